What follows belongs to an exercise in optimizing a design on an open flow for small area, a short achievable clock period and few clock cycles; a production flow would make more cautious choices. Where RTL was checked, it was by simulation tests only, not by an equivalence proof against the original. Runs are listed by start time; runs that overlapped did not see each other's results, and the first one shown may already differ from the original design. Not every run is shown, and edits may drop behaviour that the tests do not exercise. Function not checked in run 1: the RTL went through the layout flow alone.

==> design/flow/design.v <==
module kk7_elem_decode (
    input  wire [15:0]       code,
    input  wire [3:0]        afmt,
    output reg               sign,
    output reg  [7:0]        mant,
    output wire signed [9:0] exp,
    output wire              nonzero,
    output reg               is_nan,
    output reg               is_inf
);
    reg  [7:0]        m;
    reg  signed [9:0] e;
    reg  [7:0]        i8;
    always @* begin
        sign = 1'b0; m = 8'd0; e = 10'sd0; is_nan = 1'b0; is_inf = 1'b0;
        i8 = 8'd0;
        case (afmt)
            4'h0, 4'h2: begin                                    
                sign = code[7];
                if (code[6:3] == 4'hF && code[2:0] == 3'h7) is_nan = 1'b1;
                else if (code[6:3] == 4'h0) begin m = {5'd0, code[2:0]}; e = -10'sd9; end
                else begin m = {4'd0, 1'b1, code[2:0]}; e = $signed({6'd0, code[6:3]}) - 10'sd10; end
            end
            4'h1, 4'h3: begin                                    
                sign = code[7];
                if (code[6:2] == 5'h1F) begin
                    if (code[1:0] == 2'd0) begin is_inf = 1'b1; m = 8'd7; e = 10'sd13; end
                    else is_nan = 1'b1;
                end
                else if (code[6:2] == 5'h00) begin m = {6'd0, code[1:0]}; e = -10'sd16; end
                else begin m = {5'd0, 1'b1, code[1:0]}; e = $signed({5'd0, code[6:2]}) - 10'sd17; end
            end
            4'h4: begin                                          
                sign = code[5];
                if (code[4:2] == 3'h0) begin m = {6'd0, code[1:0]}; e = -10'sd4; end
                else begin m = {5'd0, 1'b1, code[1:0]}; e = $signed({7'd0, code[4:2]}) - 10'sd5; end
            end
            4'h5: begin                                          
                sign = code[5];
                if (code[4:3] == 2'h0) begin m = {5'd0, code[2:0]}; e = -10'sd3; end
                else begin m = {4'd0, 1'b1, code[2:0]}; e = $signed({8'd0, code[4:3]}) - 10'sd4; end
            end
            4'h6: begin                                          
                sign = code[3];
                if (code[2:1] == 2'h0) begin m = {7'd0, code[0]}; e = -10'sd1; end
                else begin m = {6'd0, 1'b1, code[0]}; e = $signed({8'd0, code[2:1]}) - 10'sd2; end
            end
            4'h7, 4'h8: begin                                    
                sign = code[7];
                i8 = code[7] ? -code[7:0] : code[7:0];
                m = i8;
                e = (afmt == 4'h7) ? -10'sd6 : 10'sd0;
            end
            4'h9: begin                                          
                sign = code[15];
                if (code[14:7] == 8'hFF) begin
                    if (code[6:0] == 7'd0) begin is_inf = 1'b1; m = 8'hFF; e = 10'sd120; end
                    else is_nan = 1'b1;
                end
                else if (code[14:7] == 8'h00) begin m = {1'b0, code[6:0]}; e = -10'sd133; end
                else begin m = {1'b1, code[6:0]}; e = $signed({2'd0, code[14:7]}) - 10'sd134; end
            end
            default: ;
        endcase
    end
    reg [2:0] lz;
    integer i;
    always @* begin
        lz = 3'd0;
        for (i = 0; i < 8; i = i + 1)
            if (m[i]) lz = 3'd7 - i[2:0];
        mant = m << lz;
    end
    assign nonzero = (m != 8'd0);
    assign exp     = e + 10'sd7 - $signed({7'd0, lz});
endmodule
module kk7_align (
    input  wire         clk,
    input  wire         rst,
    input  wire         in_valid,
    output wire         in_ready,
    input  wire [511:0] in_elem,      
    input  wire [3:0]   in_afmt,
    input  wire [7:0]   in_ascale,
    input  wire [7:0]   in_mscale,
    output reg          out_valid,
    output reg  [383:0] out_q,        
    output reg  [9:0]   out_ea,       
    output reg  [16:0]  out_sum,      
    output reg          out_nan,
    output reg  [5:0]   out_zeroed,
    output reg  [5:0]   out_clipped
);
    reg         v1;
    reg [511:0] elem;
    reg [3:0]   afmt;
    reg [7:0]   ascale, mscale;
    always @(posedge clk) begin
        if (rst) v1 <= 1'b0;
        else     v1 <= in_valid;
        if (in_valid) begin
            elem   <= in_elem;
            afmt   <= in_afmt;
            ascale <= in_ascale;
            mscale <= in_mscale;
        end
    end
    assign in_ready = 1'b1;
    wire        mx       = (afmt >= 4'h2) && (afmt <= 4'h7);
    wire        reserved = (afmt >= 4'hA);
    wire [31:0] sgn, nz, isnan, isinf;
    wire [7:0]  mant [0:31];
    wire signed [9:0] ex [0:31];
    genvar g;
    generate
        for (g = 0; g < 32; g = g + 1) begin : dec
            kk7_elem_decode u_dec (
                .code    (elem[16*g +: 16]),
                .afmt    (afmt),
                .sign    (sgn[g]),
                .mant    (mant[g]),
                .exp     (ex[g]),
                .nonzero (nz[g]),
                .is_nan  (isnan[g]),
                .is_inf  (isinf[g])
            );
        end
    endgenerate
    wire signed [10:0] scale_exp = $signed({3'd0, ascale}) - 11'sd127 +
                                   (mx ? $signed({3'd0, mscale}) - 11'sd127 : 11'sd0);
    wire nan_blk  = reserved || (mx && mscale == 8'hFF) || (!(mx && mscale == 8'h00) && (|isnan));
    wire zero_blk = mx && mscale == 8'h00;
    reg signed [9:0] emax;
    reg              any_nz;
    integer k;
    always @* begin
        emax = -10'sd512;
        any_nz = 1'b0;
        for (k = 0; k < 32; k = k + 1)
            if (nz[k]) begin
                any_nz = 1'b1;
                if (ex[k] > emax) emax = ex[k];
            end
    end
    reg  [11:0] q    [0:31];
    reg  [10:0] qmag;
    reg  [10:0] d;
    reg  [22:0] sh;
    reg         rnd;
    reg  [5:0]  zeroed, clipped;
    reg  signed [16:0] sum;
    always @* begin
        zeroed = 6'd0;
        clipped = 6'd0;
        sum = 17'sd0;
        for (k = 0; k < 32; k = k + 1) begin
            d    = emax - ex[k];                       
            sh   = {mant[k], 3'b000, 12'd0} >> ((d > 11'd23) ? 11'd23 : d);
            rnd  = sh[11] & ((|sh[10:0]) | sh[12]);
            qmag = sh[22:12] + {10'd0, rnd};
            if (!nz[k] || nan_blk || zero_blk) qmag = 11'd0;
            q[k] = sgn[k] ? -{1'b0, qmag} : {1'b0, qmag};
            if (nz[k] && qmag == 11'd0 && !nan_blk && !zero_blk) zeroed = zeroed + 6'd1;
            if (isinf[k] && !nan_blk && !zero_blk) clipped = clipped + 6'd1;
            sum = sum + {{5{q[k][11]}}, q[k]};
        end
    end
    wire signed [11:0] e_full = $signed({emax[9], emax}) + $signed(scale_exp) - 12'sd10;
    wire [9:0] ea = (nan_blk || zero_blk || !any_nz) ? 10'd0 : e_full[9:0];
    integer m;
    always @(posedge clk) begin
        if (rst) out_valid <= 1'b0;
        else     out_valid <= v1;
        if (v1) begin
            for (m = 0; m < 32; m = m + 1)
                out_q[12*m +: 12] <= q[m];
            out_ea      <= ea;
            out_sum     <= sum;
            out_nan     <= nan_blk;
            out_zeroed  <= zeroed;
            out_clipped <= clipped;
        end
    end
endmodule
==> design/flow/run.sh <==
#!/bin/bash
# synth_recipe.tcl (not shown) runs the flow's synth.tcl, then flattens the netlist and writes it again
# the make line also repeats each setting of config.mk as NAME=value (left out here)
make -C /OpenROAD-flow-scripts/flow DESIGN_CONFIG=/design/flow/config.mk WORK_HOME=/design/flow/orfs CLKGATE_MAP_FILE= SYNTH_SCRIPT=/design/flow/synth_recipe.tcl finish
==> design/flow/config.mk <==
export PLATFORM = sky130hd
export DESIGN_NAME = kk7_align
export DESIGN_NICKNAME = kk7_align
export VERILOG_FILES = /design/flow/design.v
export SDC_FILE = /design/flow/constraint.sdc
export NUM_CORES = 4
export LEC_CHECK = 0
export CAP_MARGIN = 20
export CORE_MARGIN = 2
export CORE_UTILIZATION = 40
export SLEW_MARGIN = 20
==> design/flow/constraint.sdc <==
create_clock -name core_clock -period 110.0 [get_ports {clk}]
set_input_delay 22.0000 -clock core_clock [delete_from_list [all_inputs] [get_ports {clk}]]
set_output_delay 22.0000 -clock core_clock [all_outputs]
set_load 0.01 [all_outputs]
==> results.sh, run 1 <==
export IMPL_synth_edff_count=956
export IMPL_required_ns=110.63
export IMPL_io_pins=961
export IMPL_via_per_inst=6.04
export IMPL_vias=149000
export IMPL_grt_usage=0.353
export IMPL_max_slew_margin_rel=0.0985
export IMPL_grt_overflow=0
export IMPL_hold_viol=0
export IMPL_drtAntennaViolNets=0
export IMPL_synth_top_area_frac=0.196
export IMPL_setup_violations=0
export IMPL_cts_tree="done"
export IMPL_r2r_cells=410
export IMPL_drc=0
export IMPL_synth_area_top_cells="edfxtp_1 20%, ha_1 12%, fa_1 6.2%"
export IMPL_ys_warn_count=4
export IMPL_portBuffers=959
export IMPL_dp_hpwl_mm=564
export IMPL_fin_skew_ns=0.0799
export IMPL_dr_pass1_iters=9
export IMPL_dr_first_iter_drc_count=17400
export IMPL_maxCapViolCount=0
export IMPL_die_w_um=609
export IMPL_cpPeakStageDelay_ns=0.78
export IMPL_clkLatencyLatePin_ns=0.92
export IMPL_slew_viol_final=0
export IMPL_dieArea_um2=371000
export IMPL_cts_buffers_inserted=113
export IMPL_worstSetupPathType="reg2reg"
export IMPL_min_from="v1$_SDFF_PP0_"
export IMPL_period_needed_ns=101.66
export IMPL_worstMarginPinSlew_ns=1.34
export IMPL_hold_ws_ns=0.737
export IMPL_start_kind="flip-flop"
export IMPL_drive_above_1_share=0.0493
export IMPL_post_route_period_util=0.924
export IMPL_antenna_found_initial=94
export IMPL_synth_top_flop_cell="edfxtp_1"
export IMPL_ys_types=135
export IMPL_final_setup_tns_ns=0
export IMPL_worstReg2RegStart="afmt[0]$_DFFE_PP_"
export IMPL_seq_area_frac_synth=0.197
export IMPL_syn_area_per_cell_um2=7.68
export IMPL_status="finished clean"
export IMPL_wl_per_cell_um=27.6
export IMPL_finish_utilization=0.454
export IMPL_hp_class="reg2reg"
export IMPL_core_area_um2=365000
export IMPL_clock_sinks=958
export IMPL_cts_path_max_buffers=4
export IMPL_hold_buffers=0
export IMPL_rrSetupSlack_ns=8.34
export IMPL_cts_htree_levels=3
export IMPL_arrival_ns=102.29
export IMPL_grt_start_max_net_pins=83
export IMPL_nNetsFinal=22100
export IMPL_clockRootBuffer="clkbuf_16"
export IMPL_gp_congestion=1.05
export IMPL_yosys_area_top_type="edfxtp_1"
export IMPL_max_freq_mhz=9.84
export IMPL_cpMostUsedCell="ha_1"
export IMPL_rsz0062_at_grt="false"
export IMPL_cts_setup_buffers=0
export IMPL_whs_path_depth=0
export IMPL_syn_area_um2=146000
export IMPL_reg2reg_to="out_zeroed[5]$_DFFE_PP_"
export IMPL_grt_pass1_wl_mm=962
export IMPL_crit_path_end_kind="flip-flop"
export IMPL_cts_resized=0
export IMPL_syn_inst=19000
export IMPL_area_delta_synth_final_pct=13.2
export IMPL_clk_pin_slew_worst_paths_ns=0.07
export IMPL_start_util=0.401
export IMPL_synth_seq_cells=958
export IMPL_rows=222
export IMPL_grt_pass1_vias=138000
export IMPL_async_reset_ff_frac=0
export IMPL_stdcell_area_um2=166000
export IMPL_slowest_stage="buf_4"
export IMPL_die_height_um=609
export IMPL_cp_max_fo=47
export IMPL_placed_area_um2=162000
export IMPL_drt_total_wl_mm=682
export IMPL_hold_end="out_q[190]$_DFFE_PP_"
layout by cell type, fill, tap and decap left out, drive strengths merged, types with 236 or more instances in the layout:
cell type and n:
nor2b 247, nand3 528, a21oi 1462, fa 453
o21ai 1200, buf 236, xnor2 847, clkdlybuf4s50 958
nor3 580, nand2 1908, mux2 273, xor2 464
a21o 448, nor2 1992, mux2i 431, ha 1391
edfxtp 956, inv 2073, nand4 263
stage by stage:
stage | worst slack [ns] | instances
after floorplan | 14.76 | 19000
after global placement | 10.64 | 24500
after detailed placement | 9.75 | 24500
after CTS | 9.52 | 24700
after global routing | 0.972 | 24700
final | 8.34 | 24700
critical path: cells and delay by family, from the launching register on:
family          cells  cell delay, ns
compound gates    136           35.11
mux                39           12.47
fa+ha+maj          67           21.15
flops               1            0.34
xor+xnor            4            0.70
simple gates      149           27.38
buf+inv            15            4.10
cells by family (layout without fill, tap and decap cells):
logic type / count (synthesis) / count (layout) / synth area share
other: 1 / 62 / 0.0000256
AOI/OAI and AO/OA: 4665 / 4665 / 0.200
and+or+nand+nor: 6881 / 6881 / 0.223
adders and majority gates: 1850 / 1850 / 0.181
buffers and inverters: 2677 / 3476 / 0.0691
muxes: 704 / 704 / 0.0510
DFF: 958 / 958 / 0.197
xor gates and xnor gates: 1311 / 1311 / 0.0785
state kept, by name, indices dropped and copies added, names as in the netlist:
signal and flops:
elem 512, out_q 384, out_sum 17, out_ea 10, ascale 8, mscale 8
out_clipped 6, out_zeroed 6, afmt 4, out_nan 1, out_valid 1, v1 1
worst max-delay path by stage:
stage,from,end,slack [ns],cells after the start
2_1_floorplan,afmt[1]$_DFFE_PP_,out_zeroed[5]$_DFFE_PP_,14.76,464
3_3_place_gp,afmt[0]$_DFFE_PP_,out_zeroed[5]$_DFFE_PP_,10.64,409
3_5_place_dp,afmt[0]$_DFFE_PP_,out_zeroed[5]$_DFFE_PP_,9.75,407
4_1_cts,afmt[0]$_DFFE_PP_,out_zeroed[5]$_DFFE_PP_,9.52,407
5_1_grt,afmt[0]$_DFFE_PP_,out_zeroed[5]$_DFFE_PP_,0.97,412
6_report,afmt[0]$_DFFE_PP_,out_zeroed[5]$_DFFE_PP_,8.34,410
cell usage after synthesis (all sizes together) (448+ instances only):
cell,count
a21o,448
a21oi,1462
clkbuf,514
edfxtp,956
fa,453
ha,1391
inv,2060
nand2,1908
nand3,528
nor2,1992
nor3,580
o21ai,1200
xnor2,847
xor2,464
layout make-up:
class | instances | area [um^2]
diodes | 61 | 153
clock buffers | 126 | 2880
clock inverters | 76 | 783
fillers | 36700 | 199000
inverters | 2080 | 7810
multi-input cells | 15400 | 108000
flip-flops and latches | 958 | 28800
well taps | 4816 | 6030
repair buffers | 1194 | 11500
routing by layer:
metal  vias up  track usage  part of all wire
li1      69100            -                 -
met1     71400        0.447              0.40
met2      7447        0.543              0.43
met3      1489       0.0692             0.094
met4        18        0.236             0.077
met5         -            0           0.00016
Power of run 1 is not shown: default switching activity piles up to over one toggle a cycle in this logic, so the estimate is an artifact.
==> inputs of run 2 (changes only) <==
==> design/flow/design.v (replaced) <==
module kk7_elem_decode (
    input  wire [15:0] code,
    input  wire        f43,      
    input  wire        f52,      
    input  wire        f32,      
    input  wire        f23,      
    input  wire        f21,      
    input  wire        fint,     
    input  wire        fbf,      
    output wire        sign,
    output wire [7:0]  eeff,     
    output wire [7:0]  x,
    output wire        is_nan,
    output wire        is_inf
);
    wire [15:0] c = code;
    wire f4x = f43 | f23;        
    wire f5x = f52 | f32;        
    wire [7:0] ef;
    assign ef[0] = (f4x & c[3]) | (f5x & c[2]) | (f21 & c[1]) | (fbf & c[7]);
    assign ef[1] = (f4x & c[4]) | (f5x & c[3]) | (f21 & c[2]) | (fbf & c[8]);
    assign ef[2] = (f43 & c[5]) | (f5x & c[4]) | (fbf & c[9]);
    assign ef[3] = (f43 & c[6]) | (f52 & c[5]) | (fbf & c[10]);
    assign ef[4] = (f52 & c[6]) | (fbf & c[11]);
    assign ef[7:5] = fbf ? c[14:12] : 3'd0;
    wire h = |ef;
    wire top = (f52 & (&c[6:2])) | (fbf & (&c[14:7]));
    wire mz  = fbf ? (c[6:0] == 7'd0) : (c[1:0] == 2'd0);
    assign is_inf = top & mz;
    assign is_nan = (top & ~mz) | (f43 & (&c[6:0]));
    assign eeff = {ef[7:1], (ef[0] & ~top) | ~h};
    wire [6:0] u = c[6:0] ^ {7{c[7]}};
    wire [7:0] mag = {1'b0, u} + {7'd0, c[7]};
    assign x[0] = fint ? mag[0] : (c[0] | top);
    assign x[1] = fint ? mag[1] : f21 ? h : (c[1] | top);
    assign x[2] = fint ? mag[2] : f5x ? h : (f4x | fbf) & (c[2] | top);
    assign x[3] = fint ? mag[3] : f4x ? h : fbf & (c[3] | top);
    assign x[6:4] = fint ? mag[6:4] : {3{fbf}} & (c[6:4] | {3{top}});
    assign x[7] = fint ? mag[7] : fbf & h;
    assign sign = (f43 | f52 | fint) ? c[7] : (f32 | f23) ? c[5] : f21 ? c[3] : c[15];
endmodule
module kk7_align (
    input  wire         clk,
    input  wire         rst,
    input  wire         in_valid,
    output wire         in_ready,
    input  wire [511:0] in_elem,      
    input  wire [3:0]   in_afmt,
    input  wire [7:0]   in_ascale,
    input  wire [7:0]   in_mscale,
    output reg          out_valid,
    output reg  [383:0] out_q,        
    output reg  [9:0]   out_ea,       
    output reg  [16:0]  out_sum,      
    output reg          out_nan,
    output reg  [5:0]   out_zeroed,
    output reg  [5:0]   out_clipped
);
    reg         v1;
    reg [511:0] elem;
    reg [3:0]   afmt;
    reg [7:0]   ascale, mscale;
    always @(posedge clk) begin
        v1     <= in_valid & ~rst;
        elem   <= in_elem;
        afmt   <= in_afmt;
        ascale <= in_ascale;
        mscale <= in_mscale;
    end
    assign in_ready = 1'b1;
    wire f43  = (afmt == 4'h0) | (afmt == 4'h2);
    wire f52  = (afmt == 4'h1) | (afmt == 4'h3);
    wire f32  = (afmt == 4'h4);
    wire f23  = (afmt == 4'h5);
    wire f21  = (afmt == 4'h6);
    wire fint = (afmt == 4'h7) | (afmt == 4'h8);
    wire fbf  = (afmt == 4'h9);
    wire rsv  = afmt[3] & (afmt[2] | afmt[1]);
    wire mx   = ~afmt[3] & (afmt[2] | afmt[1]);
    wire [31:0] sgn, isnan, isinf, nz;
    wire [7:0]  ee [0:31];
    wire [7:0]  xs [0:31];
    genvar g;
    generate
        for (g = 0; g < 32; g = g + 1) begin : dec
            kk7_elem_decode u_dec (
                .code   (elem[16*g +: 16]),
                .f43    (f43), .f52 (f52), .f32 (f32), .f23 (f23), .f21 (f21),
                .fint   (fint), .fbf (fbf),
                .sign   (sgn[g]),
                .eeff   (ee[g]),
                .x      (xs[g]),
                .is_nan (isnan[g]),
                .is_inf (isinf[g])
            );
            assign nz[g] = |xs[g];
        end
    endgenerate
    wire zero_blk = mx & (mscale == 8'h00);
    wire nan_blk  = rsv | (mx & (mscale == 8'hFF)) | (~zero_blk & (|isnan));
    wire kill     = nan_blk | zero_blk;
    function [7:0] max8(input [7:0] a, input [7:0] b);
        reg c;
        integer i;
        begin
            c = 1'b1;                                    
            for (i = 0; i < 8; i = i + 1)
                c = (a[i] & ~b[i]) | (a[i] & c) | (~b[i] & c);
            max8 = c ? a : b;
        end
    endfunction
    reg [7:0] mt [0:63];
    reg [7:0] orx;
    integer k;
    always @* begin
        for (k = 0; k < 32; k = k + 1) mt[32 + k] = ee[k];
        for (k = 31; k >= 1; k = k - 1) mt[k] = max8(mt[2*k], mt[2*k + 1]);
        orx = 8'd0;
        for (k = 0; k < 32; k = k + 1) orx = orx | xs[k];
    end
    wire [7:0] maxe = mt[1];
    wire [2:0] p = orx[7] ? 3'd7 : orx[6] ? 3'd6 : orx[5] ? 3'd5 : orx[4] ? 3'd4 :
                   orx[3] ? 3'd3 : orx[2] ? 3'd2 : orx[1] ? 3'd1 : 3'd0;
    wire any_nz = |orx;
    wire [8:0] gsh = {1'b0, maxe} + {6'd0, p};
    function [8:0] sub9(input [8:0] a, input [7:0] b);    
        reg c;
        integer i;
        reg [8:0] bb;
        begin
            bb = {1'b0, b};
            c = 1'b1;
            for (i = 0; i < 9; i = i + 1) begin
                sub9[i] = a[i] ^ ~bb[i] ^ c;
                c = (a[i] & ~bb[i]) | (a[i] & c) | (~bb[i] & c);
            end
        end
    endfunction
    reg  [11:0] q [0:31];
    reg  [8:0]  r;
    reg  [25:0] sh;
    reg  [10:0] t;
    reg         rb, zr;
    reg  [31:0] zeroed_v, clipped_v;
    always @* begin
        for (k = 0; k < 32; k = k + 1) begin
            r  = sub9(gsh, ee[k]);
            zr = kill | (r > 9'd18);
            sh = {xs[k], 18'd0} >> r[4:0];
            t  = zr ? 11'd0 : sh[18:8];
            rb = ~zr & sh[7] & ((|sh[6:0]) | sh[8]);
            q[k] = {sgn[k], t ^ {11{sgn[k]}}} + {11'd0, rb ^ sgn[k]};
            zeroed_v[k]  = nz[k] & ~kill & (t == 11'd0) & ~rb;
            clipped_v[k] = isinf[k] & ~kill;
        end
    end
    reg [16:0] sum;
    reg [5:0]  zeroed, clipped;
    always @* begin
        sum = 17'd0;
        zeroed = 6'd0;
        clipped = 6'd0;
        for (k = 0; k < 32; k = k + 1) begin
            sum = sum + {{5{q[k][11]}}, q[k]};
            zeroed = zeroed + {5'd0, zeroed_v[k]};
            clipped = clipped + {5'd0, clipped_v[k]};
        end
    end
    reg [9:0] cst;
    always @* begin
        case (afmt)
            4'h0: cst = -10'sd147;
            4'h1: cst = -10'sd154;
            4'h2: cst = -10'sd274;
            4'h3: cst = -10'sd281;
            4'h4: cst = -10'sd269;
            4'h5: cst = -10'sd268;
            4'h6: cst = -10'sd266;
            4'h7: cst = -10'sd271;
            4'h8: cst = -10'sd138;
            default: cst = -10'sd271;
        endcase
    end
    wire [9:0] ea = {1'b0, gsh} + {2'd0, ascale} + (mx ? {2'd0, mscale} : 10'd0) + cst;
    integer m;
    always @(posedge clk) begin
        out_valid <= v1 & ~rst;
        for (m = 0; m < 32; m = m + 1)
            out_q[12*m +: 12] <= q[m];
        out_ea      <= (kill | ~any_nz) ? 10'd0 : ea;
        out_sum     <= sum;
        out_nan     <= nan_blk;
        out_zeroed  <= zeroed;
        out_clipped <= clipped;
    end
endmodule
==> results.sh, run 2 <==
export IMPL_required_ns=110.70
export IMPL_slew_viol_final=0
export IMPL_largest_reg_flops=512
export IMPL_start_kind="flip-flop"
export IMPL_maxCapViolCount=0
export IMPL_grt_usage=0.439
export IMPL_final_cell_mix="1599 x nand2_1, 1190 x nor2_1, 1064 x inv_1"
export IMPL_grt_start_max_net_pins=129
export IMPL_via_per_inst=6.37
export IMPL_synth_edff_count=0
export IMPL_cts_resized=0
export IMPL_drive_above_1_share=0.0655
export IMPL_grt_overflow=0
export IMPL_top_regs="elem (512), out_q (384), out_sum (17)"
export IMPL_status="finished clean"
export IMPL_crit_family="adder cells"
export IMPL_post_place_ws_ns=83.19
export IMPL_grt_pass1_vias=101000
export IMPL_fin_skew_ns=0.0692
export IMPL_top_register="elem"
export IMPL_arrival_ns=28.40
export IMPL_max_freq_mhz=36.1
export IMPL_dr_pass1_iters=7
export IMPL_portBuffers=959
export IMPL_slowest_stage="fa_1"
export IMPL_gp_congestion=1.11
export IMPL_period_needed_ns=27.70
export IMPL_wl_per_cell_um=34.0
export IMPL_hold_viol=0
export IMPL_yosys_area_top_type="dfxtp_1"
export IMPL_seq_area_frac_synth=0.186
export IMPL_dp_hpwl_mm=501
export IMPL_dr_first_iter_drc_count=16600
export IMPL_ys_warn_count=5
export IMPL_async_reset_ff_frac=0
export IMPL_clkLatencyLatePin_ns=0.85
export IMPL_hp_class="reg2reg"
export IMPL_vias=113000
export IMPL_cts_tree="done"
export IMPL_die_w_um=513
export IMPL_dieArea_um2=263000
export IMPL_clockRootBuffer="clkbuf_16"
export IMPL_synth_most_common_cell="nand2_1"
export IMPL_post_route_period_util=0.252
export IMPL_worst_path_buf_inv=15
export IMPL_ys_types=145
export IMPL_nNetsFinal=15700
export IMPL_syn_area_per_cell_um2=7.54
export IMPL_syn_inst=13800
export IMPL_worstMarginPinSlew_ns=1.32
export IMPL_synth_area_top_cells="dfxtp_1 19%, fa_1 13%, nand2_1 5.8%"
export IMPL_hold_buffers=0
export IMPL_clock_sinks=965
export IMPL_rsz0062_at_grt="false"
export IMPL_io_pins=961
export IMPL_drc=0
export IMPL_die_height_um=513
export IMPL_synth_top_flop_cell="dfxtp_1"
export IMPL_area_delta_synth_final_pct=16.3
export IMPL_cp_max_fo=55
export IMPL_crit_path_end_kind="flip-flop"
export IMPL_final_common_cell="nand2_1"
export IMPL_cts_htree_levels=3
export IMPL_syn_area_um2=104000
export IMPL_synth_top_area_frac=0.186
export IMPL_cpMostUsedCell="fa_1"
export IMPL_drtAntennaViolNets=0
export IMPL_finish_utilization=0.469
export IMPL_cts_setup_buffers=0
export IMPL_cpPeakStageDelay_ns=0.92
export IMPL_max_slew_margin_rel=0.122
export IMPL_grt_pass1_wl_mm=816
export IMPL_synth_common_cells="1605 x nand2_1, 1195 x nor2_1, 1066 x inv_1, 965 x dfxtp_1, 910 x a21oi_1"
export IMPL_cts_buffers_inserted=104
export IMPL_layout_setup_ws_ns=82.30
export IMPL_rows=186
export IMPL_nFillCells=25900
export IMPL_worstSetupPathType="reg2reg"
export IMPL_cts_path_max_buffers=3
export IMPL_start_util=0.403
export IMPL_synth_seq_cells=965
export IMPL_clk_pin_slew_worst_paths_ns=0.09
export IMPL_setup_violations=0
export IMPL_final_setup_tns_ns=0
export IMPL_antenna_found_initial=66
export IMPL_core_area_um2=257000
export IMPL_drt_total_wl_mm=603
run 2: layer usage:
layer,up-vias,global-route usage,routed length (um)
li1,49600,-,-
met1,54400,0.598,248000
met4,40,0.291,48000
met5,-,0,264
met2,7527,0.576,226000
met3,1394,0.153,81300
run 2: worst paths after layout:
path | depth (start not counted) | slack, ns | end | start
worst max register to register | 85 | 82.30 | out_sum[16]$_DFF_P_ | afmt[0]$_DFF_P_
worst min-delay path | 1 | 0.50 | out_valid$_DFF_P_ | v1$_DFF_P_
worst min register to register | 1 | 0.50 | out_valid$_DFF_P_ | v1$_DFF_P_
worst max-delay path | 85 | 82.30 | out_sum[16]$_DFF_P_ | afmt[0]$_DFF_P_
run 2: final cells by class:
type	count	area, um^2	share of cell area
multi-input combinational	10900	77500	0.642
inverter	1079	4050	0.0336
tap	3384	4230	0.0351
antenna	25	62.6	0.000519
clock inverter	54	708	0.00587
timing repair buffer	1249	11900	0.0982
clock buffer	141	2920	0.0242
sequential	965	19300	0.160
run 2: kinds of logic after synthesis:
group | count (synthesis) | synth area share
XOR/XNOR | 730 | 0.0618
AO/OA/AOI/OAI | 3729 | 0.238
AND/OR/NAND/NOR | 4995 | 0.233
other | 1 | 0.0000361
adder cells (fa/ha/maj) | 929 | 0.159
flip-flops | 965 | 0.186
buffers and inverters | 1948 | 0.0736
multiplexers | 471 | 0.0479
run 2: per-stage QoR:
stage / hold WS (ns) / cell area (um^2) / std cells
finish: 0.503 / 121000 / 17800
global route: 0.523 / 121000 / 17700
CTS: 0.522 / 120000 / 17700
global placement: 0.519 / 117000 / 17500
floorplan: 0.414 / 104000 / 13800
detailed placement: 0.517 / 117000 / 17500
Testbench counts for the RTL of run 2, summed over its fixed seeds: cycles 16,016.
Power of run 2 is left out for the same reason.
==> inputs of run 3 (changes only) <==
==> design/flow/design.v (replaced) <==
module kk7_elem_decode (
    input  wire [15:0] code,
    input  wire        f43,      
    input  wire        f52,      
    input  wire        f32,      
    input  wire        f23,      
    input  wire        f21,      
    input  wire        fint,     
    input  wire        fbf,      
    output wire        sign,
    output wire [7:0]  neeff,    
    output wire [7:0]  x,
    output wire        is_nan,
    output wire        is_inf
);
    wire [15:0] c = code;
    wire f4x = f43 | f23;        
    wire f5x = f52 | f32;        
    wire [7:0] ef;
    assign ef[0] = (f4x & c[3]) | (f5x & c[2]) | (f21 & c[1]) | (fbf & c[7]);
    assign ef[1] = (f4x & c[4]) | (f5x & c[3]) | (f21 & c[2]) | (fbf & c[8]);
    assign ef[2] = (f43 & c[5]) | (f5x & c[4]) | (fbf & c[9]);
    assign ef[3] = (f43 & c[6]) | (f52 & c[5]) | (fbf & c[10]);
    assign ef[4] = (f52 & c[6]) | (fbf & c[11]);
    assign ef[7:5] = fbf ? c[14:12] : 3'd0;
    wire h = |ef;
    wire top = (f52 & (&c[6:2])) | (fbf & (&c[14:7]));
    wire mz  = fbf ? (c[6:0] == 7'd0) : (c[1:0] == 2'd0);
    assign is_inf = top & mz;
    assign is_nan = (top & ~mz) | (f43 & (&c[6:0]));
    assign neeff = ~{ef[7:1], (ef[0] & ~top) | ~h};
    wire [6:0] u = c[6:0] ^ {7{c[7]}};
    wire [7:0] mag;
    wire [7:0] cy;
    assign cy[0] = c[7];
    genvar i;
    generate
        for (i = 0; i < 7; i = i + 1) begin : inc
            kk7_ha u_ha (.a(u[i]), .b(cy[i]), .s(mag[i]), .co(cy[i+1]));
        end
    endgenerate
    assign mag[7] = cy[7];
    assign x[0] = fint ? mag[0] : (c[0] | top);
    assign x[1] = fint ? mag[1] : f21 ? h : (c[1] | top);
    assign x[2] = fint ? mag[2] : f5x ? h : (f4x | fbf) & (c[2] | top);
    assign x[3] = fint ? mag[3] : f4x ? h : fbf & (c[3] | top);
    assign x[6:4] = fint ? mag[6:4] : {3{fbf}} & (c[6:4] | {3{top}});
    assign x[7] = fint ? mag[7] : fbf & h;
    assign sign = (f43 | f52 | fint) ? c[7] : (f32 | f23) ? c[5] : f21 ? c[3] : c[15];
endmodule
module kk7_elem_align (
    input  wire [8:0]  g14,
    input  wire [7:0]  neeff,
    input  wire [7:0]  x,
    input  wire        sgn,
    input  wire        kill,
    output wire [11:0] q,
    output wire [11:0] v,
    output wire        c,
    output wire        lost      
);
    wire [8:0] a;
    wire [8:0] cy;
    kk7_ha u_h0 (.a(g14[0]), .b(neeff[0]), .s(a[0]), .co(cy[1]));
    genvar i;
    generate
        for (i = 1; i < 8; i = i + 1) begin : sub
            kk7_fa u_fa (.a(g14[i]), .b(neeff[i]), .c(cy[i]), .s(a[i]), .co(cy[i+1]));
        end
    endgenerate
    assign a[8] = ~(g14[8] ^ cy[8]);
    wire far = |a[8:5];
    wire [10:0] t;
    wire        rb;
    kk7_shift u_sh (.a(a[4:0]), .far(far), .kill(kill), .x(x), .t(t), .rb(rb));
    wire [7:0]  xg = kill ? 8'd0 : x;
    assign v = {sgn, t ^ {11{sgn}}};
    assign c = rb ^ sgn;
    wire [11:0] cq;
    assign cq[0] = c;
    generate
        for (i = 0; i < 11; i = i + 1) begin : neg
            kk7_ha u_ha (.a(v[i]), .b(cq[i]), .s(q[i]), .co(cq[i+1]));
        end
    endgenerate
    assign q[11] = sgn ^ cq[11];
    assign lost = (|xg) & (t == 11'd0) & ~rb;
endmodule
module kk7_shift (
    input  wire [4:0]  a,
    input  wire        far,
    input  wire        kill,
    input  wire [7:0]  x,
    output wire [10:0] t,
    output wire        rb
);
    wire [7:0]  xg = kill ? 8'd0 : x;
    wire [38:0] sh = {xg, 31'd0} >> a;
    assign t  = far ? 11'd0 : sh[18:8];
    assign rb = ~far & sh[7] & ((|sh[6:0]) | sh[8]);
endmodule
module kk7_fmt_reg (
    input  wire       clk,
    input  wire [3:0] afmt,
    output reg        f43, f52, f32, f23, f21, fint, fbf
);
    always @(posedge clk) begin
        f43  <= (afmt == 4'h0) | (afmt == 4'h2);
        f52  <= (afmt == 4'h1) | (afmt == 4'h3);
        f32  <= (afmt == 4'h4);
        f23  <= (afmt == 4'h5);
        f21  <= (afmt == 4'h6);
        fint <= (afmt == 4'h7) | (afmt == 4'h8);
        fbf  <= (afmt == 4'h9);
    end
endmodule
module kk7_add17 (input wire [16:0] a, input wire [16:0] b, output wire [16:0] s);
    assign s = a + b;
endmodule
module kk7_fa (input wire a, input wire b, input wire c, output wire s, output wire co);
    assign s  = a ^ b ^ c;
    assign co = (a & b) | (a & c) | (b & c);
endmodule
module kk7_ha (input wire a, input wire b, output wire s, output wire co);
    assign s  = a ^ b;
    assign co = a & b;
endmodule
module kk7_align (
    input  wire         clk,
    input  wire         rst,
    input  wire         in_valid,
    output wire         in_ready,
    input  wire [511:0] in_elem,      
    input  wire [3:0]   in_afmt,
    input  wire [7:0]   in_ascale,
    input  wire [7:0]   in_mscale,
    output reg          out_valid,
    output reg  [383:0] out_q,        
    output reg  [9:0]   out_ea,       
    output reg  [16:0]  out_sum,      
    output reg          out_nan,
    output reg  [5:0]   out_zeroed,
    output reg  [5:0]   out_clipped
);
    reg         v1;
    reg [511:0] elem;
    reg [7:0]   ascale, mscale;
    reg         rsv, mx;
    always @(posedge clk) begin
        v1     <= in_valid & ~rst;
        elem   <= in_elem;
        ascale <= in_ascale;
        mscale <= in_mscale;
        rsv    <= in_afmt[3] & (in_afmt[2] | in_afmt[1]);
        mx     <= ~in_afmt[3] & (in_afmt[2] | in_afmt[1]);
    end
    assign in_ready = 1'b1;
    wire [3:0] f43, f52, f32, f23, f21, fint, fbf;
    genvar g;
    generate
        for (g = 0; g < 4; g = g + 1) begin : fmt
            kk7_fmt_reg u_fmt (.clk(clk), .afmt(in_afmt), .f43(f43[g]), .f52(f52[g]), .f32(f32[g]),
                               .f23(f23[g]), .f21(f21[g]), .fint(fint[g]), .fbf(fbf[g]));
        end
    endgenerate
    wire [31:0] sgn, isnan, isinf;
    wire [7:0]  ne [0:31];
    wire [7:0]  xs [0:31];
    generate
        for (g = 0; g < 32; g = g + 1) begin : dec
            kk7_elem_decode u_dec (
                .code   (elem[16*g +: 16]),
                .f43    (f43[g/8]), .f52 (f52[g/8]), .f32 (f32[g/8]), .f23 (f23[g/8]),
                .f21    (f21[g/8]), .fint (fint[g/8]), .fbf (fbf[g/8]),
                .sign   (sgn[g]),
                .neeff  (ne[g]),
                .x      (xs[g]),
                .is_nan (isnan[g]),
                .is_inf (isinf[g])
            );
        end
    endgenerate
    wire zero_blk = mx & (mscale == 8'h00);
    wire nan_blk  = rsv | (mx & (mscale == 8'hFF)) | (~zero_blk & (|isnan));
    wire kill     = nan_blk | zero_blk;
    reg [31:0] cand, h1, h0, h11;
    reg [7:0]  maxe;
    reg [7:0]  orx;
    reg        hi, lo;
    integer b, k;
    always @* begin
        cand = 32'hFFFFFFFF;
        for (b = 3; b >= 0; b = b - 1) begin
            for (k = 0; k < 32; k = k + 1) begin
                h1[k]  = cand[k] & ~ne[k][2*b+1];
                h11[k] = h1[k] & ~ne[k][2*b];
                h0[k]  = cand[k] & ~ne[k][2*b];
            end
            hi = |h1;
            lo = hi ? |h11 : |h0;
            maxe[2*b+1] = hi;
            maxe[2*b]   = lo;
            for (k = 0; k < 32; k = k + 1)
                cand[k] = cand[k] & (ne[k][2*b+1] ^ hi) & (ne[k][2*b] ^ lo);
        end
        orx = 8'd0;
        for (k = 0; k < 32; k = k + 1) orx = orx | xs[k];
    end
    wire [2:0] p = orx[7] ? 3'd7 : orx[6] ? 3'd6 : orx[5] ? 3'd5 : orx[4] ? 3'd4 :
                   orx[3] ? 3'd3 : orx[2] ? 3'd2 : orx[1] ? 3'd1 : 3'd0;
    wire any_nz = |orx;
    wire [8:0] g14 = {1'b0, maxe} + {5'd0, p} + 9'd14;      
    wire [11:0] q [0:31];
    wire [11:0] v [0:31];
    wire [31:0] c, lost, clip;
    generate
        for (g = 0; g < 32; g = g + 1) begin : aln
            kk7_elem_align u_al (.g14(g14), .neeff(ne[g]), .x(xs[g]), .sgn(sgn[g]), .kill(kill),
                                 .q(q[g]), .v(v[g]), .c(c[g]), .lost(lost[g]));
            assign clip[g] = isinf[g] & ~kill;
        end
    endgenerate
    wire [31:0] nq11;
    generate
        for (g = 0; g < 32; g = g + 1) begin : sgx
            assign nq11[g] = ~v[g][11];
        end
    endgenerate
    wire sa1, sa2;
    kk7_ha sa1_ha (.a(c[0]), .b(c[10]), .s(sa1), .co(sa2));
    wire sa3, sa4;
    kk7_fa sa3_fa (.a(c[11]), .b(c[12]), .c(c[13]), .s(sa3), .co(sa4));
    wire sa5, sa6;
    kk7_fa sa5_fa (.a(c[14]), .b(c[15]), .c(c[16]), .s(sa5), .co(sa6));
    wire sa7, sa8;
    kk7_fa sa7_fa (.a(c[17]), .b(c[18]), .c(c[19]), .s(sa7), .co(sa8));
    wire sa9, sa10;
    kk7_fa sa9_fa (.a(c[1]), .b(c[20]), .c(c[21]), .s(sa9), .co(sa10));
    wire sa11, sa12;
    kk7_fa sa11_fa (.a(c[22]), .b(c[23]), .c(c[24]), .s(sa11), .co(sa12));
    wire sa13, sa14;
    kk7_fa sa13_fa (.a(c[25]), .b(c[26]), .c(c[27]), .s(sa13), .co(sa14));
    wire sa15, sa16;
    kk7_fa sa15_fa (.a(c[28]), .b(c[29]), .c(c[2]), .s(sa15), .co(sa16));
    wire sa17, sa18;
    kk7_fa sa17_fa (.a(c[30]), .b(c[31]), .c(c[3]), .s(sa17), .co(sa18));
    wire sa19, sa20;
    kk7_fa sa19_fa (.a(c[4]), .b(c[5]), .c(c[6]), .s(sa19), .co(sa20));
    wire sa21, sa22;
    kk7_fa sa21_fa (.a(c[7]), .b(c[8]), .c(c[9]), .s(sa21), .co(sa22));
    wire sa23, sa24;
    kk7_ha sa23_ha (.a(v[0][0]), .b(v[10][0]), .s(sa23), .co(sa24));
    wire sa25, sa26;
    kk7_fa sa25_fa (.a(v[0][1]), .b(v[10][1]), .c(v[11][1]), .s(sa25), .co(sa26));
    wire sa27, sa28;
    kk7_fa sa27_fa (.a(v[11][0]), .b(v[12][0]), .c(v[13][0]), .s(sa27), .co(sa28));
    wire sa29, sa30;
    kk7_fa sa29_fa (.a(v[14][0]), .b(v[15][0]), .c(v[16][0]), .s(sa29), .co(sa30));
    wire sa31, sa32;
    kk7_fa sa31_fa (.a(v[17][0]), .b(v[18][0]), .c(v[19][0]), .s(sa31), .co(sa32));
    wire sa33, sa34;
    kk7_fa sa33_fa (.a(v[1][0]), .b(v[20][0]), .c(v[21][0]), .s(sa33), .co(sa34));
    wire sa35, sa36;
    kk7_fa sa35_fa (.a(v[22][0]), .b(v[23][0]), .c(v[24][0]), .s(sa35), .co(sa36));
    wire sa37, sa38;
    kk7_fa sa37_fa (.a(v[25][0]), .b(v[26][0]), .c(v[27][0]), .s(sa37), .co(sa38));
    wire sa39, sa40;
    kk7_fa sa39_fa (.a(v[28][0]), .b(v[29][0]), .c(v[2][0]), .s(sa39), .co(sa40));
    wire sa41, sa42;
    kk7_fa sa41_fa (.a(v[12][1]), .b(v[13][1]), .c(v[14][1]), .s(sa41), .co(sa42));
    wire sa43, sa44;
    kk7_fa sa43_fa (.a(v[15][1]), .b(v[16][1]), .c(v[17][1]), .s(sa43), .co(sa44));
    wire sa45, sa46;
    kk7_fa sa45_fa (.a(v[18][1]), .b(v[19][1]), .c(v[1][1]), .s(sa45), .co(sa46));
    wire sa47, sa48;
    kk7_fa sa47_fa (.a(v[20][1]), .b(v[21][1]), .c(v[22][1]), .s(sa47), .co(sa48));
    wire sa49, sa50;
    kk7_fa sa49_fa (.a(v[23][1]), .b(v[24][1]), .c(v[25][1]), .s(sa49), .co(sa50));
    wire sa51, sa52;
    kk7_fa sa51_fa (.a(v[26][1]), .b(v[27][1]), .c(v[28][1]), .s(sa51), .co(sa52));
    wire sa53, sa54;
    kk7_fa sa53_fa (.a(v[29][1]), .b(v[2][1]), .c(v[30][1]), .s(sa53), .co(sa54));
    wire sa55, sa56;
    kk7_fa sa55_fa (.a(v[31][1]), .b(v[3][1]), .c(v[4][1]), .s(sa55), .co(sa56));
    wire sa57, sa58;
    kk7_fa sa57_fa (.a(v[5][1]), .b(v[6][1]), .c(v[7][1]), .s(sa57), .co(sa58));
    wire sa59, sa60;
    kk7_fa sa59_fa (.a(v[8][1]), .b(v[9][1]), .c(sa10), .s(sa59), .co(sa60));
    wire sa61, sa62;
    kk7_ha sa61_ha (.a(sa12), .b(sa14), .s(sa61), .co(sa62));
    wire sa63, sa64;
    kk7_fa sa63_fa (.a(v[0][2]), .b(v[10][2]), .c(v[11][2]), .s(sa63), .co(sa64));
    wire sa65, sa66;
    kk7_fa sa65_fa (.a(v[12][2]), .b(v[13][2]), .c(v[14][2]), .s(sa65), .co(sa66));
    wire sa67, sa68;
    kk7_fa sa67_fa (.a(v[15][2]), .b(v[16][2]), .c(v[17][2]), .s(sa67), .co(sa68));
    wire sa69, sa70;
    kk7_fa sa69_fa (.a(v[18][2]), .b(v[19][2]), .c(v[1][2]), .s(sa69), .co(sa70));
    wire sa71, sa72;
    kk7_fa sa71_fa (.a(v[20][2]), .b(v[21][2]), .c(v[22][2]), .s(sa71), .co(sa72));
    wire sa73, sa74;
    kk7_fa sa73_fa (.a(v[23][2]), .b(v[24][2]), .c(v[25][2]), .s(sa73), .co(sa74));
    wire sa75, sa76;
    kk7_fa sa75_fa (.a(v[26][2]), .b(v[27][2]), .c(v[28][2]), .s(sa75), .co(sa76));
    wire sa77, sa78;
    kk7_fa sa77_fa (.a(v[29][2]), .b(v[2][2]), .c(v[30][2]), .s(sa77), .co(sa78));
    wire sa79, sa80;
    kk7_fa sa79_fa (.a(v[0][3]), .b(v[10][3]), .c(v[11][3]), .s(sa79), .co(sa80));
    wire sa81, sa82;
    kk7_fa sa81_fa (.a(v[12][3]), .b(v[13][3]), .c(v[14][3]), .s(sa81), .co(sa82));
    wire sa83, sa84;
    kk7_fa sa83_fa (.a(v[15][3]), .b(v[16][3]), .c(v[17][3]), .s(sa83), .co(sa84));
    wire sa85, sa86;
    kk7_fa sa85_fa (.a(v[18][3]), .b(v[19][3]), .c(v[1][3]), .s(sa85), .co(sa86));
    wire sa87, sa88;
    kk7_fa sa87_fa (.a(v[20][3]), .b(v[21][3]), .c(v[22][3]), .s(sa87), .co(sa88));
    wire sa89, sa90;
    kk7_fa sa89_fa (.a(v[23][3]), .b(v[24][3]), .c(v[25][3]), .s(sa89), .co(sa90));
    wire sa91, sa92;
    kk7_fa sa91_fa (.a(v[0][4]), .b(v[10][4]), .c(v[11][4]), .s(sa91), .co(sa92));
    wire sa93, sa94;
    kk7_fa sa93_fa (.a(v[12][4]), .b(v[13][4]), .c(v[14][4]), .s(sa93), .co(sa94));
    wire sa95, sa96;
    kk7_fa sa95_fa (.a(v[15][4]), .b(v[16][4]), .c(v[17][4]), .s(sa95), .co(sa96));
    wire sa97, sa98;
    kk7_fa sa97_fa (.a(v[18][4]), .b(v[19][4]), .c(v[1][4]), .s(sa97), .co(sa98));
    wire sa99, sa100;
    kk7_fa sa99_fa (.a(v[20][4]), .b(v[21][4]), .c(v[22][4]), .s(sa99), .co(sa100));
    wire sa101, sa102;
    kk7_fa sa101_fa (.a(v[0][5]), .b(v[10][5]), .c(v[11][5]), .s(sa101), .co(sa102));
    wire sa103, sa104;
    kk7_fa sa103_fa (.a(v[12][5]), .b(v[13][5]), .c(v[14][5]), .s(sa103), .co(sa104));
    wire sa105, sa106;
    kk7_fa sa105_fa (.a(v[15][5]), .b(v[16][5]), .c(v[17][5]), .s(sa105), .co(sa106));
    wire sa107, sa108;
    kk7_fa sa107_fa (.a(v[18][5]), .b(v[19][5]), .c(v[1][5]), .s(sa107), .co(sa108));
    wire sa109, sa110;
    kk7_ha sa109_ha (.a(v[20][5]), .b(v[21][5]), .s(sa109), .co(sa110));
    wire sa111, sa112;
    kk7_fa sa111_fa (.a(v[0][6]), .b(v[10][6]), .c(v[11][6]), .s(sa111), .co(sa112));
    wire sa113, sa114;
    kk7_fa sa113_fa (.a(v[12][6]), .b(v[13][6]), .c(v[14][6]), .s(sa113), .co(sa114));
    wire sa115, sa116;
    kk7_fa sa115_fa (.a(v[15][6]), .b(v[16][6]), .c(v[17][6]), .s(sa115), .co(sa116));
    wire sa117, sa118;
    kk7_fa sa117_fa (.a(v[18][6]), .b(v[19][6]), .c(v[1][6]), .s(sa117), .co(sa118));
    wire sa119, sa120;
    kk7_ha sa119_ha (.a(v[20][6]), .b(v[21][6]), .s(sa119), .co(sa120));
    wire sa121, sa122;
    kk7_fa sa121_fa (.a(v[0][7]), .b(v[10][7]), .c(v[11][7]), .s(sa121), .co(sa122));
    wire sa123, sa124;
    kk7_fa sa123_fa (.a(v[12][7]), .b(v[13][7]), .c(v[14][7]), .s(sa123), .co(sa124));
    wire sa125, sa126;
    kk7_fa sa125_fa (.a(v[15][7]), .b(v[16][7]), .c(v[17][7]), .s(sa125), .co(sa126));
    wire sa127, sa128;
    kk7_fa sa127_fa (.a(v[18][7]), .b(v[19][7]), .c(v[1][7]), .s(sa127), .co(sa128));
    wire sa129, sa130;
    kk7_ha sa129_ha (.a(v[20][7]), .b(v[21][7]), .s(sa129), .co(sa130));
    wire sa131, sa132;
    kk7_fa sa131_fa (.a(v[0][8]), .b(v[10][8]), .c(v[11][8]), .s(sa131), .co(sa132));
    wire sa133, sa134;
    kk7_fa sa133_fa (.a(v[12][8]), .b(v[13][8]), .c(v[14][8]), .s(sa133), .co(sa134));
    wire sa135, sa136;
    kk7_fa sa135_fa (.a(v[15][8]), .b(v[16][8]), .c(v[17][8]), .s(sa135), .co(sa136));
    wire sa137, sa138;
    kk7_fa sa137_fa (.a(v[18][8]), .b(v[19][8]), .c(v[1][8]), .s(sa137), .co(sa138));
    wire sa139, sa140;
    kk7_ha sa139_ha (.a(v[20][8]), .b(v[21][8]), .s(sa139), .co(sa140));
    wire sa141, sa142;
    kk7_fa sa141_fa (.a(v[0][9]), .b(v[10][9]), .c(v[11][9]), .s(sa141), .co(sa142));
    wire sa143, sa144;
    kk7_fa sa143_fa (.a(v[12][9]), .b(v[13][9]), .c(v[14][9]), .s(sa143), .co(sa144));
    wire sa145, sa146;
    kk7_fa sa145_fa (.a(v[15][9]), .b(v[16][9]), .c(v[17][9]), .s(sa145), .co(sa146));
    wire sa147, sa148;
    kk7_fa sa147_fa (.a(v[18][9]), .b(v[19][9]), .c(v[1][9]), .s(sa147), .co(sa148));
    wire sa149, sa150;
    kk7_ha sa149_ha (.a(v[20][9]), .b(v[21][9]), .s(sa149), .co(sa150));
    wire sa151, sa152;
    kk7_fa sa151_fa (.a(v[0][10]), .b(v[10][10]), .c(v[11][10]), .s(sa151), .co(sa152));
    wire sa153, sa154;
    kk7_fa sa153_fa (.a(v[12][10]), .b(v[13][10]), .c(v[14][10]), .s(sa153), .co(sa154));
    wire sa155, sa156;
    kk7_fa sa155_fa (.a(v[15][10]), .b(v[16][10]), .c(v[17][10]), .s(sa155), .co(sa156));
    wire sa157, sa158;
    kk7_fa sa157_fa (.a(v[18][10]), .b(v[19][10]), .c(v[1][10]), .s(sa157), .co(sa158));
    wire sa159, sa160;
    kk7_ha sa159_ha (.a(v[20][10]), .b(v[21][10]), .s(sa159), .co(sa160));
    wire sa161, sa162;
    kk7_fa sa161_fa (.a(nq11[0]), .b(nq11[10]), .c(nq11[11]), .s(sa161), .co(sa162));
    wire sa163, sa164;
    kk7_fa sa163_fa (.a(nq11[12]), .b(nq11[13]), .c(nq11[14]), .s(sa163), .co(sa164));
    wire sa165, sa166;
    kk7_fa sa165_fa (.a(nq11[15]), .b(nq11[16]), .c(nq11[17]), .s(sa165), .co(sa166));
    wire sa167, sa168;
    kk7_fa sa167_fa (.a(nq11[18]), .b(nq11[19]), .c(nq11[1]), .s(sa167), .co(sa168));
    wire sa169, sa170;
    kk7_ha sa169_ha (.a(nq11[20]), .b(nq11[21]), .s(sa169), .co(sa170));
    wire sa171, sa172;
    kk7_fa sa171_fa (.a(v[30][0]), .b(v[31][0]), .c(v[3][0]), .s(sa171), .co(sa172));
    wire sa173, sa174;
    kk7_fa sa173_fa (.a(v[4][0]), .b(v[5][0]), .c(v[6][0]), .s(sa173), .co(sa174));
    wire sa175, sa176;
    kk7_fa sa175_fa (.a(v[7][0]), .b(v[8][0]), .c(v[9][0]), .s(sa175), .co(sa176));
    wire sa177, sa178;
    kk7_fa sa177_fa (.a(sa1), .b(sa11), .c(sa13), .s(sa177), .co(sa178));
    wire sa179, sa180;
    kk7_ha sa179_ha (.a(sa15), .b(sa17), .s(sa179), .co(sa180));
    wire sa181, sa182;
    kk7_fa sa181_fa (.a(sa16), .b(sa18), .c(sa2), .s(sa181), .co(sa182));
    wire sa183, sa184;
    kk7_fa sa183_fa (.a(sa20), .b(sa22), .c(sa24), .s(sa183), .co(sa184));
    wire sa185, sa186;
    kk7_fa sa185_fa (.a(sa28), .b(sa30), .c(sa32), .s(sa185), .co(sa186));
    wire sa187, sa188;
    kk7_fa sa187_fa (.a(sa34), .b(sa36), .c(sa38), .s(sa187), .co(sa188));
    wire sa189, sa190;
    kk7_fa sa189_fa (.a(sa4), .b(sa40), .c(sa6), .s(sa189), .co(sa190));
    wire sa191, sa192;
    kk7_fa sa191_fa (.a(sa8), .b(sa25), .c(sa41), .s(sa191), .co(sa192));
    wire sa193, sa194;
    kk7_fa sa193_fa (.a(sa43), .b(sa45), .c(sa47), .s(sa193), .co(sa194));
    wire sa195, sa196;
    kk7_fa sa195_fa (.a(v[31][2]), .b(v[3][2]), .c(v[4][2]), .s(sa195), .co(sa196));
    wire sa197, sa198;
    kk7_fa sa197_fa (.a(v[5][2]), .b(v[6][2]), .c(v[7][2]), .s(sa197), .co(sa198));
    wire sa199, sa200;
    kk7_fa sa199_fa (.a(v[8][2]), .b(v[9][2]), .c(sa26), .s(sa199), .co(sa200));
    wire sa201, sa202;
    kk7_fa sa201_fa (.a(sa42), .b(sa44), .c(sa46), .s(sa201), .co(sa202));
    wire sa203, sa204;
    kk7_fa sa203_fa (.a(sa48), .b(sa50), .c(sa52), .s(sa203), .co(sa204));
    wire sa205, sa206;
    kk7_fa sa205_fa (.a(sa54), .b(sa56), .c(sa58), .s(sa205), .co(sa206));
    wire sa207, sa208;
    kk7_fa sa207_fa (.a(sa63), .b(sa65), .c(sa67), .s(sa207), .co(sa208));
    wire sa209, sa210;
    kk7_fa sa209_fa (.a(sa69), .b(sa71), .c(sa73), .s(sa209), .co(sa210));
    wire sa211, sa212;
    kk7_fa sa211_fa (.a(v[26][3]), .b(v[27][3]), .c(v[28][3]), .s(sa211), .co(sa212));
    wire sa213, sa214;
    kk7_fa sa213_fa (.a(v[29][3]), .b(v[2][3]), .c(v[30][3]), .s(sa213), .co(sa214));
    wire sa215, sa216;
    kk7_fa sa215_fa (.a(v[31][3]), .b(v[3][3]), .c(v[4][3]), .s(sa215), .co(sa216));
    wire sa217, sa218;
    kk7_fa sa217_fa (.a(v[5][3]), .b(v[6][3]), .c(v[7][3]), .s(sa217), .co(sa218));
    wire sa219, sa220;
    kk7_fa sa219_fa (.a(v[8][3]), .b(v[9][3]), .c(sa64), .s(sa219), .co(sa220));
    wire sa221, sa222;
    kk7_fa sa221_fa (.a(sa66), .b(sa68), .c(sa70), .s(sa221), .co(sa222));
    wire sa223, sa224;
    kk7_fa sa223_fa (.a(sa72), .b(sa74), .c(sa76), .s(sa223), .co(sa224));
    wire sa225, sa226;
    kk7_fa sa225_fa (.a(sa78), .b(sa79), .c(sa81), .s(sa225), .co(sa226));
    wire sa227, sa228;
    kk7_ha sa227_ha (.a(sa83), .b(sa85), .s(sa227), .co(sa228));
    wire sa229, sa230;
    kk7_fa sa229_fa (.a(v[23][4]), .b(v[24][4]), .c(v[25][4]), .s(sa229), .co(sa230));
    wire sa231, sa232;
    kk7_fa sa231_fa (.a(v[26][4]), .b(v[27][4]), .c(v[28][4]), .s(sa231), .co(sa232));
    wire sa233, sa234;
    kk7_fa sa233_fa (.a(v[29][4]), .b(v[2][4]), .c(v[30][4]), .s(sa233), .co(sa234));
    wire sa235, sa236;
    kk7_fa sa235_fa (.a(v[31][4]), .b(v[3][4]), .c(v[4][4]), .s(sa235), .co(sa236));
    wire sa237, sa238;
    kk7_fa sa237_fa (.a(v[5][4]), .b(v[6][4]), .c(v[7][4]), .s(sa237), .co(sa238));
    wire sa239, sa240;
    kk7_fa sa239_fa (.a(v[8][4]), .b(v[9][4]), .c(sa80), .s(sa239), .co(sa240));
    wire sa241, sa242;
    kk7_fa sa241_fa (.a(sa82), .b(sa84), .c(sa86), .s(sa241), .co(sa242));
    wire sa243, sa244;
    kk7_fa sa243_fa (.a(sa88), .b(sa90), .c(sa91), .s(sa243), .co(sa244));
    wire sa245, sa246;
    kk7_fa sa245_fa (.a(sa93), .b(sa95), .c(sa97), .s(sa245), .co(sa246));
    wire sa247, sa248;
    kk7_fa sa247_fa (.a(v[22][5]), .b(v[23][5]), .c(v[24][5]), .s(sa247), .co(sa248));
    wire sa249, sa250;
    kk7_fa sa249_fa (.a(v[25][5]), .b(v[26][5]), .c(v[27][5]), .s(sa249), .co(sa250));
    wire sa251, sa252;
    kk7_fa sa251_fa (.a(v[28][5]), .b(v[29][5]), .c(v[2][5]), .s(sa251), .co(sa252));
    wire sa253, sa254;
    kk7_fa sa253_fa (.a(v[30][5]), .b(v[31][5]), .c(v[3][5]), .s(sa253), .co(sa254));
    wire sa255, sa256;
    kk7_fa sa255_fa (.a(v[4][5]), .b(v[5][5]), .c(v[6][5]), .s(sa255), .co(sa256));
    wire sa257, sa258;
    kk7_fa sa257_fa (.a(v[7][5]), .b(v[8][5]), .c(v[9][5]), .s(sa257), .co(sa258));
    wire sa259, sa260;
    kk7_fa sa259_fa (.a(sa100), .b(sa92), .c(sa94), .s(sa259), .co(sa260));
    wire sa261, sa262;
    kk7_fa sa261_fa (.a(sa96), .b(sa98), .c(sa101), .s(sa261), .co(sa262));
    wire sa263, sa264;
    kk7_fa sa263_fa (.a(sa103), .b(sa105), .c(sa107), .s(sa263), .co(sa264));
    wire sa265, sa266;
    kk7_fa sa265_fa (.a(v[22][6]), .b(v[23][6]), .c(v[24][6]), .s(sa265), .co(sa266));
    wire sa267, sa268;
    kk7_fa sa267_fa (.a(v[25][6]), .b(v[26][6]), .c(v[27][6]), .s(sa267), .co(sa268));
    wire sa269, sa270;
    kk7_fa sa269_fa (.a(v[28][6]), .b(v[29][6]), .c(v[2][6]), .s(sa269), .co(sa270));
    wire sa271, sa272;
    kk7_fa sa271_fa (.a(v[30][6]), .b(v[31][6]), .c(v[3][6]), .s(sa271), .co(sa272));
    wire sa273, sa274;
    kk7_fa sa273_fa (.a(v[4][6]), .b(v[5][6]), .c(v[6][6]), .s(sa273), .co(sa274));
    wire sa275, sa276;
    kk7_fa sa275_fa (.a(v[7][6]), .b(v[8][6]), .c(v[9][6]), .s(sa275), .co(sa276));
    wire sa277, sa278;
    kk7_fa sa277_fa (.a(sa102), .b(sa104), .c(sa106), .s(sa277), .co(sa278));
    wire sa279, sa280;
    kk7_fa sa279_fa (.a(sa108), .b(sa110), .c(sa111), .s(sa279), .co(sa280));
    wire sa281, sa282;
    kk7_fa sa281_fa (.a(sa113), .b(sa115), .c(sa117), .s(sa281), .co(sa282));
    wire sa283, sa284;
    kk7_fa sa283_fa (.a(v[22][7]), .b(v[23][7]), .c(v[24][7]), .s(sa283), .co(sa284));
    wire sa285, sa286;
    kk7_fa sa285_fa (.a(v[25][7]), .b(v[26][7]), .c(v[27][7]), .s(sa285), .co(sa286));
    wire sa287, sa288;
    kk7_fa sa287_fa (.a(v[28][7]), .b(v[29][7]), .c(v[2][7]), .s(sa287), .co(sa288));
    wire sa289, sa290;
    kk7_fa sa289_fa (.a(v[30][7]), .b(v[31][7]), .c(v[3][7]), .s(sa289), .co(sa290));
    wire sa291, sa292;
    kk7_fa sa291_fa (.a(v[4][7]), .b(v[5][7]), .c(v[6][7]), .s(sa291), .co(sa292));
    wire sa293, sa294;
    kk7_fa sa293_fa (.a(v[7][7]), .b(v[8][7]), .c(v[9][7]), .s(sa293), .co(sa294));
    wire sa295, sa296;
    kk7_fa sa295_fa (.a(sa112), .b(sa114), .c(sa116), .s(sa295), .co(sa296));
    wire sa297, sa298;
    kk7_fa sa297_fa (.a(sa118), .b(sa120), .c(sa121), .s(sa297), .co(sa298));
    wire sa299, sa300;
    kk7_fa sa299_fa (.a(sa123), .b(sa125), .c(sa127), .s(sa299), .co(sa300));
    wire sa301, sa302;
    kk7_fa sa301_fa (.a(v[22][8]), .b(v[23][8]), .c(v[24][8]), .s(sa301), .co(sa302));
    wire sa303, sa304;
    kk7_fa sa303_fa (.a(v[25][8]), .b(v[26][8]), .c(v[27][8]), .s(sa303), .co(sa304));
    wire sa305, sa306;
    kk7_fa sa305_fa (.a(v[28][8]), .b(v[29][8]), .c(v[2][8]), .s(sa305), .co(sa306));
    wire sa307, sa308;
    kk7_fa sa307_fa (.a(v[30][8]), .b(v[31][8]), .c(v[3][8]), .s(sa307), .co(sa308));
    wire sa309, sa310;
    kk7_fa sa309_fa (.a(v[4][8]), .b(v[5][8]), .c(v[6][8]), .s(sa309), .co(sa310));
    wire sa311, sa312;
    kk7_fa sa311_fa (.a(v[7][8]), .b(v[8][8]), .c(v[9][8]), .s(sa311), .co(sa312));
    wire sa313, sa314;
    kk7_fa sa313_fa (.a(sa122), .b(sa124), .c(sa126), .s(sa313), .co(sa314));
    wire sa315, sa316;
    kk7_fa sa315_fa (.a(sa128), .b(sa130), .c(sa131), .s(sa315), .co(sa316));
    wire sa317, sa318;
    kk7_fa sa317_fa (.a(sa133), .b(sa135), .c(sa137), .s(sa317), .co(sa318));
    wire sa319, sa320;
    kk7_fa sa319_fa (.a(v[22][9]), .b(v[23][9]), .c(v[24][9]), .s(sa319), .co(sa320));
    wire sa321, sa322;
    kk7_fa sa321_fa (.a(v[25][9]), .b(v[26][9]), .c(v[27][9]), .s(sa321), .co(sa322));
    wire sa323, sa324;
    kk7_fa sa323_fa (.a(v[28][9]), .b(v[29][9]), .c(v[2][9]), .s(sa323), .co(sa324));
    wire sa325, sa326;
    kk7_fa sa325_fa (.a(v[30][9]), .b(v[31][9]), .c(v[3][9]), .s(sa325), .co(sa326));
    wire sa327, sa328;
    kk7_fa sa327_fa (.a(v[4][9]), .b(v[5][9]), .c(v[6][9]), .s(sa327), .co(sa328));
    wire sa329, sa330;
    kk7_fa sa329_fa (.a(v[7][9]), .b(v[8][9]), .c(v[9][9]), .s(sa329), .co(sa330));
    wire sa331, sa332;
    kk7_fa sa331_fa (.a(sa132), .b(sa134), .c(sa136), .s(sa331), .co(sa332));
    wire sa333, sa334;
    kk7_fa sa333_fa (.a(sa138), .b(sa140), .c(sa141), .s(sa333), .co(sa334));
    wire sa335, sa336;
    kk7_fa sa335_fa (.a(sa143), .b(sa145), .c(sa147), .s(sa335), .co(sa336));
    wire sa337, sa338;
    kk7_fa sa337_fa (.a(v[22][10]), .b(v[23][10]), .c(v[24][10]), .s(sa337), .co(sa338));
    wire sa339, sa340;
    kk7_fa sa339_fa (.a(v[25][10]), .b(v[26][10]), .c(v[27][10]), .s(sa339), .co(sa340));
    wire sa341, sa342;
    kk7_fa sa341_fa (.a(v[28][10]), .b(v[29][10]), .c(v[2][10]), .s(sa341), .co(sa342));
    wire sa343, sa344;
    kk7_fa sa343_fa (.a(v[30][10]), .b(v[31][10]), .c(v[3][10]), .s(sa343), .co(sa344));
    wire sa345, sa346;
    kk7_fa sa345_fa (.a(v[4][10]), .b(v[5][10]), .c(v[6][10]), .s(sa345), .co(sa346));
    wire sa347, sa348;
    kk7_fa sa347_fa (.a(v[7][10]), .b(v[8][10]), .c(v[9][10]), .s(sa347), .co(sa348));
    wire sa349, sa350;
    kk7_fa sa349_fa (.a(sa142), .b(sa144), .c(sa146), .s(sa349), .co(sa350));
    wire sa351, sa352;
    kk7_fa sa351_fa (.a(sa148), .b(sa150), .c(sa151), .s(sa351), .co(sa352));
    wire sa353, sa354;
    kk7_fa sa353_fa (.a(sa153), .b(sa155), .c(sa157), .s(sa353), .co(sa354));
    wire sa355, sa356;
    kk7_fa sa355_fa (.a(nq11[22]), .b(nq11[23]), .c(nq11[24]), .s(sa355), .co(sa356));
    wire sa357, sa358;
    kk7_fa sa357_fa (.a(nq11[25]), .b(nq11[26]), .c(nq11[27]), .s(sa357), .co(sa358));
    wire sa359, sa360;
    kk7_fa sa359_fa (.a(nq11[28]), .b(nq11[29]), .c(nq11[2]), .s(sa359), .co(sa360));
    wire sa361, sa362;
    kk7_fa sa361_fa (.a(nq11[30]), .b(nq11[31]), .c(nq11[3]), .s(sa361), .co(sa362));
    wire sa363, sa364;
    kk7_fa sa363_fa (.a(nq11[4]), .b(nq11[5]), .c(nq11[6]), .s(sa363), .co(sa364));
    wire sa365, sa366;
    kk7_fa sa365_fa (.a(nq11[7]), .b(nq11[8]), .c(nq11[9]), .s(sa365), .co(sa366));
    wire sa367, sa368;
    kk7_fa sa367_fa (.a(sa152), .b(sa154), .c(sa156), .s(sa367), .co(sa368));
    wire sa369, sa370;
    kk7_fa sa369_fa (.a(sa158), .b(sa160), .c(sa161), .s(sa369), .co(sa370));
    wire sa371, sa372;
    kk7_fa sa371_fa (.a(sa163), .b(sa165), .c(sa167), .s(sa371), .co(sa372));
    wire sa373, sa374;
    kk7_fa sa373_fa (.a(sa171), .b(sa173), .c(sa175), .s(sa373), .co(sa374));
    wire sa375, sa376;
    kk7_fa sa375_fa (.a(sa19), .b(sa21), .c(sa23), .s(sa375), .co(sa376));
    wire sa377, sa378;
    kk7_fa sa377_fa (.a(sa27), .b(sa29), .c(sa3), .s(sa377), .co(sa378));
    wire sa379, sa380;
    kk7_fa sa379_fa (.a(sa172), .b(sa174), .c(sa176), .s(sa379), .co(sa380));
    wire sa381, sa382;
    kk7_fa sa381_fa (.a(sa49), .b(sa51), .c(sa53), .s(sa381), .co(sa382));
    wire sa383, sa384;
    kk7_fa sa383_fa (.a(sa55), .b(sa57), .c(sa178), .s(sa383), .co(sa384));
    wire sa385, sa386;
    kk7_fa sa385_fa (.a(sa180), .b(sa181), .c(sa183), .s(sa385), .co(sa386));
    wire sa387, sa388;
    kk7_ha sa387_ha (.a(sa185), .b(sa187), .s(sa387), .co(sa388));
    wire sa389, sa390;
    kk7_fa sa389_fa (.a(sa195), .b(sa197), .c(sa75), .s(sa389), .co(sa390));
    wire sa391, sa392;
    kk7_fa sa391_fa (.a(sa77), .b(sa182), .c(sa184), .s(sa391), .co(sa392));
    wire sa393, sa394;
    kk7_fa sa393_fa (.a(sa186), .b(sa188), .c(sa190), .s(sa393), .co(sa394));
    wire sa395, sa396;
    kk7_fa sa395_fa (.a(sa60), .b(sa62), .c(sa192), .s(sa395), .co(sa396));
    wire sa397, sa398;
    kk7_fa sa397_fa (.a(sa194), .b(sa199), .c(sa201), .s(sa397), .co(sa398));
    wire sa399, sa400;
    kk7_ha sa399_ha (.a(sa203), .b(sa205), .s(sa399), .co(sa400));
    wire sa401, sa402;
    kk7_fa sa401_fa (.a(sa196), .b(sa198), .c(sa211), .s(sa401), .co(sa402));
    wire sa403, sa404;
    kk7_fa sa403_fa (.a(sa213), .b(sa215), .c(sa217), .s(sa403), .co(sa404));
    wire sa405, sa406;
    kk7_fa sa405_fa (.a(sa87), .b(sa89), .c(sa200), .s(sa405), .co(sa406));
    wire sa407, sa408;
    kk7_fa sa407_fa (.a(sa202), .b(sa204), .c(sa206), .s(sa407), .co(sa408));
    wire sa409, sa410;
    kk7_fa sa409_fa (.a(sa208), .b(sa210), .c(sa219), .s(sa409), .co(sa410));
    wire sa411, sa412;
    kk7_fa sa411_fa (.a(sa221), .b(sa223), .c(sa225), .s(sa411), .co(sa412));
    wire sa413, sa414;
    kk7_fa sa413_fa (.a(sa212), .b(sa214), .c(sa216), .s(sa413), .co(sa414));
    wire sa415, sa416;
    kk7_fa sa415_fa (.a(sa218), .b(sa229), .c(sa231), .s(sa415), .co(sa416));
    wire sa417, sa418;
    kk7_fa sa417_fa (.a(sa233), .b(sa235), .c(sa237), .s(sa417), .co(sa418));
    wire sa419, sa420;
    kk7_fa sa419_fa (.a(sa99), .b(sa220), .c(sa222), .s(sa419), .co(sa420));
    wire sa421, sa422;
    kk7_fa sa421_fa (.a(sa224), .b(sa226), .c(sa228), .s(sa421), .co(sa422));
    wire sa423, sa424;
    kk7_fa sa423_fa (.a(sa239), .b(sa241), .c(sa243), .s(sa423), .co(sa424));
    wire sa425, sa426;
    kk7_fa sa425_fa (.a(sa230), .b(sa232), .c(sa234), .s(sa425), .co(sa426));
    wire sa427, sa428;
    kk7_fa sa427_fa (.a(sa236), .b(sa238), .c(sa109), .s(sa427), .co(sa428));
    wire sa429, sa430;
    kk7_fa sa429_fa (.a(sa247), .b(sa249), .c(sa251), .s(sa429), .co(sa430));
    wire sa431, sa432;
    kk7_fa sa431_fa (.a(sa253), .b(sa255), .c(sa257), .s(sa431), .co(sa432));
    wire sa433, sa434;
    kk7_fa sa433_fa (.a(sa240), .b(sa242), .c(sa244), .s(sa433), .co(sa434));
    wire sa435, sa436;
    kk7_fa sa435_fa (.a(sa246), .b(sa259), .c(sa261), .s(sa435), .co(sa436));
    wire sa437, sa438;
    kk7_fa sa437_fa (.a(sa248), .b(sa250), .c(sa252), .s(sa437), .co(sa438));
    wire sa439, sa440;
    kk7_fa sa439_fa (.a(sa254), .b(sa256), .c(sa258), .s(sa439), .co(sa440));
    wire sa441, sa442;
    kk7_fa sa441_fa (.a(sa119), .b(sa265), .c(sa267), .s(sa441), .co(sa442));
    wire sa443, sa444;
    kk7_fa sa443_fa (.a(sa269), .b(sa271), .c(sa273), .s(sa443), .co(sa444));
    wire sa445, sa446;
    kk7_fa sa445_fa (.a(sa275), .b(sa260), .c(sa262), .s(sa445), .co(sa446));
    wire sa447, sa448;
    kk7_fa sa447_fa (.a(sa264), .b(sa277), .c(sa279), .s(sa447), .co(sa448));
    wire sa449, sa450;
    kk7_fa sa449_fa (.a(sa266), .b(sa268), .c(sa270), .s(sa449), .co(sa450));
    wire sa451, sa452;
    kk7_fa sa451_fa (.a(sa272), .b(sa274), .c(sa276), .s(sa451), .co(sa452));
    wire sa453, sa454;
    kk7_fa sa453_fa (.a(sa129), .b(sa283), .c(sa285), .s(sa453), .co(sa454));
    wire sa455, sa456;
    kk7_fa sa455_fa (.a(sa287), .b(sa289), .c(sa291), .s(sa455), .co(sa456));
    wire sa457, sa458;
    kk7_fa sa457_fa (.a(sa293), .b(sa278), .c(sa280), .s(sa457), .co(sa458));
    wire sa459, sa460;
    kk7_fa sa459_fa (.a(sa282), .b(sa295), .c(sa297), .s(sa459), .co(sa460));
    wire sa461, sa462;
    kk7_fa sa461_fa (.a(sa284), .b(sa286), .c(sa288), .s(sa461), .co(sa462));
    wire sa463, sa464;
    kk7_fa sa463_fa (.a(sa290), .b(sa292), .c(sa294), .s(sa463), .co(sa464));
    wire sa465, sa466;
    kk7_fa sa465_fa (.a(sa139), .b(sa301), .c(sa303), .s(sa465), .co(sa466));
    wire sa467, sa468;
    kk7_fa sa467_fa (.a(sa305), .b(sa307), .c(sa309), .s(sa467), .co(sa468));
    wire sa469, sa470;
    kk7_fa sa469_fa (.a(sa311), .b(sa296), .c(sa298), .s(sa469), .co(sa470));
    wire sa471, sa472;
    kk7_fa sa471_fa (.a(sa300), .b(sa313), .c(sa315), .s(sa471), .co(sa472));
    wire sa473, sa474;
    kk7_fa sa473_fa (.a(sa302), .b(sa304), .c(sa306), .s(sa473), .co(sa474));
    wire sa475, sa476;
    kk7_fa sa475_fa (.a(sa308), .b(sa310), .c(sa312), .s(sa475), .co(sa476));
    wire sa477, sa478;
    kk7_fa sa477_fa (.a(sa149), .b(sa319), .c(sa321), .s(sa477), .co(sa478));
    wire sa479, sa480;
    kk7_fa sa479_fa (.a(sa323), .b(sa325), .c(sa327), .s(sa479), .co(sa480));
    wire sa481, sa482;
    kk7_fa sa481_fa (.a(sa329), .b(sa314), .c(sa316), .s(sa481), .co(sa482));
    wire sa483, sa484;
    kk7_fa sa483_fa (.a(sa318), .b(sa331), .c(sa333), .s(sa483), .co(sa484));
    wire sa485, sa486;
    kk7_fa sa485_fa (.a(sa320), .b(sa322), .c(sa324), .s(sa485), .co(sa486));
    wire sa487, sa488;
    kk7_fa sa487_fa (.a(sa326), .b(sa328), .c(sa330), .s(sa487), .co(sa488));
    wire sa489, sa490;
    kk7_fa sa489_fa (.a(sa159), .b(sa337), .c(sa339), .s(sa489), .co(sa490));
    wire sa491, sa492;
    kk7_fa sa491_fa (.a(sa341), .b(sa343), .c(sa345), .s(sa491), .co(sa492));
    wire sa493, sa494;
    kk7_fa sa493_fa (.a(sa347), .b(sa332), .c(sa334), .s(sa493), .co(sa494));
    wire sa495, sa496;
    kk7_fa sa495_fa (.a(sa336), .b(sa349), .c(sa351), .s(sa495), .co(sa496));
    wire sa497, sa498;
    kk7_fa sa497_fa (.a(sa338), .b(sa340), .c(sa342), .s(sa497), .co(sa498));
    wire sa499, sa500;
    kk7_fa sa499_fa (.a(sa344), .b(sa346), .c(sa348), .s(sa499), .co(sa500));
    wire sa501, sa502;
    kk7_fa sa501_fa (.a(sa169), .b(sa355), .c(sa357), .s(sa501), .co(sa502));
    wire sa503, sa504;
    kk7_fa sa503_fa (.a(sa359), .b(sa361), .c(sa363), .s(sa503), .co(sa504));
    wire sa505, sa506;
    kk7_fa sa505_fa (.a(sa365), .b(sa350), .c(sa352), .s(sa505), .co(sa506));
    wire sa507, sa508;
    kk7_fa sa507_fa (.a(sa354), .b(sa367), .c(sa369), .s(sa507), .co(sa508));
    wire sa509, sa510;
    kk7_fa sa509_fa (.a(sa162), .b(sa164), .c(sa166), .s(sa509), .co(sa510));
    wire sa511, sa512;
    kk7_fa sa511_fa (.a(sa168), .b(sa170), .c(sa356), .s(sa511), .co(sa512));
    wire sa513, sa514;
    kk7_fa sa513_fa (.a(sa358), .b(sa360), .c(sa362), .s(sa513), .co(sa514));
    wire sa515, sa516;
    kk7_ha sa515_ha (.a(sa364), .b(sa366), .s(sa515), .co(sa516));
    wire sa517, sa518;
    kk7_fa sa517_fa (.a(sa31), .b(sa33), .c(sa35), .s(sa517), .co(sa518));
    wire sa519, sa520;
    kk7_fa sa519_fa (.a(sa37), .b(sa39), .c(sa5), .s(sa519), .co(sa520));
    wire sa521, sa522;
    kk7_fa sa521_fa (.a(sa189), .b(sa374), .c(sa376), .s(sa521), .co(sa522));
    wire sa523, sa524;
    kk7_fa sa523_fa (.a(sa378), .b(sa379), .c(sa59), .s(sa523), .co(sa524));
    wire sa525, sa526;
    kk7_fa sa525_fa (.a(sa61), .b(sa191), .c(sa193), .s(sa525), .co(sa526));
    wire sa527, sa528;
    kk7_fa sa527_fa (.a(sa380), .b(sa382), .c(sa207), .s(sa527), .co(sa528));
    wire sa529, sa530;
    kk7_fa sa529_fa (.a(sa209), .b(sa389), .c(sa384), .s(sa529), .co(sa530));
    wire sa531, sa532;
    kk7_fa sa531_fa (.a(sa386), .b(sa388), .c(sa391), .s(sa531), .co(sa532));
    wire sa533, sa534;
    kk7_ha sa533_ha (.a(sa393), .b(sa395), .s(sa533), .co(sa534));
    wire sa535, sa536;
    kk7_fa sa535_fa (.a(sa390), .b(sa227), .c(sa401), .s(sa535), .co(sa536));
    wire sa537, sa538;
    kk7_fa sa537_fa (.a(sa403), .b(sa392), .c(sa394), .s(sa537), .co(sa538));
    wire sa539, sa540;
    kk7_fa sa539_fa (.a(sa396), .b(sa398), .c(sa400), .s(sa539), .co(sa540));
    wire sa541, sa542;
    kk7_fa sa541_fa (.a(sa405), .b(sa407), .c(sa409), .s(sa541), .co(sa542));
    wire sa543, sa544;
    kk7_fa sa543_fa (.a(sa402), .b(sa404), .c(sa413), .s(sa543), .co(sa544));
    wire sa545, sa546;
    kk7_fa sa545_fa (.a(sa245), .b(sa415), .c(sa417), .s(sa545), .co(sa546));
    wire sa547, sa548;
    kk7_fa sa547_fa (.a(sa406), .b(sa408), .c(sa410), .s(sa547), .co(sa548));
    wire sa549, sa550;
    kk7_fa sa549_fa (.a(sa419), .b(sa412), .c(sa421), .s(sa549), .co(sa550));
    wire sa551, sa552;
    kk7_fa sa551_fa (.a(sa414), .b(sa416), .c(sa418), .s(sa551), .co(sa552));
    wire sa553, sa554;
    kk7_fa sa553_fa (.a(sa425), .b(sa263), .c(sa427), .s(sa553), .co(sa554));
    wire sa555, sa556;
    kk7_fa sa555_fa (.a(sa429), .b(sa431), .c(sa420), .s(sa555), .co(sa556));
    wire sa557, sa558;
    kk7_fa sa557_fa (.a(sa422), .b(sa424), .c(sa433), .s(sa557), .co(sa558));
    wire sa559, sa560;
    kk7_fa sa559_fa (.a(sa426), .b(sa428), .c(sa430), .s(sa559), .co(sa560));
    wire sa561, sa562;
    kk7_fa sa561_fa (.a(sa432), .b(sa437), .c(sa439), .s(sa561), .co(sa562));
    wire sa563, sa564;
    kk7_fa sa563_fa (.a(sa281), .b(sa441), .c(sa443), .s(sa563), .co(sa564));
    wire sa565, sa566;
    kk7_fa sa565_fa (.a(sa434), .b(sa436), .c(sa445), .s(sa565), .co(sa566));
    wire sa567, sa568;
    kk7_fa sa567_fa (.a(sa438), .b(sa440), .c(sa442), .s(sa567), .co(sa568));
    wire sa569, sa570;
    kk7_fa sa569_fa (.a(sa444), .b(sa449), .c(sa451), .s(sa569), .co(sa570));
    wire sa571, sa572;
    kk7_fa sa571_fa (.a(sa299), .b(sa453), .c(sa455), .s(sa571), .co(sa572));
    wire sa573, sa574;
    kk7_fa sa573_fa (.a(sa446), .b(sa448), .c(sa457), .s(sa573), .co(sa574));
    wire sa575, sa576;
    kk7_fa sa575_fa (.a(sa450), .b(sa452), .c(sa454), .s(sa575), .co(sa576));
    wire sa577, sa578;
    kk7_fa sa577_fa (.a(sa456), .b(sa461), .c(sa463), .s(sa577), .co(sa578));
    wire sa579, sa580;
    kk7_fa sa579_fa (.a(sa317), .b(sa465), .c(sa467), .s(sa579), .co(sa580));
    wire sa581, sa582;
    kk7_fa sa581_fa (.a(sa458), .b(sa460), .c(sa469), .s(sa581), .co(sa582));
    wire sa583, sa584;
    kk7_fa sa583_fa (.a(sa462), .b(sa464), .c(sa466), .s(sa583), .co(sa584));
    wire sa585, sa586;
    kk7_fa sa585_fa (.a(sa468), .b(sa473), .c(sa475), .s(sa585), .co(sa586));
    wire sa587, sa588;
    kk7_fa sa587_fa (.a(sa335), .b(sa477), .c(sa479), .s(sa587), .co(sa588));
    wire sa589, sa590;
    kk7_fa sa589_fa (.a(sa470), .b(sa472), .c(sa481), .s(sa589), .co(sa590));
    wire sa591, sa592;
    kk7_fa sa591_fa (.a(sa474), .b(sa476), .c(sa478), .s(sa591), .co(sa592));
    wire sa593, sa594;
    kk7_fa sa593_fa (.a(sa480), .b(sa485), .c(sa487), .s(sa593), .co(sa594));
    wire sa595, sa596;
    kk7_fa sa595_fa (.a(sa353), .b(sa489), .c(sa491), .s(sa595), .co(sa596));
    wire sa597, sa598;
    kk7_fa sa597_fa (.a(sa482), .b(sa484), .c(sa493), .s(sa597), .co(sa598));
    wire sa599, sa600;
    kk7_fa sa599_fa (.a(sa486), .b(sa488), .c(sa490), .s(sa599), .co(sa600));
    wire sa601, sa602;
    kk7_fa sa601_fa (.a(sa492), .b(sa497), .c(sa499), .s(sa601), .co(sa602));
    wire sa603, sa604;
    kk7_fa sa603_fa (.a(sa371), .b(sa501), .c(sa503), .s(sa603), .co(sa604));
    wire sa605, sa606;
    kk7_fa sa605_fa (.a(sa494), .b(sa496), .c(sa505), .s(sa605), .co(sa606));
    wire sa607, sa608;
    kk7_fa sa607_fa (.a(sa368), .b(sa498), .c(sa500), .s(sa607), .co(sa608));
    wire sa609, sa610;
    kk7_fa sa609_fa (.a(sa370), .b(sa372), .c(sa502), .s(sa609), .co(sa610));
    wire sa611, sa612;
    kk7_fa sa611_fa (.a(sa504), .b(sa509), .c(sa511), .s(sa611), .co(sa612));
    wire sa613, sa614;
    kk7_fa sa613_fa (.a(sa513), .b(sa515), .c(sa506), .s(sa613), .co(sa614));
    wire sa615, sa616;
    kk7_fa sa615_fa (.a(sa7), .b(sa9), .c(sa177), .s(sa615), .co(sa616));
    wire sa617, sa618;
    kk7_ha sa617_ha (.a(sa179), .b(sa373), .s(sa617), .co(sa618));
    wire sa619, sa620;
    kk7_fa sa619_fa (.a(sa518), .b(sa520), .c(sa381), .s(sa619), .co(sa620));
    wire sa621, sa622;
    kk7_fa sa621_fa (.a(sa383), .b(sa385), .c(sa387), .s(sa621), .co(sa622));
    wire sa623, sa624;
    kk7_ha sa623_ha (.a(sa521), .b(sa523), .s(sa623), .co(sa624));
    wire sa625, sa626;
    kk7_fa sa625_fa (.a(sa522), .b(sa524), .c(sa397), .s(sa625), .co(sa626));
    wire sa627, sa628;
    kk7_fa sa627_fa (.a(sa399), .b(sa526), .c(sa527), .s(sa627), .co(sa628));
    wire sa629, sa630;
    kk7_fa sa629_fa (.a(sa529), .b(sa531), .c(sa533), .s(sa629), .co(sa630));
    wire sa631, sa632;
    kk7_fa sa631_fa (.a(sa528), .b(sa411), .c(sa535), .s(sa631), .co(sa632));
    wire sa633, sa634;
    kk7_fa sa633_fa (.a(sa530), .b(sa532), .c(sa537), .s(sa633), .co(sa634));
    wire sa635, sa636;
    kk7_fa sa635_fa (.a(sa534), .b(sa539), .c(sa541), .s(sa635), .co(sa636));
    wire sa637, sa638;
    kk7_fa sa637_fa (.a(sa536), .b(sa543), .c(sa423), .s(sa637), .co(sa638));
    wire sa639, sa640;
    kk7_fa sa639_fa (.a(sa538), .b(sa545), .c(sa540), .s(sa639), .co(sa640));
    wire sa641, sa642;
    kk7_fa sa641_fa (.a(sa542), .b(sa547), .c(sa549), .s(sa641), .co(sa642));
    wire sa643, sa644;
    kk7_fa sa643_fa (.a(sa544), .b(sa546), .c(sa551), .s(sa643), .co(sa644));
    wire sa645, sa646;
    kk7_fa sa645_fa (.a(sa435), .b(sa553), .c(sa548), .s(sa645), .co(sa646));
    wire sa647, sa648;
    kk7_fa sa647_fa (.a(sa555), .b(sa550), .c(sa557), .s(sa647), .co(sa648));
    wire sa649, sa650;
    kk7_fa sa649_fa (.a(sa552), .b(sa554), .c(sa559), .s(sa649), .co(sa650));
    wire sa651, sa652;
    kk7_fa sa651_fa (.a(sa561), .b(sa447), .c(sa556), .s(sa651), .co(sa652));
    wire sa653, sa654;
    kk7_fa sa653_fa (.a(sa563), .b(sa558), .c(sa565), .s(sa653), .co(sa654));
    wire sa655, sa656;
    kk7_fa sa655_fa (.a(sa560), .b(sa562), .c(sa564), .s(sa655), .co(sa656));
    wire sa657, sa658;
    kk7_fa sa657_fa (.a(sa567), .b(sa569), .c(sa459), .s(sa657), .co(sa658));
    wire sa659, sa660;
    kk7_fa sa659_fa (.a(sa571), .b(sa566), .c(sa573), .s(sa659), .co(sa660));
    wire sa661, sa662;
    kk7_fa sa661_fa (.a(sa568), .b(sa570), .c(sa572), .s(sa661), .co(sa662));
    wire sa663, sa664;
    kk7_fa sa663_fa (.a(sa575), .b(sa577), .c(sa471), .s(sa663), .co(sa664));
    wire sa665, sa666;
    kk7_fa sa665_fa (.a(sa579), .b(sa574), .c(sa581), .s(sa665), .co(sa666));
    wire sa667, sa668;
    kk7_fa sa667_fa (.a(sa576), .b(sa578), .c(sa580), .s(sa667), .co(sa668));
    wire sa669, sa670;
    kk7_fa sa669_fa (.a(sa583), .b(sa585), .c(sa483), .s(sa669), .co(sa670));
    wire sa671, sa672;
    kk7_fa sa671_fa (.a(sa587), .b(sa582), .c(sa589), .s(sa671), .co(sa672));
    wire sa673, sa674;
    kk7_fa sa673_fa (.a(sa584), .b(sa586), .c(sa588), .s(sa673), .co(sa674));
    wire sa675, sa676;
    kk7_fa sa675_fa (.a(sa591), .b(sa593), .c(sa495), .s(sa675), .co(sa676));
    wire sa677, sa678;
    kk7_fa sa677_fa (.a(sa595), .b(sa590), .c(sa597), .s(sa677), .co(sa678));
    wire sa679, sa680;
    kk7_fa sa679_fa (.a(sa592), .b(sa594), .c(sa596), .s(sa679), .co(sa680));
    wire sa681, sa682;
    kk7_fa sa681_fa (.a(sa599), .b(sa601), .c(sa507), .s(sa681), .co(sa682));
    wire sa683, sa684;
    kk7_fa sa683_fa (.a(sa603), .b(sa598), .c(sa605), .s(sa683), .co(sa684));
    wire sa685, sa686;
    kk7_fa sa685_fa (.a(sa600), .b(sa602), .c(sa607), .s(sa685), .co(sa686));
    wire sa687, sa688;
    kk7_fa sa687_fa (.a(sa508), .b(sa604), .c(sa609), .s(sa687), .co(sa688));
    wire sa689, sa690;
    kk7_fa sa689_fa (.a(sa611), .b(sa606), .c(sa613), .s(sa689), .co(sa690));
    wire sa691, sa692;
    kk7_fa sa691_fa (.a(sa510), .b(sa512), .c(sa514), .s(sa691), .co(sa692));
    wire sa693, sa694;
    kk7_fa sa693_fa (.a(sa516), .b(sa608), .c(sa610), .s(sa693), .co(sa694));
    wire sa695, sa696;
    kk7_ha sa695_ha (.a(sa612), .b(sa614), .s(sa695), .co(sa696));
    wire sa697, sa698;
    kk7_fa sa697_fa (.a(sa375), .b(sa377), .c(sa517), .s(sa697), .co(sa698));
    wire sa699, sa700;
    kk7_fa sa699_fa (.a(sa616), .b(sa618), .c(sa525), .s(sa699), .co(sa700));
    wire sa701, sa702;
    kk7_ha sa701_ha (.a(sa619), .b(sa621), .s(sa701), .co(sa702));
    wire sa703, sa704;
    kk7_fa sa703_fa (.a(sa620), .b(sa622), .c(sa624), .s(sa703), .co(sa704));
    wire sa705, sa706;
    kk7_fa sa705_fa (.a(sa625), .b(sa627), .c(sa629), .s(sa705), .co(sa706));
    wire sa707, sa708;
    kk7_fa sa707_fa (.a(sa626), .b(sa628), .c(sa631), .s(sa707), .co(sa708));
    wire sa709, sa710;
    kk7_fa sa709_fa (.a(sa633), .b(sa630), .c(sa635), .s(sa709), .co(sa710));
    wire sa711, sa712;
    kk7_fa sa711_fa (.a(sa632), .b(sa634), .c(sa637), .s(sa711), .co(sa712));
    wire sa713, sa714;
    kk7_fa sa713_fa (.a(sa639), .b(sa636), .c(sa641), .s(sa713), .co(sa714));
    wire sa715, sa716;
    kk7_fa sa715_fa (.a(sa638), .b(sa643), .c(sa640), .s(sa715), .co(sa716));
    wire sa717, sa718;
    kk7_fa sa717_fa (.a(sa645), .b(sa642), .c(sa647), .s(sa717), .co(sa718));
    wire sa719, sa720;
    kk7_fa sa719_fa (.a(sa644), .b(sa649), .c(sa646), .s(sa719), .co(sa720));
    wire sa721, sa722;
    kk7_fa sa721_fa (.a(sa651), .b(sa648), .c(sa653), .s(sa721), .co(sa722));
    wire sa723, sa724;
    kk7_fa sa723_fa (.a(sa650), .b(sa652), .c(sa655), .s(sa723), .co(sa724));
    wire sa725, sa726;
    kk7_fa sa725_fa (.a(sa657), .b(sa654), .c(sa659), .s(sa725), .co(sa726));
    wire sa727, sa728;
    kk7_fa sa727_fa (.a(sa656), .b(sa658), .c(sa661), .s(sa727), .co(sa728));
    wire sa729, sa730;
    kk7_fa sa729_fa (.a(sa663), .b(sa660), .c(sa665), .s(sa729), .co(sa730));
    wire sa731, sa732;
    kk7_fa sa731_fa (.a(sa662), .b(sa664), .c(sa667), .s(sa731), .co(sa732));
    wire sa733, sa734;
    kk7_fa sa733_fa (.a(sa669), .b(sa666), .c(sa671), .s(sa733), .co(sa734));
    wire sa735, sa736;
    kk7_fa sa735_fa (.a(sa668), .b(sa670), .c(sa673), .s(sa735), .co(sa736));
    wire sa737, sa738;
    kk7_fa sa737_fa (.a(sa675), .b(sa672), .c(sa677), .s(sa737), .co(sa738));
    wire sa739, sa740;
    kk7_fa sa739_fa (.a(sa674), .b(sa676), .c(sa679), .s(sa739), .co(sa740));
    wire sa741, sa742;
    kk7_fa sa741_fa (.a(sa681), .b(sa678), .c(sa683), .s(sa741), .co(sa742));
    wire sa743, sa744;
    kk7_fa sa743_fa (.a(sa680), .b(sa685), .c(sa682), .s(sa743), .co(sa744));
    wire sa745, sa746;
    kk7_fa sa745_fa (.a(sa687), .b(sa684), .c(sa689), .s(sa745), .co(sa746));
    wire sa747, sa748;
    kk7_fa sa747_fa (.a(sa691), .b(sa686), .c(sa688), .s(sa747), .co(sa748));
    wire sa749, sa750;
    kk7_fa sa749_fa (.a(sa693), .b(sa690), .c(sa695), .s(sa749), .co(sa750));
    wire sa751, sa752;
    kk7_ha sa751_ha (.a(sa692), .b(sa694), .s(sa751), .co(sa752));
    wire sa753, sa754;
    kk7_ha sa753_ha (.a(sa519), .b(sa615), .s(sa753), .co(sa754));
    wire sa755, sa756;
    kk7_fa sa755_fa (.a(sa698), .b(sa623), .c(sa699), .s(sa755), .co(sa756));
    wire sa757, sa758;
    kk7_fa sa757_fa (.a(sa700), .b(sa702), .c(sa703), .s(sa757), .co(sa758));
    wire sa759, sa760;
    kk7_fa sa759_fa (.a(sa704), .b(sa707), .c(sa706), .s(sa759), .co(sa760));
    wire sa761, sa762;
    kk7_fa sa761_fa (.a(sa708), .b(sa711), .c(sa710), .s(sa761), .co(sa762));
    wire sa763, sa764;
    kk7_fa sa763_fa (.a(sa712), .b(sa715), .c(sa714), .s(sa763), .co(sa764));
    wire sa765, sa766;
    kk7_fa sa765_fa (.a(sa716), .b(sa719), .c(sa718), .s(sa765), .co(sa766));
    wire sa767, sa768;
    kk7_fa sa767_fa (.a(sa720), .b(sa723), .c(sa722), .s(sa767), .co(sa768));
    wire sa769, sa770;
    kk7_fa sa769_fa (.a(sa724), .b(sa727), .c(sa726), .s(sa769), .co(sa770));
    wire sa771, sa772;
    kk7_fa sa771_fa (.a(sa728), .b(sa731), .c(sa730), .s(sa771), .co(sa772));
    wire sa773, sa774;
    kk7_fa sa773_fa (.a(sa732), .b(sa735), .c(sa734), .s(sa773), .co(sa774));
    wire sa775, sa776;
    kk7_fa sa775_fa (.a(sa736), .b(sa739), .c(sa738), .s(sa775), .co(sa776));
    wire sa777, sa778;
    kk7_fa sa777_fa (.a(sa740), .b(sa743), .c(sa742), .s(sa777), .co(sa778));
    wire sa779, sa780;
    kk7_fa sa779_fa (.a(sa744), .b(sa747), .c(sa746), .s(sa779), .co(sa780));
    wire sa781, sa782;
    kk7_fa sa781_fa (.a(sa696), .b(sa748), .c(sa751), .s(sa781), .co(sa782));
    wire sa783, sa784;
    kk7_ha sa783_ha (.a(sa617), .b(sa697), .s(sa783), .co(sa784));
    wire sa785, sa786;
    kk7_fa sa785_fa (.a(sa754), .b(sa701), .c(sa755), .s(sa785), .co(sa786));
    wire sa787, sa788;
    kk7_fa sa787_fa (.a(sa756), .b(sa757), .c(sa705), .s(sa787), .co(sa788));
    wire sa789, sa790;
    kk7_fa sa789_fa (.a(sa758), .b(sa709), .c(sa759), .s(sa789), .co(sa790));
    wire sa791, sa792;
    kk7_fa sa791_fa (.a(sa713), .b(sa760), .c(sa761), .s(sa791), .co(sa792));
    wire sa793, sa794;
    kk7_fa sa793_fa (.a(sa717), .b(sa762), .c(sa763), .s(sa793), .co(sa794));
    wire sa795, sa796;
    kk7_fa sa795_fa (.a(sa721), .b(sa764), .c(sa765), .s(sa795), .co(sa796));
    wire sa797, sa798;
    kk7_fa sa797_fa (.a(sa725), .b(sa766), .c(sa767), .s(sa797), .co(sa798));
    wire sa799, sa800;
    kk7_fa sa799_fa (.a(sa729), .b(sa768), .c(sa769), .s(sa799), .co(sa800));
    wire sa801, sa802;
    kk7_fa sa801_fa (.a(sa733), .b(sa770), .c(sa771), .s(sa801), .co(sa802));
    wire sa803, sa804;
    kk7_fa sa803_fa (.a(sa737), .b(sa772), .c(sa773), .s(sa803), .co(sa804));
    wire sa805, sa806;
    kk7_fa sa805_fa (.a(sa741), .b(sa774), .c(sa775), .s(sa805), .co(sa806));
    wire sa807, sa808;
    kk7_fa sa807_fa (.a(sa745), .b(sa776), .c(sa777), .s(sa807), .co(sa808));
    wire sa809, sa810;
    kk7_fa sa809_fa (.a(sa749), .b(sa778), .c(sa779), .s(sa809), .co(sa810));
    wire sa811, sa812;
    kk7_fa sa811_fa (.a(sa750), .b(sa781), .c(sa780), .s(sa811), .co(sa812));
    wire sa813, sa814;
    kk7_ha sa813_ha (.a(sa752), .b(sa782), .s(sa813), .co(sa814));
    wire [16:0] sa815;
    kk7_add17 sa815_add (.a({1'b1, sa813, sa810, sa808, sa806, sa804, sa802, sa800, sa798, sa796, sa794, sa792, sa790, sa788, sa786, sa784, sa753}), .b({sa814, sa812, sa811, sa809, sa807, sa805, sa803, sa801, sa799, sa797, sa795, sa793, sa791, sa789, sa787, sa785, sa783}), .s(sa815));
    wire [16:0] sum = {sa815[16], sa815[15], sa815[14], sa815[13], sa815[12], sa815[11], sa815[10], sa815[9], sa815[8], sa815[7], sa815[6], sa815[5], sa815[4], sa815[3], sa815[2], sa815[1], sa815[0]};
    wire pz1, pz2;
    kk7_fa pz1_fa (.a(lost[0]), .b(lost[10]), .c(lost[11]), .s(pz1), .co(pz2));
    wire pz3, pz4;
    kk7_fa pz3_fa (.a(lost[12]), .b(lost[13]), .c(lost[14]), .s(pz3), .co(pz4));
    wire pz5, pz6;
    kk7_fa pz5_fa (.a(lost[15]), .b(lost[16]), .c(lost[17]), .s(pz5), .co(pz6));
    wire pz7, pz8;
    kk7_fa pz7_fa (.a(lost[18]), .b(lost[19]), .c(lost[1]), .s(pz7), .co(pz8));
    wire pz9, pz10;
    kk7_fa pz9_fa (.a(lost[20]), .b(lost[21]), .c(lost[22]), .s(pz9), .co(pz10));
    wire pz11, pz12;
    kk7_fa pz11_fa (.a(lost[23]), .b(lost[24]), .c(lost[25]), .s(pz11), .co(pz12));
    wire pz13, pz14;
    kk7_ha pz13_ha (.a(lost[26]), .b(lost[27]), .s(pz13), .co(pz14));
    wire pz15, pz16;
    kk7_fa pz15_fa (.a(lost[28]), .b(lost[29]), .c(lost[2]), .s(pz15), .co(pz16));
    wire pz17, pz18;
    kk7_fa pz17_fa (.a(lost[30]), .b(lost[31]), .c(lost[3]), .s(pz17), .co(pz18));
    wire pz19, pz20;
    kk7_fa pz19_fa (.a(lost[4]), .b(lost[5]), .c(lost[6]), .s(pz19), .co(pz20));
    wire pz21, pz22;
    kk7_fa pz21_fa (.a(lost[7]), .b(lost[8]), .c(lost[9]), .s(pz21), .co(pz22));
    wire pz23, pz24;
    kk7_fa pz23_fa (.a(pz1), .b(pz11), .c(pz13), .s(pz23), .co(pz24));
    wire pz25, pz26;
    kk7_fa pz25_fa (.a(pz10), .b(pz12), .c(pz14), .s(pz25), .co(pz26));
    wire pz27, pz28;
    kk7_ha pz27_ha (.a(pz16), .b(pz18), .s(pz27), .co(pz28));
    wire pz29, pz30;
    kk7_fa pz29_fa (.a(pz15), .b(pz17), .c(pz19), .s(pz29), .co(pz30));
    wire pz31, pz32;
    kk7_ha pz31_ha (.a(pz21), .b(pz3), .s(pz31), .co(pz32));
    wire pz33, pz34;
    kk7_fa pz33_fa (.a(pz2), .b(pz20), .c(pz22), .s(pz33), .co(pz34));
    wire pz35, pz36;
    kk7_fa pz35_fa (.a(pz4), .b(pz6), .c(pz8), .s(pz35), .co(pz36));
    wire pz37, pz38;
    kk7_ha pz37_ha (.a(pz24), .b(pz25), .s(pz37), .co(pz38));
    wire pz39, pz40;
    kk7_fa pz39_fa (.a(pz5), .b(pz7), .c(pz9), .s(pz39), .co(pz40));
    wire pz41, pz42;
    kk7_fa pz41_fa (.a(pz27), .b(pz30), .c(pz32), .s(pz41), .co(pz42));
    wire pz43, pz44;
    kk7_ha pz43_ha (.a(pz33), .b(pz35), .s(pz43), .co(pz44));
    wire pz45, pz46;
    kk7_fa pz45_fa (.a(pz26), .b(pz28), .c(pz34), .s(pz45), .co(pz46));
    wire pz47, pz48;
    kk7_ha pz47_ha (.a(pz36), .b(pz38), .s(pz47), .co(pz48));
    wire pz49, pz50;
    kk7_ha pz49_ha (.a(pz23), .b(pz29), .s(pz49), .co(pz50));
    wire pz51, pz52;
    kk7_fa pz51_fa (.a(pz40), .b(pz37), .c(pz41), .s(pz51), .co(pz52));
    wire pz53, pz54;
    kk7_fa pz53_fa (.a(pz42), .b(pz44), .c(pz45), .s(pz53), .co(pz54));
    wire pz55, pz56;
    kk7_ha pz55_ha (.a(pz31), .b(pz39), .s(pz55), .co(pz56));
    wire pz57, pz58;
    kk7_fa pz57_fa (.a(pz43), .b(pz50), .c(pz51), .s(pz57), .co(pz58));
    wire pz59, pz60;
    kk7_fa pz59_fa (.a(pz47), .b(pz52), .c(pz53), .s(pz59), .co(pz60));
    wire pz61, pz62;
    kk7_fa pz61_fa (.a(pz46), .b(pz48), .c(pz54), .s(pz61), .co(pz62));
    wire pz63, pz64;
    kk7_ha pz63_ha (.a(pz49), .b(pz55), .s(pz63), .co(pz64));
    wire pz65, pz66;
    kk7_fa pz65_fa (.a(pz56), .b(pz57), .c(pz64), .s(pz65), .co(pz66));
    wire pz67, pz68;
    kk7_fa pz67_fa (.a(pz58), .b(pz59), .c(pz66), .s(pz67), .co(pz68));
    wire pz69, pz70;
    kk7_fa pz69_fa (.a(pz60), .b(pz61), .c(pz68), .s(pz69), .co(pz70));
    wire pz71, pz72;
    kk7_ha pz71_ha (.a(pz62), .b(pz70), .s(pz71), .co(pz72));
    wire [5:0] zeroed = {pz72, pz71, pz69, pz67, pz65, pz63};
    wire pc1, pc2;
    kk7_fa pc1_fa (.a(clip[0]), .b(clip[10]), .c(clip[11]), .s(pc1), .co(pc2));
    wire pc3, pc4;
    kk7_fa pc3_fa (.a(clip[12]), .b(clip[13]), .c(clip[14]), .s(pc3), .co(pc4));
    wire pc5, pc6;
    kk7_fa pc5_fa (.a(clip[15]), .b(clip[16]), .c(clip[17]), .s(pc5), .co(pc6));
    wire pc7, pc8;
    kk7_fa pc7_fa (.a(clip[18]), .b(clip[19]), .c(clip[1]), .s(pc7), .co(pc8));
    wire pc9, pc10;
    kk7_fa pc9_fa (.a(clip[20]), .b(clip[21]), .c(clip[22]), .s(pc9), .co(pc10));
    wire pc11, pc12;
    kk7_fa pc11_fa (.a(clip[23]), .b(clip[24]), .c(clip[25]), .s(pc11), .co(pc12));
    wire pc13, pc14;
    kk7_ha pc13_ha (.a(clip[26]), .b(clip[27]), .s(pc13), .co(pc14));
    wire pc15, pc16;
    kk7_fa pc15_fa (.a(clip[28]), .b(clip[29]), .c(clip[2]), .s(pc15), .co(pc16));
    wire pc17, pc18;
    kk7_fa pc17_fa (.a(clip[30]), .b(clip[31]), .c(clip[3]), .s(pc17), .co(pc18));
    wire pc19, pc20;
    kk7_fa pc19_fa (.a(clip[4]), .b(clip[5]), .c(clip[6]), .s(pc19), .co(pc20));
    wire pc21, pc22;
    kk7_fa pc21_fa (.a(clip[7]), .b(clip[8]), .c(clip[9]), .s(pc21), .co(pc22));
    wire pc23, pc24;
    kk7_fa pc23_fa (.a(pc1), .b(pc11), .c(pc13), .s(pc23), .co(pc24));
    wire pc25, pc26;
    kk7_fa pc25_fa (.a(pc10), .b(pc12), .c(pc14), .s(pc25), .co(pc26));
    wire pc27, pc28;
    kk7_ha pc27_ha (.a(pc16), .b(pc18), .s(pc27), .co(pc28));
    wire pc29, pc30;
    kk7_fa pc29_fa (.a(pc15), .b(pc17), .c(pc19), .s(pc29), .co(pc30));
    wire pc31, pc32;
    kk7_ha pc31_ha (.a(pc21), .b(pc3), .s(pc31), .co(pc32));
    wire pc33, pc34;
    kk7_fa pc33_fa (.a(pc2), .b(pc20), .c(pc22), .s(pc33), .co(pc34));
    wire pc35, pc36;
    kk7_fa pc35_fa (.a(pc4), .b(pc6), .c(pc8), .s(pc35), .co(pc36));
    wire pc37, pc38;
    kk7_ha pc37_ha (.a(pc24), .b(pc25), .s(pc37), .co(pc38));
    wire pc39, pc40;
    kk7_fa pc39_fa (.a(pc5), .b(pc7), .c(pc9), .s(pc39), .co(pc40));
    wire pc41, pc42;
    kk7_fa pc41_fa (.a(pc27), .b(pc30), .c(pc32), .s(pc41), .co(pc42));
    wire pc43, pc44;
    kk7_ha pc43_ha (.a(pc33), .b(pc35), .s(pc43), .co(pc44));
    wire pc45, pc46;
    kk7_fa pc45_fa (.a(pc26), .b(pc28), .c(pc34), .s(pc45), .co(pc46));
    wire pc47, pc48;
    kk7_ha pc47_ha (.a(pc36), .b(pc38), .s(pc47), .co(pc48));
    wire pc49, pc50;
    kk7_ha pc49_ha (.a(pc23), .b(pc29), .s(pc49), .co(pc50));
    wire pc51, pc52;
    kk7_fa pc51_fa (.a(pc40), .b(pc37), .c(pc41), .s(pc51), .co(pc52));
    wire pc53, pc54;
    kk7_fa pc53_fa (.a(pc42), .b(pc44), .c(pc45), .s(pc53), .co(pc54));
    wire pc55, pc56;
    kk7_ha pc55_ha (.a(pc31), .b(pc39), .s(pc55), .co(pc56));
    wire pc57, pc58;
    kk7_fa pc57_fa (.a(pc43), .b(pc50), .c(pc51), .s(pc57), .co(pc58));
    wire pc59, pc60;
    kk7_fa pc59_fa (.a(pc47), .b(pc52), .c(pc53), .s(pc59), .co(pc60));
    wire pc61, pc62;
    kk7_fa pc61_fa (.a(pc46), .b(pc48), .c(pc54), .s(pc61), .co(pc62));
    wire pc63, pc64;
    kk7_ha pc63_ha (.a(pc49), .b(pc55), .s(pc63), .co(pc64));
    wire pc65, pc66;
    kk7_fa pc65_fa (.a(pc56), .b(pc57), .c(pc64), .s(pc65), .co(pc66));
    wire pc67, pc68;
    kk7_fa pc67_fa (.a(pc58), .b(pc59), .c(pc66), .s(pc67), .co(pc68));
    wire pc69, pc70;
    kk7_fa pc69_fa (.a(pc60), .b(pc61), .c(pc68), .s(pc69), .co(pc70));
    wire pc71, pc72;
    kk7_ha pc71_ha (.a(pc62), .b(pc70), .s(pc71), .co(pc72));
    wire [5:0] clipped = {pc72, pc71, pc69, pc67, pc65, pc63};
    wire [7:0] msm = mx ? mscale : 8'd0;
    wire [9:0] cst;
    assign cst[0] = (f43[0] & ~mx) | (f52[0] & mx) | (f32[0]) | (fint[0] & mx) | (fbf[0]);
    assign cst[1] = (f43[0] & ~mx) | (f23[0]) | (fint[0] & mx) | (fbf[0]);
    assign cst[2] = (f43[0] & ~mx) | (f32[0]) | (f23[0]);
    assign cst[3] = (f43[0] & ~mx) | (f52[0] & ~mx) | (f52[0] & mx) | (f21[0]) | (fint[0] & ~mx);
    assign cst[4] = (f43[0] & ~mx) | (f52[0] & ~mx) | (f52[0] & mx);
    assign cst[5] = (f43[0] & mx) | (f32[0]) | (f23[0]) | (f21[0]) | (fint[0] & mx) | (fint[0] & ~mx) | (fbf[0]);
    assign cst[6] = (f43[0] & ~mx) | (f52[0] & ~mx) | (f43[0] & mx) | (f52[0] & mx) | (f32[0]) | (f23[0]) | (f21[0]) | (fint[0] & mx) | (fint[0] & ~mx) | (fbf[0]);
    assign cst[7] = (f43[0] & mx) | (f52[0] & mx) | (f32[0]) | (f23[0]) | (f21[0]) | (fint[0] & mx) | (fbf[0]);
    assign cst[8] = (f43[0] & ~mx) | (f52[0] & ~mx) | (fint[0] & ~mx);
    assign cst[9] = (f43[0] & ~mx) | (f52[0] & ~mx) | (f43[0] & mx) | (f52[0] & mx) | (f32[0]) | (f23[0]) | (f21[0]) | (fint[0] & mx) | (fint[0] & ~mx) | (fbf[0]);
    wire ea1, ea2;
    kk7_ha ea1_ha (.a(ascale[0]), .b(cst[0]), .s(ea1), .co(ea2));
    wire ea3, ea4;
    kk7_fa ea3_fa (.a(ascale[1]), .b(cst[1]), .c(g14[1]), .s(ea3), .co(ea4));
    wire ea5, ea6;
    kk7_fa ea5_fa (.a(ascale[2]), .b(cst[2]), .c(g14[2]), .s(ea5), .co(ea6));
    wire ea7, ea8;
    kk7_fa ea7_fa (.a(ascale[3]), .b(cst[3]), .c(g14[3]), .s(ea7), .co(ea8));
    wire ea9, ea10;
    kk7_fa ea9_fa (.a(ascale[4]), .b(cst[4]), .c(g14[4]), .s(ea9), .co(ea10));
    wire ea11, ea12;
    kk7_fa ea11_fa (.a(ascale[5]), .b(cst[5]), .c(g14[5]), .s(ea11), .co(ea12));
    wire ea13, ea14;
    kk7_fa ea13_fa (.a(ascale[6]), .b(cst[6]), .c(g14[6]), .s(ea13), .co(ea14));
    wire ea15, ea16;
    kk7_fa ea15_fa (.a(ascale[7]), .b(cst[7]), .c(g14[7]), .s(ea15), .co(ea16));
    wire ea17, ea18;
    kk7_ha ea17_ha (.a(g14[0]), .b(msm[0]), .s(ea17), .co(ea18));
    wire ea19, ea20;
    kk7_fa ea19_fa (.a(msm[1]), .b(ea2), .c(ea3), .s(ea19), .co(ea20));
    wire ea21, ea22;
    kk7_fa ea21_fa (.a(msm[2]), .b(ea4), .c(ea5), .s(ea21), .co(ea22));
    wire ea23, ea24;
    kk7_fa ea23_fa (.a(msm[3]), .b(ea6), .c(ea7), .s(ea23), .co(ea24));
    wire ea25, ea26;
    kk7_fa ea25_fa (.a(msm[4]), .b(ea8), .c(ea9), .s(ea25), .co(ea26));
    wire ea27, ea28;
    kk7_fa ea27_fa (.a(msm[5]), .b(ea10), .c(ea11), .s(ea27), .co(ea28));
    wire ea29, ea30;
    kk7_fa ea29_fa (.a(msm[6]), .b(ea12), .c(ea13), .s(ea29), .co(ea30));
    wire ea31, ea32;
    kk7_fa ea31_fa (.a(msm[7]), .b(ea14), .c(ea15), .s(ea31), .co(ea32));
    wire ea33, ea34;
    kk7_fa ea33_fa (.a(cst[8]), .b(g14[8]), .c(ea16), .s(ea33), .co(ea34));
    wire ea35, ea36;
    kk7_ha ea35_ha (.a(ea1), .b(ea17), .s(ea35), .co(ea36));
    wire ea37, ea38;
    kk7_fa ea37_fa (.a(ea18), .b(ea19), .c(ea36), .s(ea37), .co(ea38));
    wire ea39, ea40;
    kk7_fa ea39_fa (.a(ea20), .b(ea21), .c(ea38), .s(ea39), .co(ea40));
    wire ea41, ea42;
    kk7_fa ea41_fa (.a(ea22), .b(ea23), .c(ea40), .s(ea41), .co(ea42));
    wire ea43, ea44;
    kk7_fa ea43_fa (.a(ea24), .b(ea25), .c(ea42), .s(ea43), .co(ea44));
    wire ea45, ea46;
    kk7_fa ea45_fa (.a(ea26), .b(ea27), .c(ea44), .s(ea45), .co(ea46));
    wire ea47, ea48;
    kk7_fa ea47_fa (.a(ea28), .b(ea29), .c(ea46), .s(ea47), .co(ea48));
    wire ea49, ea50;
    kk7_fa ea49_fa (.a(ea30), .b(ea31), .c(ea48), .s(ea49), .co(ea50));
    wire ea51, ea52;
    kk7_fa ea51_fa (.a(ea32), .b(ea33), .c(ea50), .s(ea51), .co(ea52));
    wire [9:0] ea = {(cst[9] ^ ea34 ^ ea52), ea51, ea49, ea47, ea45, ea43, ea41, ea39, ea37, ea35};
    integer m;
    always @(posedge clk) begin
        out_valid <= v1 & ~rst;
        for (m = 0; m < 32; m = m + 1)
            out_q[12*m +: 12] <= q[m];
        out_ea      <= (kill | ~any_nz) ? 10'd0 : ea;
        out_sum     <= sum;
        out_nan     <= nan_blk;
        out_zeroed  <= zeroed;
        out_clipped <= clipped;
    end
endmodule
==> design/flow/flow/run.sh (new file) <==
#!/bin/bash
# The standard layout (standard.sh: the standard flow's synthesis and ORFS flow, unchanged),
# with the port buffers that global placement inserts made the library's
# smallest buffer (sky130_fd_sc_hd__buf_1) instead of the cell buffer_ports
# picks on its own. make's full output goes to flow_make.log here; each ORFS
# step keeps its own log under orfs/logs/.
set -euo pipefail
export BUFFER_PORTS_ARGS="-buffer_cell sky130_fd_sc_hd__buf_1"
bash standard.sh > flow_make.log 2>&1
==> design/flow/standard.sh (new file) <==
#!/bin/bash
# synth_recipe.tcl (not shown) runs the flow's synth.tcl, then flattens the netlist and writes it again
# the make line also repeats each setting of config.mk as NAME=value (left out here)
make -C /OpenROAD-flow-scripts/flow DESIGN_CONFIG=/design/flow/config.mk WORK_HOME=/design/flow/orfs CLKGATE_MAP_FILE= SYNTH_SCRIPT=/design/flow/synth_recipe.tcl "${@:-finish}"
--- a/design/flow/config.mk
+++ b/design/flow/config.mk
@@ -7,5 +7,6 @@
 export LEC_CHECK = 0
 export CAP_MARGIN = 20
 export CORE_MARGIN = 2
-export CORE_UTILIZATION = 40
+export CORE_UTILIZATION = 55
 export SLEW_MARGIN = 20
+export SYNTH_HIERARCHICAL = 1
removed: design/flow/run.sh
==> results.sh, run 3 <==
export IMPL_post_route_period_util=0.215
export IMPL_dr_first_iter_drc_count=14700
export IMPL_worstSetupPathType="reg2out"
export IMPL_synthXorXnorAreaFrac=0.0662
export IMPL_rsz0062_at_grt="false"
export IMPL_hold_viol=0
export IMPL_portBuffers=959
export IMPL_cpPeakStageDelay_ns=0.54
export IMPL_cts_tree="done"
export IMPL_antenna_found_initial=38
export IMPL_yosys_area_top_type="dfxtp_1"
export IMPL_synth_compound_area_frac=0.170
export IMPL_ys_types=94
export IMPL_status="finished clean"
export IMPL_wl_per_cell_um=36.0
export IMPL_synth_comb_area_leader="adder cells"
export IMPL_drc=0
export IMPL_synth_fa_ha_area_frac=0.243
export IMPL_synth_edff_count=0
export IMPL_met3_usage=0.183
export IMPL_drt_total_wl_mm=464
export IMPL_syn_area_per_cell_um2=9.40
export IMPL_synth_common_cells="984 x dfxtp_1, 712 x nor2_1, 684 x fa_1, 678 x ha_1, 652 x xor2_1"
export IMPL_nNetsFinal=12500
export IMPL_final_setup_tns_ns=0
export IMPL_cts_resized=0
export IMPL_hp_class="reg2reg"
export IMPL_top_regs="elem (512), out_q (384), out_sum (17)"
export IMPL_die_height_um=414
export IMPL_reg2reg_to="out_sum[15]$_DFF_P_"
export IMPL_cts_setup_buffers=0
export IMPL_drive_above_1_share=0.0998
export IMPL_worstReg2RegStart="fmt[1].u_fmt.fbf$_DFF_P_"
export IMPL_cp_max_fo=1
export IMPL_syn_area_um2=92400
export IMPL_rrSetupSlack_ns=87.14
export IMPL_hold_ws_ns=0.463
export IMPL_max_freq_mhz=42.3
export IMPL_r2r_cells=54
export IMPL_start_util=0.553
export IMPL_final_common_cell="dfxtp_1"
export IMPL_syn_inst=9830
export IMPL_drtAntennaViolNets=0
export IMPL_grt_pass1_vias=86800
export IMPL_via_per_inst=7.18
export IMPL_use_met1=0.631
export IMPL_top_register="elem"
export IMPL_ys_warn_count=8
export IMPL_path_depth=1
export IMPL_gp_congestion=1.16
export IMPL_worst_path_buf_inv=1
export IMPL_path_cells="buf_1"
export IMPL_synth_seq_cells=984
export IMPL_clock_sinks=984
export IMPL_synthSimpleGateAreaFrac=0.203
export IMPL_crit_family="flip-flops"
export IMPL_grt_overflow=0
export IMPL_synth_top_area_frac=0.213
export IMPL_crit_path_end_kind="output port"
export IMPL_grt_pass1_wl_mm=636
export IMPL_cts_htree_levels=3
export IMPL_seq_area_frac_synth=0.213
export IMPL_dieArea_um2=171000
export IMPL_die_w_um=414
export IMPL_busiest_layer="met2"
export IMPL_grt_usage=0.521
export IMPL_area_delta_synth_final_pct=9.15
export IMPL_hold_buffers=0
export IMPL_synth_area_top_cells="dfxtp_1 21%, fa_1 15%, ha_1 9.2%"
export IMPL_io_pins=961
export IMPL_dp_hpwl_mm=380
export IMPL_cts_path_max_buffers=3
export IMPL_synth_top_flop_cell="dfxtp_1"
export IMPL_largest_reg_flops=512
export IMPL_cts_buffers_inserted=92
export IMPL_synthMuxAreaShare=0.0550
export IMPL_setup_violations=0
export IMPL_slowest_stage="dfxtp_1"
export IMPL_arrival_ns=1.63
export IMPL_slew_viol_final=0
export IMPL_clk_pin_slew_worst_paths_ns=0.07
export IMPL_grt_start_max_net_pins=148
export IMPL_required_ns=88.00
export IMPL_dr_pass1_iters=12
export IMPL_synth_most_common_cell="dfxtp_1"
export IMPL_final_cell_mix="964 x dfxtp_1, 958 x buf_1, 709 x nor2_1"
export IMPL_clkLatencyLatePin_ns=0.83
export IMPL_max_slew_margin_rel=0.0497
export IMPL_period_needed_ns=23.63
export IMPL_crit_path_end="out_sum[14]"
export IMPL_rows=150
export IMPL_vias=92400
export IMPL_maxCapViolCount=0
export IMPL_clockRootBuffer="clkbuf_16"
export IMPL_grt_use_met2=0.725
export IMPL_start_kind="flip-flop"
export IMPL_async_reset_ff_frac=0
export IMPL_worstMarginPinSlew_ns=1.42
export IMPL_core_area_um2=167000
export IMPL_crit_start="out_sum[14]$_DFF_P_"
export IMPL_fin_skew_ns=0.0747
## run 3: stage by stage
step	setup WS [ns]	area, um^2	utilization	instances
floorplan	87.60	92400	-	9831
global placement	86.04	97500	0.584	12700
detailed placement	86.35	97600	0.584	12700
CTS	86.38	101000	0.603	12800
global route	86.43	101000	0.604	12900
finish	86.37	101000	0.604	12900
## run 3: logic make-up after synthesis
logic type	after synthesis
other cells	1
xor+xnor	699
flops	984
fa+ha+maj	1394
compound gates	2171
simple gates	3313
mux	448
buf+inv	820
## run 3: modules after synthesis (local to each module, per instance)
module           area (um^2)  copies in the design  flip-flops and latches  cells
kk7_ha                  12.5                   655                       0      1
kk7_fa                  20.0                   682                       0      1
kk7_add17                850                     1                       0    119
kk7_align              25300                     1                     956   1902
kk7_fmt_reg              220                     4                       7     18
kk7_elem_align           199                    32                       0     26
kk7_elem_decode          502                    32                       0     80
kk7_shift                662                    32                       0     94
## run 3: worst min path at each step
| stage | slack (ns) | startpoint | end | cells after the start |
|---|---|---|---|---|
| after global routing | 0.49 | v1$_DFF_P_ | out_valid$_DFF_P_ | 1 |
| after global placement | 0.43 | v1$_DFF_P_ | out_valid$_DFF_P_ | 1 |
| after detailed placement | 0.44 | v1$_DFF_P_ | out_valid$_DFF_P_ | 1 |
| after CTS | 0.46 | v1$_DFF_P_ | out_valid$_DFF_P_ | 1 |
| final | 0.46 | v1$_DFF_P_ | out_valid$_DFF_P_ | 1 |
| after floorplan | 0.39 | rsv$_DFF_P_ | out_nan$_DFF_P_ | 2 |
## run 3: routing by layer
metal  share of wire  vias up
li1                -    37900
met4            0.11       32
met2            0.40     7773
met1            0.36    44600
met3            0.13     2086
met5         0.00047        -
## run 3: layout make-up
class | instances | area (um^2)
Sequential cell | 984 | 19700
Multi-Input combinational cell | 8027 | 68600
Timing Repair Buffer | 1245 | 5740
Clock buffer | 129 | 2710
Clock inverter | 35 | 430
Tap cell | 2204 | 2760
Inverter | 229 | 872
Antenna cell | 18 | 45.0
Fill cell | 14000 | 66100
Testbench counts for the RTL of run 3, summed over its fixed seeds: cycles 16,016.
Power of run 3 is left out for the same reason.
==> inputs of run 4 (changes only) <==
--- a/design/flow/design.v
+++ b/design/flow/design.v
@@ -40,13 +40,14 @@
         end
     endgenerate
     assign mag[7] = cy[7];
-    assign x[0] = fint ? mag[0] : (c[0] | top);
-    assign x[1] = fint ? mag[1] : f21 ? h : (c[1] | top);
-    assign x[2] = fint ? mag[2] : f5x ? h : (f4x | fbf) & (c[2] | top);
-    assign x[3] = fint ? mag[3] : f4x ? h : fbf & (c[3] | top);
-    assign x[6:4] = fint ? mag[6:4] : {3{fbf}} & (c[6:4] | {3{top}});
-    assign x[7] = fint ? mag[7] : fbf & h;
-    assign sign = (f43 | f52 | fint) ? c[7] : (f32 | f23) ? c[5] : f21 ? c[3] : c[15];
+    wire fhi = f4x | f5x | fbf;
+    assign x[0] = (fint & mag[0]) | (~fint & c[0]) | top;
+    assign x[1] = (fint & mag[1]) | (f21 & h) | (fhi & c[1]) | top;
+    assign x[2] = (fint & mag[2]) | (f5x & h) | ((f4x | fbf) & c[2]) | (fbf & top);
+    assign x[3] = (fint & mag[3]) | (f4x & h) | (fbf & (c[3] | top));
+    assign x[6:4] = ({3{fint}} & mag[6:4]) | ({3{fbf}} & (c[6:4] | {3{top}}));
+    assign x[7] = (fint & mag[7]) | (fbf & h);
+    assign sign = ((f43 | f52 | fint) & c[7]) | ((f32 | f23) & c[5]) | (f21 & c[3]) | (fbf & c[15]);
 endmodule
 module kk7_elem_align (
     input  wire [8:0]  g14,
@@ -94,10 +95,26 @@
     output wire [10:0] t,
     output wire        rb
 );
-    wire [7:0]  xg = kill ? 8'd0 : x;
-    wire [38:0] sh = {xg, 31'd0} >> a;
-    assign t  = far ? 11'd0 : sh[18:8];
-    assign rb = ~far & sh[7] & ((|sh[6:0]) | sh[8]);
+    wire [38:28] f1 = a[0] ? {1'b0, x, 2'b0} : {x, 3'b0};
+    wire [38:28] ff = a[1] ? {2'b0, f1[38:30]} : f1;
+    wire zr = far | kill;
+    wire c3 = (a[4:2] == 3'd3) & ~zr;
+    wire c4 = (a[4:2] == 3'd4) & ~zr;
+    wire c5 = (a[4:2] == 3'd5) & ~zr;
+    wire c6 = (a[4:2] == 3'd6) & ~zr;
+    wire c7 = (a[4:2] == 3'd7) & ~zr;
+    wire [66:0] fz = {28'd0, ff, 28'd0};      
+    wire [18:7] o;
+    genvar p;
+    generate
+        for (p = 7; p < 19; p = p + 1) begin : ob
+            assign o[p] = (c3 & fz[p + 12]) | (c4 & fz[p + 16]) | (c5 & fz[p + 20]) |
+                          (c6 & fz[p + 24]) | (c7 & fz[p + 28]);
+        end
+    endgenerate
+    wire sticky = (c6 & (|ff[30:28])) | (c7 & (|ff[34:28]));
+    assign t  = o[18:8];
+    assign rb = o[7] & (sticky | o[8]);
 endmodule
 module kk7_fmt_reg (
     input  wire       clk,
==> results.sh, run 4 <==
export IMPL_status="failed layout checks"
export IMPL_violations="antenna rules"
export IMPL_start_kind="flip-flop"
export IMPL_cts_buffers_inserted=89
export IMPL_synth_seq_cells=984
export IMPL_worstSetupPathType="reg2reg"
export IMPL_slowest_stage="o31a_2"
export IMPL_yosys_area_top_type="dfxtp_1"
export IMPL_synth_fa_ha_area_frac=0.254
export IMPL_slew_viol_final=0
export IMPL_cts_tree="done"
export IMPL_post_route_period_util=0.213
export IMPL_synth_common_cells="984 x dfxtp_1, 749 x nand2_1, 684 x fa_1, 678 x ha_1, 658 x xor2_1"
export IMPL_portBuffers=959
export IMPL_cp_max_fo=72
export IMPL_max_freq_mhz=42.8
export IMPL_drc=0
export IMPL_syn_inst=8907
export IMPL_clockRootBuffer="clkbuf_16"
export IMPL_post_place_ws_ns=86.68
export IMPL_io_pins=961
export IMPL_worstReg2RegStart="fmt[0].u_fmt.fbf$_DFF_P_"
export IMPL_synth_most_common_cell="dfxtp_1"
export IMPL_synth_comb_area_leader="adder cells"
export IMPL_antenna_found_initial=61
export IMPL_area_delta_synth_final_pct=9.30
export IMPL_crit_path_end_kind="flip-flop"
export IMPL_dieArea_um2=162000
export IMPL_ys_warn_count=8
export IMPL_synth_compound_area_frac=0.156
export IMPL_crit_family="adder cells"
export IMPL_hold_buffers=0
export IMPL_worstMarginPinSlew_ns=1.40
export IMPL_maxCapViolCount=0
export IMPL_max_slew_margin_rel=0.0683
export IMPL_vias=85600
export IMPL_wl_per_cell_um=37.5
export IMPL_synth_top_flop_cell="dfxtp_1"
export IMPL_clkLatencyLatePin_ns=0.79
export IMPL_whs_path_depth=1
export IMPL_hp_class="reg2reg"
export IMPL_async_reset_ff_frac=0
export IMPL_cts_path_max_buffers=3
export IMPL_cpMostUsedCell="fa_1"
export IMPL_core_area_um2=158000
export IMPL_hold_end="out_valid$_DFF_P_"
export IMPL_grt_pass1_vias=80600
export IMPL_syn_area_per_cell_um2=9.80
export IMPL_start_util=0.553
export IMPL_die_height_um=402
export IMPL_largest_reg_flops=512
export IMPL_drt_total_wl_mm=445
export IMPL_cts_htree_levels=3
export IMPL_cts_resized=0
export IMPL_met2_length_mm=172
export IMPL_required_ns=110.69
export IMPL_top_regs="elem (512), out_q (384), out_sum (17)"
export IMPL_synthMuxAreaShare=0.0812
export IMPL_grt_overflow=0
export IMPL_drive_above_1_share=0.0873
export IMPL_top_layer="met5"
export IMPL_synthSimpleGateAreaFrac=0.164
export IMPL_synth_edff_count=0
export IMPL_hold_viol=0
export IMPL_reg2reg_to="out_sum[14]$_DFF_P_"
export IMPL_wl_met3_mm=70.8
export IMPL_setup_violations=0
export IMPL_final_cell_mix="964 x dfxtp_1, 958 x buf_1, 748 x nand2_1"
export IMPL_dr_pass1_iters=13
export IMPL_final_common_cell="dfxtp_1"
export IMPL_dp_hpwl_mm=365
export IMPL_fin_skew_ns=0.0333
export IMPL_drtAntennaViolNets=1
export IMPL_grt_usage=0.531
export IMPL_nNetsFinal=11600
export IMPL_r2r_cells=57
export IMPL_rows=146
export IMPL_dr_first_iter_drc_count=14300
export IMPL_worst_path_buf_inv=7
export IMPL_via_per_inst=7.20
export IMPL_clk_pin_slew_worst_paths_ns=0.06
export IMPL_rrSetupSlack_ns=86.62
export IMPL_rsz0062_at_grt="false"
export IMPL_clock_sinks=984
export IMPL_top_register="elem"
export IMPL_period_needed_ns=23.38
export IMPL_synth_top_area_frac=0.226
export IMPL_seq_area_frac_synth=0.226
export IMPL_gp_congestion=1.16
export IMPL_layout_setup_ws_ns=86.62
export IMPL_min_from="v1$_DFF_P_"
export IMPL_dp_cells=11700
export IMPL_syn_area_um2=87300
export IMPL_die_w_um=402
export IMPL_final_setup_tns_ns=0
export IMPL_synth_area_top_cells="dfxtp_1 23%, fa_1 16%, ha_1 9.7%"
export IMPL_synthXorXnorAreaFrac=0.0716
export IMPL_wl_met1_mm=156
export IMPL_nFillCells=13100
export IMPL_grt_start_max_net_pins=80
export IMPL_ys_types=92
export IMPL_grt_pass1_wl_mm=608
export IMPL_arrival_ns=24.07
export IMPL_fin_cells=11900
export IMPL_cts_setup_buffers=0
export IMPL_cpPeakStageDelay_ns=0.94
## run 4: cell types whose count changed in the layout (fill, tap and decap cells not counted), moves of 97 or more
| cell | previous run | this run |
|---|---|---|
| nor2_1 | 709 | 465 |
| a22oi_1 | 70 | 295 |
| nand3b_1 | 225 | 2 |
| nand2_1 | 576 | 748 |
| nand2b_1 | 209 | 48 |
| nor3_1 | 289 | 164 |
| nand3_1 | 133 | 253 |
| and3_1 | 13 | 110 |
| or2_1 | 97 | 0 |
## run 4: through the flow
stage	utilization	hold slack (ns)	instance area [um^2]
floorplan	-	0.392	87300
global placement	0.582	0.432	91900
detailed placement	0.582	0.438	92000
CTS	0.602	0.459	95100
global route	0.604	0.469	95400
finish	0.604	0.458	95400
## run 4: worst reg2reg max path, delay by kind of cell (launching register included)
kind,cells,cell delay [ns]
AO/OA/AOI/OAI,15,5.67
XOR/XNOR,4,0.92
adder cells (fa/ha/maj),18,8.08
buffers and inverters,7,2.44
flip-flops,1,0.49
AND/OR/NAND/NOR,13,5.74
## run 4: layout make-up
type	count	area (um^2)	share of cell area
multi-input cells	7224	63800	0.669
repair buffers	1165	5170	0.0541
diodes	29	72.6	0.000760
inverters	237	895	0.00937
clock buffers	122	2500	0.0262
flip-flops and latches	984	19700	0.207
well taps	2072	2590	0.0272
clock inverters	44	637	0.00667
## run 4: logic make-up after synthesis
logic type / Yosys count
other: 1
XOR/XNOR: 714
AND/OR/NAND/NOR: 2637
multiplexers: 544
buffers and inverters: 700
adder cells (fa/ha/maj): 1362
AO/OA/AOI/OAI: 1965
flip-flops: 984
## run 4: worst max-delay path by stage
stage / from / to / slack (ns) / depth (start not counted)
floorplan: in_afmt[3] / fmt[0].u_fmt.f21$_DFF_P_ / 87.60 / 2
global placement: in_afmt[0] / fmt[1].u_fmt.f23$_DFF_P_ / 86.74 / 3
detailed placement: in_afmt[0] / fmt[2].u_fmt.fbf$_DFF_P_ / 86.68 / 3
CTS: out_q[104]$_DFF_P_ / out_q[104] / 86.67 / 1
global route: fmt[2].u_fmt.fbf$_DFF_P_ / out_sum[10]$_DFF_P_ / 86.41 / 56
finish: fmt[0].u_fmt.fbf$_DFF_P_ / out_sum[14]$_DFF_P_ / 86.62 / 57
## run 4: per-module statistics from Yosys, one instance, submodules excluded
module           cells  area [um^2]  copies in the design  flip-flops and latches
kk7_fmt_reg         18          220                     4                       7
kk7_fa               1         20.0                   682                       0
kk7_add17          119          850                     1                       0
kk7_align         1875        25000                     1                     956
kk7_elem_decode     77          474                    32                       0
kk7_elem_align      26          199                    32                       0
kk7_shift           69          537                    32                       0
kk7_ha               1         12.5                   655                       0
## run 4: metal layers
metal / GRT usage / up-vias
li1: - / 34700
met1: 0.635 / 41100
met2: 0.716 / 7780
met3: 0.255 / 1968
met4: 0.435 / 40
met5: 0.0155 / -
Testbench counts for the RTL of run 4, summed over its fixed seeds: cycles 16,016.
Power of run 4 is left out for the same reason.

==> separate check: timing with driven ports <==
How much do the figures lean on ideal ports? The routed layouts below were timed once more, with nothing changed but the port constraints.
Step 1 sets driving cells, clkbuf_16 on the clock port and buf_2 on the other inputs (assumed; they add their load-dependent delay and slew).
Step 2 moves the port delays by t, midway between the first and last clock arrival at a register: inputs arrive t later, outputs are due t later. That takes back most of the time a late clock gives input paths.
Three values: no drivers, after step 1, after step 2; two values: the first two.
run | shift t [ns] | slack for setup (ns) | worst setup path after step 2
run 1 | 0.999 | 8.344 / 8.344 / 8.344 | register to register
run 2 | 0.922 | 82.302 / 82.302 / 82.302 | register to register
run 3 | 0.893 | 86.368 / 86.268 / 86.157 | input to register
run 4 | 0.879 | 86.618 / 86.593 / 86.618 | register to register
For run 3, which loses most, drivers alone change the setup slack by -0.100 ns; drivers and shift together by -0.211 ns.
